Source: an optimization exercise on an open RTL-to-GDS flow (aim: small area, a short achievable clock period and few clock cycles per item). Production flows keep margins and buffers that such runs may drop. In this exercise RTL edits were held to simulation tests only and were not proved equivalent to the original. Order is by start time. A run may have started before the one above it ended, and the first run may already hold edits. Not every run is shown, and edits may drop behaviour that the tests do not exercise.

===== config.mk =====
export PLATFORM = sky130hd
export DESIGN_NAME = maccol
export DESIGN_NICKNAME = maccol
export VERILOG_FILES = /design/flow/design.v
export SDC_FILE = /design/flow/constraint.sdc
export NUM_CORES = 4
export LEC_CHECK = 0
export CAP_MARGIN = 20
export CORE_MARGIN = 2
export CORE_UTILIZATION = 40
export SLEW_MARGIN = 20

===== run.sh =====
#!/bin/bash
# synth_recipe.tcl (not shown) runs the flow's synth.tcl, then flattens the netlist and writes it again
# the make line also repeats each setting of config.mk as NAME=value (left out here)
make -C /OpenROAD-flow-scripts/flow DESIGN_CONFIG=/design/flow/config.mk WORK_HOME=/design/flow/orfs CLKGATE_MAP_FILE= SYNTH_SCRIPT=/design/flow/synth_recipe.tcl finish

===== design.v =====
module maccol (
    input  wire         clk,
    input  wire         rst,           
    input  wire         in_valid,
    output wire         in_ready,
    input  wire         int4,
    input  wire [255:0] a,
    input  wire [255:0] b,
    input  wire [31:0]  acc_in,
    output reg          out_valid,
    output reg  [31:0]  acc_out,
    output reg          acc_sat
);
    assign in_ready = 1'b1;
    reg signed [20:0] dot;
    integer i;
    always @(*) begin
        dot = 21'sd0;
        if (int4) begin
            for (i = 0; i < 64; i = i + 1)
                dot = dot + $signed(a[4*i +: 4]) * $signed(b[4*i +: 4]);
        end else begin
            for (i = 0; i < 32; i = i + 1)
                dot = dot + $signed(a[8*i +: 8]) * $signed(b[8*i +: 8]);
        end
    end
    wire signed [32:0] sum = $signed({acc_in[31], acc_in}) + $signed({{12{dot[20]}}, dot});
    wire               pos_ovf = (sum > 33'sd2147483647);
    wire               neg_ovf = (sum < -33'sd2147483648);
    always @(posedge clk) begin
        if (rst) out_valid <= 1'b0;
        else     out_valid <= in_valid;
    end
    always @(posedge clk) begin
        if (in_valid) begin
            acc_out <= pos_ovf ? 32'h7FFFFFFF : neg_ovf ? 32'h80000000 : sum[31:0];
            acc_sat <= pos_ovf || neg_ovf;
        end
    end
endmodule

===== constraint.sdc =====
create_clock -name core_clock -period 20.0 [get_ports {clk}]
set_input_delay 4.0000 -clock core_clock [delete_from_list [all_inputs] [get_ports {clk}]]
set_output_delay 4.0000 -clock core_clock [all_outputs]
set_load 0.01 [all_outputs]

==> results of run 1 <==
## placed cells by master, fill, tap and decap left out, types with 13 or more instances in the layout
master              n
a21o_1             21
nand2b_1          211
or2_2              15
xnor2_1            79
nor2b_1            92
a211oi_1           13
and2_1            884
nor2_1            122
o21ai_0            52
edfxtp_1           33
nand2_1           983
xor2_1             34
buf_4              28
inv_1            5236
ha_1              898
clkdlybuf4s50_1   579
a21oi_1            70
fa_1             4703
o21a_1             15
## cell type report
cell class,count,area [um2]
Fill cell,34400,199000
Multi-Input combinational cell,8314,120000
Inverter,5236,19700
Timing Repair Buffer,609,6020
Tap cell,4730,5920
Sequential cell,34,1010
Clock buffer,5,125
Clock inverter,3,68.8
Antenna cell,11,27.5
## logic make-up (layout without fill, tap and decap cells)
| family | count (synthesis) | count (layout) | share of synthesized area |
|---|---|---|---|
| DFF | 34 | 34 | 0.00716 |
| adders and majority gates | 5611 | 5611 | 0.747 |
| xor gates and xnor gates | 113 | 113 | 0.00701 |
| other | 1 | 12 | 0.0000265 |
| buffers and inverters | 5397 | 5853 | 0.143 |
| and+or+nand+nor | 2349 | 2349 | 0.0844 |
| muxes | 5 | 5 | 0.000399 |
| AOI/OAI and AO/OA | 235 | 235 | 0.0107 |
## layer usage
| metal | track usage | share of wire | up-vias |
|---|---|---|---|
| met1 | 0.416 | 0.41 | 50100 |
| li1 | - | - | 38200 |
| met2 | 0.481 | 0.47 | 3781 |
| met4 | 0.0912 | 0.040 | 14 |
| met3 | 0.0515 | 0.082 | 545 |
| met5 | 0 | 0.00017 | - |
## sequential cells by signal, indices dropped and copies added, names as in the netlist
register and cells:
out_valid 1, acc_out 32, acc_sat 1
## synthesized netlist by cell type, types with 2 or more instances
cell type / number
a2111oi_0: 2
a211o_1: 2
o21ai_0: 52
nor2b_1: 92
o22ai_1: 3
buf_2: 5
inv_1: 5236
and4_1: 2
nor2_1: 122
mux2_2: 5
a31o_1: 2
o211ai_1: 8
a211oi_1: 13
or3_1: 3
ha_1: 898
o21a_1: 15
a41oi_1: 2
a2111o_1: 2
nand2b_1: 211
a31oi_1: 3
xnor2_1: 79
nand2_1: 983
o21bai_1: 9
or4_1: 2
and3_1: 5
nand4_1: 4
and2_1: 884
nor3_1: 9
o211a_1: 3
edfxtp_1: 33
a21o_1: 21
fa_1: 4703
xor2_1: 34
or2_2: 15
clkbuf_1: 155
nand3_1: 11
a21oi_1: 70
a21oi_2: 2
o31ai_1: 5
o21ai_1: 2
maj3_1: 10
## stage by stage
| stage | hold slack [ns] | setup slack (ns) | area (um2) |
|---|---|---|---|
| finish | 4.26 | 1.15 | 153000 |
| global route | 4.26 | 0.568 | 153000 |
| CTS | 4.26 | 1.32 | 153000 |
| detailed placement | 4.55 | 1.04 | 153000 |
| global placement | 4.54 | 1.16 | 153000 |
| floorplan | 4.07 | 3.82 | 141000 |
## path summary, 6_finish.rpt
check | startpoint | slack, ns | endpoint | cells past startpoint
worst max-delay path | a[139] | 1.15 | acc_out[4] | 38
worst min-delay path | rst | 4.26 | out_valid | 2
==> run summary, run 1 <==
status no timing/DRC/antenna violations; Final Hold Violating Endpoints 0; dpl cells about 19,000; Via Count a little over 90,000; DR WL/cell approximately 27 um; post-cts sizing count 0; die width between 500 and 600 um; initial antenna violation count 24; Critical Path AT 18.83 ns; area grow syn2layout 8.17%; vias in the first global route about 100k; CP Data Required Time about 20 ns; global route overflow 0; share of layout cells above drive strength 1 0.00479; IO Count between 500 and 600; Die Height around 600 um; DRT antenna net count 0; startpoint types input pin; Post-CTS Repair Setup Buffers 0; Core ar. 352,000 um2; Crit-path slowest cell a21oi_2; MaxCap Viol Count 0; Max Clk Rate about 0.053 GHz; actual slew at the worst max-slew pin 1.10 ns; Hold Crit Class input pin to register; TritonCTS clock tree done; number of synthesized flops with an enable pin 33; CP bufs+invs 6; RSZ-0062 raised after global routing no; minimum clock period 18.85 ns; async set-reset flop share out of synthesis 0; Fin Setup TNS 0 ns; CP Capture Type register; CP max stage delay 0.87 ns; crit path kind input pin to register; Setup Viol. Count Final 0; Slew Limit Fails 0; routability cong. 1.05; first-pass GRT wire length 751 mm; Reg clk slew, reported paths approximately 0.050 ns; Post-Route WL 520 mm; cell mode on critical path fa_1; die area roughly 360,000 um2; Syn. warnings 1; row cnt between 200 and 250; DP HPWL ~490 mm; ranking of synthesized cells by area fa_1, inv_1, ha_1, and2_1, nand2_1; DR iter-0 viols approximately 8,300; Via density roughly 4.9; Mapped Avg Cell Area approximately 10 um2; port bufs 581; Core Util, Final 0.434; Root Driver clkbuf_16; post-synth top area share 0.667; Residual DRC 0; largest net degree at the start of global routing 35; Netlist Area Pre-Place approximately 140,000 um2; # nets final 20,300; non-filler instance count after layout between 15,000 and 20,000; post-cts hold buffer count 0; Tot GR Track Use 0.299; H-Tree Depth 2; peak fanout along the critical path 22; Num Clock Sinks 34; Seq/Total Area, Yosys 0.00716; Slew headroom 0.260; CP top delay family adder cells; synthesis-stage register bit count 34; CTS Buffer Depth 2; Tcrit/Tclk final 0.943; ys flop type edfxtp_1; Pre-Repair DR Iteration Count 5; area leader, netlist fa_1; synthesized netlist cell count 13,700; Inserted Clock Buffers 5; synth unique cells 69; initial core utilization 0.401
Testbench counts, summed over its fixed seeds: cycles 32,008, items 32,000.
Power of run 1 is left out: the tool's default activity adds up to more than one toggle a clock period on the data nets, which glitch-free logic cannot reach.
## Run 2: large edit since run 1, in outline
design.v: 40 -> 6748 lines; modules unchanged: 0
  maccol: edited, 40 -> 6744 lines, shown in part
  maccol_fa: new, 4 lines
==> module maccol, changes in run 2, first 69 of 6760 lines <==
@@ -12,29 +12,6733 @@
     output reg          acc_sat
 );
-    assign in_ready = 1'b1;
-    reg signed [20:0] dot;
-    integer i;
-    always @(*) begin
-        dot = 21'sd0;
-        if (int4) begin
-            for (i = 0; i < 64; i = i + 1)
-                dot = dot + $signed(a[4*i +: 4]) * $signed(b[4*i +: 4]);
-        end else begin
-            for (i = 0; i < 32; i = i + 1)
-                dot = dot + $signed(a[8*i +: 8]) * $signed(b[8*i +: 8]);
-        end
-    end
-    wire signed [32:0] sum = $signed({acc_in[31], acc_in}) + $signed({{12{dot[20]}}, dot});
-    wire               pos_ovf = (sum > 33'sd2147483647);
-    wire               neg_ovf = (sum < -33'sd2147483648);
-    always @(posedge clk) begin
-        if (rst) out_valid <= 1'b0;
-        else     out_valid <= in_valid;
-    end
-    always @(posedge clk) begin
-        if (in_valid) begin
-            acc_out <= pos_ovf ? 32'h7FFFFFFF : neg_ovf ? 32'h80000000 : sum[31:0];
-            acc_sat <= pos_ovf || neg_ovf;
-        end
-    end
+  assign in_ready = 1'b1;
+  reg [255:0] ra, rb;
+  reg [31:0]  racc;
+  reg         rm, v0, v1;
+  always @(posedge clk) begin
+    ra <= a; rb <= b; racc <= acc_in; rm <= int4;
+  end
+  always @(posedge clk) begin
+    if (rst) begin v0 <= 1'b0; v1 <= 1'b0; out_valid <= 1'b0; end
+    else begin v0 <= in_valid; v1 <= v0; out_valid <= v1; end
+  end
+  reg r6309;
+  reg r6310;
+  reg r6311;
+  reg r6312;
+  reg r6313;
+  reg r6314;
+  reg r6315;
+  reg r6316;
+  reg r6317;
+  reg r6318;
+  reg r6319;
+  reg r6320;
+  reg r6321;
+  reg r6322;
+  reg r6323;
+  reg r6324;
+  reg r6325;
+  reg r6326;
+  reg r6327;
+  reg r6328;
+  reg r6329;
+  reg r6330;
+  reg r6331;
+  reg r6332;
+  reg r6333;
+  reg r6334;
+  reg r6335;
+  reg r6336;
+  reg r6337;
==> module maccol_fa as of run 2 <==
module maccol_fa (input wire x, input wire y, input wire z, output wire s, output wire c);
  assign s = x ^ y ^ z;
  assign c = (x & y) | (x & z) | (y & z);
endmodule
--- a/config.mk
+++ b/config.mk
@@ -8,4 +8,5 @@
 export CAP_MARGIN = 20
 export CORE_MARGIN = 2
-export CORE_UTILIZATION = 40
+export CORE_UTILIZATION = 50
 export SLEW_MARGIN = 20
+export SYNTH_HIERARCHICAL = 1
==> run summary, run 2 <==
async set-reset flop share out of synthesis 0 (unchanged); synthesized netlist cell count 5,960 (was 13,700); startpoint types register (was input pin); most frequent cell after synthesis fa_1 (was inv_1); Inserted Clock Buffers 74 (was 5); share of layout cells above drive strength 1 0.0256 (was 0.00479); DR iter-0 viols 8,142 (was 8,324); Slew headroom 0.229 (was 0.260); initial core utilization 0.505 (was 0.401); commonest non-fill, non-tap cells in the layout fa_1, nand2_1, dfxtp_1 (was inv_1, fa_1, nand2_1); Post-Route WL 369 mm (was 520 mm); CP Data Required Time 20.62 ns (was 19.98 ns); DRT antenna net count 0 (unchanged); Setup Viol. Count Final 0 (unchanged); Die Height 380 um (was 598 um); most common cell after layout, fill and taps aside fa_1 (was inv_1); FF+latch area 13,600 um2 (was 1010 um2); die width 380 um (was 598 um); first-pass GRT wire length 487 mm (was 751 mm); largest net degree at the start of global routing 73 (was 35); DP HPWL 323 mm (was 492 mm); Clock Latency Late Sink between 0.7 and 0.8 ns; status no timing/DRC/antenna violations (unchanged); die area 144,000 um2 (was 358,000 um2); post-synth top area share 0.581 (was 0.667); area grow syn2layout 13.8% (was 8.17%); row cnt 137 (was 218); Clock Skew 0.0400 ns; area of the multi-input gates 55,600 um2 (was 120,000 um2); wl on met1 124 mm (was 214 mm); crit path kind register to register (was input pin to register); CP Capture Type register (unchanged); number of synthesized flops with an enable pin 0 (was 33); synth unique cells 63 (was 69); WL met3 55.8 mm (was 42.8 mm); Seq/Total Area, Yosys 0.192 (was 0.00716); global route overflow 0 (unchanged); Num Clock Sinks 679 (was 34); MaxCap Viol Count 0 (unchanged); Root Driver clkbuf_16 (unchanged); Filler cells 11,700 (was 34,400); RSZ-0062 raised after global routing no (unchanged); actual slew at the worst max-slew pin 1.16 ns (was 1.10 ns); Tot GR Track Use 0.517 (was 0.299); Reg clk slew, reported paths 0.06 ns (was 0.05 ns); ys flop type dfxtp_1 (was edfxtp_1); top cells by count, synth fa_1, nand2_1, dfxtp_1, and2_1, nor2b_1 (was inv_1, fa_1, nand2_1, ha_1, and2_1); minimum clock period 7.58 ns (was 18.85 ns); ranking of synthesized cells by area fa_1, dfxtp_1, nand2_1, and2_1, nor2b_1 (was fa_1, inv_1, ha_1, and2_1, nand2_1); vias in the first global route 55,900 (was 104,000); H-Tree Depth 3 (was 2); Via Count 52,600 (was 92,700); # nets final 8,977 (was 20,300); Slew Limit Fails 0 (unchanged); routed wl met2 151 mm (was 242 mm); peak fanout along the critical path 70 (was 22); Syn. warnings 7 (was 1); Post-CTS Repair Setup Buffers 0 (unchanged); synthesis-stage register bit count 679 (was 34); Tcrit/Tclk final 0.379 (was 0.943); DR WL/cell 44.6 um (was 27.4 um); initial antenna violation count 50 (was 24); Hold Crit Class register to register (was input pin to register); post-cts hold buffer count 0 (unchanged); Critical Path AT 8.19 ns (was 18.83 ns); area leader, netlist fa_1 (unchanged); Final Hold Violating Endpoints 0 (unchanged); post-cts sizing count 0 (unchanged); routability cong. 1.11 (was 1.05); TritonCTS clock tree done (unchanged); Mapped Avg Cell Area 11.9 um2 (was 10.3 um2); Netlist Area Pre-Place 70,700 um2 (was 141,000 um2); Via density 6.35 (was 4.89); Residual DRC 0 (unchanged); port bufs 581 (unchanged); Top Layer Used met5 (unchanged); largest registers ra x256, rb x256 (was acc_out x32, acc_sat x1, out_valid x1); IO Count 583 (unchanged); Max Clk Rate 0.132 GHz (was 0.0530 GHz); CTS Buffer Depth 3 (was 2); Fin Setup TNS 0 ns (unchanged); Pre-Repair DR Iteration Count 9 (was 5); Core ar. 140,000 um2 (was 352,000 um2)
-- run 2: cell count changes in the layout (fill, tap and decap cells not counted), moves of 206 or more --
cell,change
ha_1,-857
inv_1,-5143
and2_1,-433
dfxtp_1,+674
nand2_1,+643
nor2b_1,+206
fa_1,-2652
-- run 2: cell families after synthesis --
family,synth area share
AND/OR/NAND/NOR,0.160
adder cells (fa/ha/maj),0.588
flip-flops,0.192
buffers and inverters,0.0209
XOR/XNOR,0.0255
AO/OA/AOI/OAI,0.0123
multiplexers,0.000743
other,0.000106
-- run 2: final cells by class --
type                            count  share of cell area
Clock inverter                     36             0.00635
Clock buffer                       99              0.0252
Inverter                           94             0.00448
Multi-Input combinational cell   4893               0.692
Timing Repair Buffer              595              0.0736
Antenna cell                       15            0.000467
Sequential cell                   679               0.169
Tap cell                         1876              0.0292
-- run 2: final timing paths --
check                               from     to  slack, ns  cells past startpoint
worst min-delay path            racc[31]  r6383       0.34                      0
worst min register to register  racc[31]  r6383       0.34                      0
worst max-delay path                  rm  r6339      12.42                     13
worst max register to register        rm  r6339      12.42                     13
-- run 2: critical path, stage by stage (launching register included) --
cell and delay, ns:
dfxtp_4 0.59, buf_4 0.68, buf_4 0.76, nor2b_1 0.39, and2_1 0.30, fa_1 0.52
fa_1 0.67, fa_1 0.48, fa_1 0.54, fa_1 0.43, fa_1 0.59, fa_1 0.45
fa_1 0.45, fa_1 0.47
-- run 2: per-layer routing --
metal  up-vias  track usage
li1      18700            -
met1     27700        0.625
met2      4921        0.717
met3      1284        0.239
met4        42        0.396
met5         -      0.00959
-- run 2: metrics by stage --
step                instances  area, um2  hold WS (ns)  utilization  setup WS [ns]
finish                   8287      80400         0.344        0.575          12.42
global route             8272      80400         0.358        0.575          12.26
CTS                      8272      80400         0.349        0.575          12.57
detailed placement       8137      77900         0.327        0.557          12.59
global placement         8137      77900         0.322        0.557          12.61
floorplan                5961      70700         0.310            -          14.06
-- run 2: per-module statistics from Yosys (local to each module, per instance) --
module,flip-flops and latches,cell area (um2)
maccol,679,29700
maccol_fa,0,20.0
Testbench counts for the RTL of run 2, summed over its fixed seeds: cycles 32,024, items 32,000.
Power of run 2 is left out for the same reason.
## Run 3: large edit since run 2, in outline
design.v: 6748 -> 6753 lines; modules unchanged: 0
  maccol: edited, 6744 -> 6749 lines, shown in part
  maccol_fa: edited, 4 -> 4 lines
==> module maccol, changes in run 3, first 104 of 13386 lines <==
@@ -15,6724 +15,6729 @@
   reg [255:0] ra, rb;
   reg [31:0]  racc;
-  reg         rm, v0, v1;
+  reg         rm;
   always @(posedge clk) begin
     ra <= a; rb <= b; racc <= acc_in; rm <= int4;
   end
+  reg v0, v1, v2;
   always @(posedge clk) begin
-    if (rst) begin v0 <= 1'b0; v1 <= 1'b0; out_valid <= 1'b0; end
-    else begin v0 <= in_valid; v1 <= v0; out_valid <= v1; end
+    if (rst) begin v0 <= 1'b0; v1 <= 1'b0; v2 <= 1'b0; out_valid <= 1'b0; end
+    else begin v0 <= in_valid; v1 <= v0; v2 <= v1; out_valid <= v2; end
   end
-  reg r6309;
-  reg r6310;
-  reg r6311;
-  reg r6312;
-  reg r6313;
-  reg r6314;
-  reg r6315;
-  reg r6316;
-  reg r6317;
-  reg r6318;
-  reg r6319;
-  reg r6320;
-  reg r6321;
-  reg r6322;
-  reg r6323;
-  reg r6324;
-  reg r6325;
-  reg r6326;
-  reg r6327;
-  reg r6328;
-  reg r6329;
-  reg r6330;
-  reg r6331;
-  reg r6332;
-  reg r6333;
-  reg r6334;
-  reg r6335;
-  reg r6336;
-  reg r6337;
-  reg r6338;
-  reg r6339;
-  reg r6340;
-  reg r6341;
-  reg r6342;
-  reg r6343;
-  reg r6344;
-  reg r6345;
-  reg r6346;
-  reg r6347;
-  reg r6348;
-  reg r6349;
-  reg r6350;
-  reg r6351;
-  reg r6352;
-  reg r6353;
-  reg r6354;
-  reg r6355;
-  reg r6356;
-  reg r6357;
-  reg r6358;
-  reg r6359;
-  reg r6360;
-  reg r6361;
-  reg r6362;
-  reg r6363;
-  reg r6364;
-  reg r6365;
-  reg r6366;
-  reg r6367;
-  reg r6368;
-  reg r6369;
-  reg r6370;
-  reg r6371;
-  reg r6372;
-  reg r6373;
-  reg r6374;
-  reg r6375;
-  reg r6376;
-  reg r6377;
-  reg r6378;
-  reg r6379;
-  reg r6380;
-  reg r6381;
-  reg r6382;
-  reg r6383;
-  reg r6384;
-  reg r6385;
-  reg r6386;
-  reg r6387;
-  reg r6388;
-  reg r6389;
-  reg r6390;
-  reg r6391;
-  reg r6392;
-  reg r6393;
-  reg r6394;
-  reg r6395;
-  reg r6396;
-  reg r6397;
==> module maccol_fa as of run 3 <==
module maccol_fa (input wire a, input wire b, input wire ci, output wire s, output wire co);
  assign s = a ^ b ^ ci;
  assign co = (a & b) | (a & ci) | (b & ci);
endmodule
==> run summary, run 3 <==
ys flop type dfxtp_1 (unchanged); Final Hold Violating Endpoints 0 (unchanged); Slew headroom 0.100 (was 0.229); minimum clock period 6.02 ns (was 7.58 ns); routability cong. 1.23 (was 1.11); Filler cells 11,400 (was 11,700); crit path kind register to register (unchanged); startpoint types register (unchanged); largest net degree at the start of global routing 58 (was 73); post-synth top area share 0.594 (was 0.581); Setup Viol. Count Final 0 (unchanged); worst setup path start ra[17] (was rm); non-filler instance count after layout 7,766 (was 8,287); area leader, netlist fa_1 (unchanged); RSZ-0062 raised after global routing no (unchanged); initial antenna violation count 28 (was 50); DP HPWL 318 mm (was 323 mm); FF+latch area 15,400 um2 (was 13,600 um2); RR Startpoint ra[17] (was rm); Via density 6.46 (was 6.35); Clock Skew 0.0495 ns (was 0.0400 ns); CP max stage delay 1.15 ns (was 0.76 ns); CP top delay family adder cells (unchanged); Worst Reg-to-Reg Cells 9 (was 13); vias in the first global route 52,400 (was 55,900); ranking of synthesized cells by area fa_1, dfxtp_1, nand2_1, and2_1, clkbuf_1 (was fa_1, dfxtp_1, nand2_1, and2_1, nor2b_1); cell mode on critical path fa_1 (unchanged); post-cts hold buffer count 0 (unchanged); DR WL/cell 47.4 um (was 44.6 um); MaxCap Viol Count 0 (unchanged); WHS Path Cells 0 (unchanged); first-pass GRT wire length 479 mm (was 487 mm); area grow syn2layout 13.4% (was 13.8%); r2r setup slk 13.98 ns (was 12.42 ns); Min Hold Slack 0.326 ns (was 0.344 ns); most common cell after layout, fill and taps aside fa_1 (unchanged); Post-CTS Repair Setup Buffers 0 (unchanged); CTS Buffer Depth 3 (unchanged); CP Capture Type register (unchanged); synth unique cells 51 (was 63); die width 376 um (was 380 um); TritonCTS clock tree done (unchanged); top cells by count, synth fa_1, nand2_1, dfxtp_1, clkbuf_1, and2_1 (was fa_1, nand2_1, dfxtp_1, and2_1, nor2b_1); synthesized netlist cell count 5,683 (was 5,960); Syn. warnings 7 (unchanged); post-cts sizing count 0 (unchanged); Netlist Area Pre-Place 69,300 um2 (was 70,700 um2); Slew Limit Fails 0 (unchanged); Seq/Total Area, Yosys 0.221 (was 0.192); Tot GR Track Use 0.529 (was 0.517); actual slew at the worst max-slew pin 1.35 ns (was 1.16 ns); Via Count 50,200 (was 52,600); Pre-Repair DR Iteration Count 8 (was 9); initial core utilization 0.504 (was 0.505); CP bufs+invs 0 (was 2); Fin Setup TNS 0 ns (unchanged); peak fanout along the critical path 10 (was 70); Post-Route WL 368 mm (was 369 mm); Root Driver clkbuf_16 (unchanged); Clock Latency Late Sink 0.76 ns (was 0.74 ns); Inserted Clock Buffers 83 (was 74); async set-reset flop share out of synthesis 0 (unchanged); commonest non-fill, non-tap cells in the layout fa_1, nand2_1, dfxtp_1 (unchanged); status no timing/DRC/antenna violations (unchanged); global route overflow 0 (unchanged); Max Clk Rate 0.166 GHz (was 0.132 GHz); share of layout cells above drive strength 1 0.0312 (was 0.0256); H-Tree Depth 3 (unchanged); dpl cells 7,597 (was 8,137); most frequent cell after synthesis fa_1 (unchanged); Num Clock Sinks 767 (was 679); Core ar. 137,000 um2 (was 140,000 um2); Hold Crit Class register to register (unchanged); # nets final 8,532 (was 8,977); CP Depth 9 (was 13); synthesis-stage register bit count 767 (was 679); number of synthesized flops with an enable pin 0 (unchanged); Mapped Avg Cell Area 12.2 um2 (was 11.9 um2); DRT antenna net count 0 (unchanged); row cnt 136 (was 137); Residual DRC 0 (unchanged); Crit-path slowest cell fa_1 (was buf_4); largest registers ra x256, rb x256 (unchanged); crit path cell chain nand2_1 > fa_1 > fa_1 > fa_1 > fa_1 > fa_1 > fa_1 > fa_1 > fa_1 (was buf_4 > buf_4 > nor2b_1 > and2_1 > fa_1 > fa_1 > fa_1 > fa_1 > fa_1 > fa_1 > fa_1 > fa_1 > fa_1); area of the multi-input gates 51,900 um2 (was 55,600 um2); Critical Path AT 6.64 ns (was 8.19 ns); IO Count 583 (unchanged); CP Data Required Time 20.62 ns (about the same); FF-to-FF End r6013 (was r6339); Tcrit/Tclk final 0.301 (was 0.379); die area 142,000 um2 (was 144,000 um2); Reg clk slew, reported paths 0.06 ns (about the same); worst setup path endpoint r6013 (was r6339); port bufs 581 (unchanged); Die Height 376 um (was 380 um); DR iter-0 viols 8,142 (unchanged)
run 3: layer usage:
| layer | global-route usage | part of all wire |
|---|---|---|
| met5 | 0.0346 | 0.0020 |
| met3 | 0.302 | 0.17 |
| met2 | 0.721 | 0.40 |
| met4 | 0.415 | 0.11 |
| met1 | 0.604 | 0.32 |
run 3: worst min path at each step:
stage                        start        to  slack [ns]
after floorplan           racc[31]     r6008        0.31
after global placement       r6006     r6501        0.31
after detailed placement        rm  rm1_6102        0.32
after CTS                    r6004     r6499        0.33
after global routing            rm  rm1_6102        0.33
final                        r6004     r6499        0.33
run 3: modules after synthesis (local to each module, per instance):
module / copies in the design / cells inside
maccol: 1 / 3625
maccol_fa: 2058 / 1
run 3: cell families (layout without fill, tap and decap cells):
group / after synthesis / after routing / share of synthesized area
mux: 2 / 2 / 0.000325
other cells: 1 / 17 / 0.0000541
xor+xnor: 27 / 27 / 0.00341
fa+ha+maj: 2096 / 2096 / 0.601
simple gates: 2154 / 2154 / 0.136
flops: 767 / 767 / 0.221
compound gates: 88 / 88 / 0.00819
buf+inv: 548 / 821 / 0.0297
run 3: layout make-up:
class | instances | share of cell area
flip-flops and latches | 767 | 0.195
inverters | 84 | 0.00401
diodes | 16 | 0.000509
multi-input cells | 4368 | 0.660
clock buffers | 100 | 0.0285
repair buffers | 584 | 0.0742
clock inverters | 53 | 0.00895
well taps | 1794 | 0.0285
run 3: stage by stage:
stage / cell area, um2 / worst slack, ns / utilization
2_1_floorplan: 69300 / 15.37 / -
3_3_place_gp: 75700 / 14.08 / 0.550
3_5_place_dp: 75700 / 14.22 / 0.550
6_report: 78700 / 13.98 / 0.572
5_1_grt: 78600 / 14.09 / 0.572
4_1_cts: 78600 / 14.23 / 0.572
Testbench counts for the RTL of run 3, summed over its fixed seeds: cycles 32,032, items 32,000.
Power of run 3 is not shown: the default activity estimate is doubtful for this run.
==> run 4, diff against run 3 <==
==> flow/run.sh (new file) <==
#!/bin/bash
# The standard layout, with the port buffers made from the smallest plain
# buffer (every input and output port still gets its own buffer).
set -euo pipefail
export BUFFER_PORTS_ARGS="-buffer_cell sky130_fd_sc_hd__buf_1"
bash standard.sh > orfs_make.log 2>&1
==> standard.sh (new file) <==
#!/bin/bash
# synth_recipe.tcl (not shown) runs the flow's synth.tcl, then flattens the netlist and writes it again
# the make line also repeats each setting of config.mk as NAME=value (left out here)
make -C /OpenROAD-flow-scripts/flow DESIGN_CONFIG=/design/flow/config.mk WORK_HOME=/design/flow/orfs CLKGATE_MAP_FILE= SYNTH_SCRIPT=/design/flow/synth_recipe.tcl "${@:-finish}"
removed: run.sh
==> run summary, run 4 <==
Core ar. 137,000 um2 (unchanged); synthesis-stage register bit count 767 (unchanged); Critical Path AT 7.14 ns (was 6.64 ns); final instance area 75,200 um2 (was 78,700 um2); area leader, netlist fa_1 (unchanged); IO Count 583 (unchanged); MaxCap Viol Count 0 (unchanged); CP Data Required Time 20.62 ns (about the same); Pre-Repair DR Iteration Count 6 (was 8); number of synthesized flops with an enable pin 0 (unchanged); Netlist Area Pre-Place 69,300 um2 (unchanged); crit path kind register to register (unchanged); startpoint types register (unchanged); Filler cells 11,800 (was 11,400); Inserted Clock Buffers 85 (was 83); synthesized netlist cell count 5,683 (unchanged); status no timing/DRC/antenna violations (unchanged); vias in the first global route 51,700 (was 52,400); Slew Limit Fails 0 (unchanged); Clock Skew 0.0780 ns (was 0.0495 ns); DR WL/cell 47.9 um (was 47.4 um); largest net degree at the start of global routing 57 (was 58); CP Capture Type register (unchanged); CTS Buffer Depth 3 (unchanged); Mapped Avg Cell Area 12.2 um2 (unchanged); Tcrit/Tclk final 0.326 (was 0.301); commonest non-fill, non-tap cells in the layout fa_1, nand2_1, dfxtp_1 (unchanged); DRT antenna net count 0 (unchanged); initial antenna violation count 18 (was 28); Max Clk Rate 0.153 GHz (was 0.166 GHz); Setup Viol. Count Final 0 (unchanged); routability cong. 1.19 (was 1.23); Reg clk slew, reported paths 0.06 ns (about the same); top cells by count, synth fa_1, nand2_1, dfxtp_1, clkbuf_1, and2_1 (unchanged); Seq/Total Area, Yosys 0.221 (unchanged); actual slew at the worst max-slew pin 1.26 ns (was 1.35 ns); Final Hold Violating Endpoints 0 (unchanged); initial core utilization 0.504 (unchanged); post-synth top area share 0.594 (unchanged); Post-CTS Repair Setup Buffers 0 (unchanged); Hold Crit Class register to register (unchanged); Via Count 49,200 (was 50,200); Slew headroom 0.158 (was 0.100); global route overflow 0 (unchanged); FF+latch area 15,400 um2 (about the same); first-pass GRT wire length 484 mm (was 479 mm); DP HPWL 327 mm (was 318 mm); # nets final 8,537 (was 8,532); post-cts sizing count 0 (unchanged); RSZ-0062 raised after global routing no (unchanged); Residual DRC 0 (unchanged); share of layout cells above drive strength 1 0.0312 (about the same); Via density 6.34 (was 6.46); ranking of synthesized cells by area fa_1, dfxtp_1, nand2_1, and2_1, clkbuf_1 (unchanged); Tot GR Track Use 0.537 (was 0.529); DR iter-0 viols 7,563 (was 8,142); port bufs 581 (unchanged); Min Hold Slack 0.328 ns (was 0.326 ns); most frequent cell after synthesis fa_1 (unchanged); largest registers ra x256, rb x256 (unchanged); die area 142,000 um2 (unchanged); Die Height 376 um (unchanged); Syn. warnings 7 (unchanged); Clock Latency Late Sink 0.79 ns (was 0.76 ns); post-cts hold buffer count 0 (unchanged); r2r setup slk 13.48 ns (was 13.98 ns); Fin Setup TNS 0 ns (unchanged); minimum clock period 6.52 ns (was 6.02 ns); synth unique cells 51 (unchanged); ys flop type dfxtp_1 (unchanged); area of the multi-input gates 51,900 um2 (unchanged); most common cell after layout, fill and taps aside fa_1 (unchanged); peak fanout along the critical path 8 (was 10); final setup margin 13.48 ns (was 13.98 ns); Num Clock Sinks 767 (unchanged); Root Driver clkbuf_16 (unchanged); Setup WS pre-CTS 13.75 ns (was 14.22 ns); row cnt 136 (unchanged); die width 376 um (unchanged); area grow syn2layout 8.42% (was 13.4%); H-Tree Depth 3 (unchanged); TritonCTS clock tree done (unchanged); async set-reset flop share out of synthesis 0 (unchanged); placed cell areas 72,100 um2 (was 75,700 um2); Post-Route WL 372 mm (was 368 mm)
run 4: changes by cell type in the layout (fill, tap and decap cells not counted), moves of 4 or more:
cell | before | now
clkbuf_1 | 7 | 12
buf_1 | 0 | 581
clkdlybuf4s50_1 | 581 | 0
clkinvlp_4 | 9 | 5
diode_2 | 16 | 6
clkinv_2 | 15 | 9
run 4: final cells by class:
cell class | instances | area share
multi-input cells | 4368 | 0.691
flip-flops and latches | 767 | 0.204
clock buffers | 111 | 0.0316
well taps | 1794 | 0.0299
repair buffers | 587 | 0.0296
clock inverters | 46 | 0.00960
inverters | 84 | 0.00419
diodes | 6 | 0.000200
run 4: path summary, 6_finish.rpt:
kind / endpoint / startpoint / cells after the start
max: r6083 / ra[4] / 9
min: r6500 / r6005 / 0
max reg2reg: r6083 / ra[4] / 9
min reg2reg: r6500 / r6005 / 0
run 4: per-module statistics from Yosys (local to each module, per instance):
module | cells inside | flip-flops and latches
maccol | 3625 | 767
maccol_fa | 1 | 0
run 4: logic make-up (layout without fill, tap and decap cells):
group           after synthesis  in the layout  share of synthesized area
compound gates               88             88                    0.00819
xor+xnor                     27             27                    0.00341
fa+ha+maj                  2096           2096                      0.601
buf+inv                     548            828                     0.0297
flops                       767            767                      0.221
mux                           2              2                   0.000325
other cells                   1              7                  0.0000541
simple gates               2154           2154                      0.136
run 4: critical path, stage by stage (launching register included):
cell	delay (ns)
dfxtp_1	0.95
nand2_1	0.64
fa_1	0.70
fa_1	0.85
fa_1	0.64
fa_1	0.51
fa_1	0.43
fa_1	0.43
fa_1	0.74
fa_1	0.48
run 4: through the flow:
stage                     instances  utilization
final                          7763        0.547
after floorplan                5683            -
after global routing           7758        0.547
after CTS                      7757        0.547
after detailed placement       7600        0.524
after global placement         7600        0.524
run 4: layer usage:
metal  GRT usage  vias to the layer above  part of all wire
met5     0.00103                        -           0.00025
met4       0.424                       14              0.11
met3       0.255                     1122              0.16
met2       0.733                     4839              0.40
met1       0.651                    26000              0.33
li1            -                    17200                 -
Power of run 4 is not shown: the default activity estimate is doubtful for this run.
==> run 5: too many edits to list; what changed since run 4 <==
design.v: 6753 -> 6856 lines; modules unchanged: 1
  maccol: edited, 6749 -> 6852 lines, shown in part
==> module maccol as of run 5, first 95 of 6852 lines <==
module maccol (
    input  wire         clk,
    input  wire         rst,           
    input  wire         in_valid,
    output wire         in_ready,
    input  wire         int4,
    input  wire [255:0] a,
    input  wire [255:0] b,
    input  wire [31:0]  acc_in,
    output reg          out_valid,
    output reg  [31:0]  acc_out,
    output reg          acc_sat
);
  assign in_ready = 1'b1;
  reg [255:0] ra, rb;
  reg [31:0]  racc;
  reg         rm;
  always @(posedge clk) begin
    ra <= a; rb <= b; racc <= acc_in; rm <= int4;
  end
  reg v0, v1, v2;
  always @(posedge clk) begin
    if (rst) begin v0 <= 1'b0; v1 <= 1'b0; v2 <= 1'b0; out_valid <= 1'b0; end
    else begin v0 <= in_valid; v1 <= v0; v2 <= v1; out_valid <= v2; end
  end
  reg q1_5886;
  reg q1_5887;
  reg q1_5888;
  reg q1_5889;
  reg q1_5890;
  reg q1_5891;
  reg q1_5892;
  reg q1_5893;
  reg q1_5894;
  reg q1_5895;
  reg q1_5896;
  reg q1_5897;
  reg q1_5898;
  reg q1_5899;
  reg q1_5900;
  reg q1_5901;
  reg q1_5902;
  reg q1_5903;
  reg q1_5904;
  reg q1_5905;
  reg q1_5906;
  reg q1_5907;
  reg q1_5908;
  reg q1_5909;
  reg q1_5910;
  reg q1_5911;
  reg q1_5912;
  reg q1_5913;
  reg q1_5914;
  reg q1_5915;
  reg q1_5916;
  reg q1_5917;
  reg q1_5918;
  reg q1_5919;
  reg q1_5920;
  reg q1_5921;
  reg q1_5922;
  reg q1_5923;
  reg q1_5924;
  reg q1_5925;
  reg q1_5926;
  reg q1_5927;
  reg q1_5928;
  reg q1_5929;
  reg q1_5930;
  reg q1_5931;
  reg q1_5932;
  reg q1_5933;
  reg q1_5934;
  reg q1_5935;
  reg q1_5936;
  reg q1_5937;
  reg q1_5938;
  reg q1_5939;
  reg q1_5940;
  reg q1_5941;
  reg q1_5942;
  reg q1_5943;
  reg q1_5944;
  reg q1_5945;
  reg q1_5946;
  reg q1_5947;
  reg q1_5948;
  reg q1_5949;
  reg q1_5950;
  reg q1_5951;
  reg q1_5952;
  reg q1_5953;
  reg q1_5954;
  reg q1_5955;
removed: flow/run.sh
removed: standard.sh
==> run.sh (new file) <==
#!/bin/bash
# synth_recipe.tcl (not shown) runs the flow's synth.tcl, then flattens the netlist and writes it again
# the make line also repeats each setting of config.mk as NAME=value (left out here)
make -C /OpenROAD-flow-scripts/flow DESIGN_CONFIG=/design/flow/config.mk WORK_HOME=/design/flow/orfs CLKGATE_MAP_FILE= SYNTH_SCRIPT=/design/flow/synth_recipe.tcl finish
--- a/config.mk
+++ b/config.mk
@@ -8,5 +8,5 @@
 export CAP_MARGIN = 20
 export CORE_MARGIN = 2
-export CORE_UTILIZATION = 50
+export CORE_UTILIZATION = 65
 export SLEW_MARGIN = 20
 export SYNTH_HIERARCHICAL = 1
==> run summary, run 5 <==
status no timing/DRC/antenna violations (unchanged); die width 334 um (was 376 um); CP max stage delay 0.55 ns (was 0.95 ns); DP HPWL 284 mm (was 327 mm); area leader, netlist fa_1 (unchanged); RSZ-0062 raised after global routing no (unchanged); Via Count 53,200 (was 49,200); row cnt 120 (was 136); IO Count 583 (unchanged); routability cong. 1.26 (was 1.19); Inserted Clock Buffers 86 (was 85); # nets final 8,661 (was 8,537); non-filler instance count after layout 7,503 (was 7,763); Slew Limit Fails 0 (unchanged); ranking of synthesized cells by area fa_1, dfxtp_1, nand2_1, and2_1, clkbuf_1 (unchanged); async set-reset flop share out of synthesis 0 (unchanged); initial antenna violation count 23 (was 18); Hold Crit Class register to register (unchanged); DRT antenna net count 0 (unchanged); Final Hold Violating Endpoints 0 (unchanged); startpoint types register (unchanged); Pre-Repair DR Iteration Count 11 (was 6); Setup Viol. Count Final 0 (unchanged); top cells by count, synth fa_1, nand2_1, dfxtp_1, clkbuf_1, and2_1 (unchanged); peak fanout along the critical path 1 (was 8); initial core utilization 0.657 (was 0.504); synthesis-stage register bit count 813 (was 767); Post-CTS Repair Setup Buffers 0 (unchanged); Fin Setup TNS 0 ns (unchanged); actual slew at the worst max-slew pin 1.16 ns (was 1.26 ns); CP bufs+invs 1 (was 0); CP Data Required Time 16.00 ns (was 20.62 ns); Crit-path slowest cell clkdlybuf4s50_1 (was dfxtp_1); CP top delay family buffers and inverters (was adder cells); most common cell after layout, fill and taps aside fa_1 (unchanged); minimum clock period 5.63 ns (was 6.52 ns); worst setup path start acc_out[3] (was ra[4]); Clock Latency Late Sink 0.75 ns (was 0.79 ns); DR WL/cell 45.2 um (was 47.9 um); most frequent cell after synthesis fa_1 (unchanged); ys flop type dfxtp_1 (unchanged); TritonCTS clock tree done (unchanged); MaxCap Viol Count 0 (unchanged); post-cts sizing count 0 (unchanged); worst hold start q1_5932 (was r6005); post-cts hold buffer count 0 (unchanged); Post-Route WL 339 mm (was 372 mm); Critical Path AT 1.63 ns (was 7.14 ns); CTS Buffer Depth 3 (unchanged); Core ar. 108,000 um2 (was 137,000 um2); Seq/Total Area, Yosys 0.230 (was 0.221); Reg clk slew, reported paths 0.06 ns (about the same); crit path kind register to primary output (was register to register); Clock Skew 0.0502 ns (was 0.0780 ns); Slew headroom 0.226 (was 0.158); area grow syn2layout 12.7% (was 8.42%); number of synthesized flops with an enable pin 0 (unchanged); port bufs 581 (unchanged); post-synth top area share 0.582 (was 0.594); Filler cells 7,043 (was 11,800); Die Height 334 um (was 376 um); dpl cells 7,323 (was 7,600); Syn. warnings 7 (unchanged); largest registers ra x256, rb x256 (unchanged); Residual DRC 0 (unchanged); H-Tree Depth 3 (unchanged); Via density 7.10 (was 6.34); vias in the first global route 55,300 (was 51,700); first-pass GRT wire length 453 mm (was 484 mm); CP Capture Type primary output (was register); Tcrit/Tclk final 0.281 (was 0.326); Netlist Area Pre-Place 70,700 um2 (was 69,300 um2); Root Driver clkbuf_16 (unchanged); synth unique cells 61 (was 51); RR Startpoint rb[14] (was ra[4]); commonest non-fill, non-tap cells in the layout fa_1, nand2_1, dfxtp_1 (unchanged); global route overflow 0 (unchanged); Max Clk Rate 0.178 GHz (was 0.153 GHz); share of layout cells above drive strength 1 0.0318 (was 0.0312); Tot GR Track Use 0.626 (was 0.537); Mapped Avg Cell Area 12.2 um2 (about the same); largest net degree at the start of global routing 54 (was 57); Num Clock Sinks 813 (was 767); die area 111,000 um2 (was 142,000 um2); crit path cell chain clkdlybuf4s50_1 (was nand2_1 > fa_1 > fa_1 > fa_1 > fa_1 > fa_1 > fa_1 > fa_1 > fa_1); DR iter-0 viols 10,400 (was 7,563); synthesized netlist cell count 5,798 (was 5,683)
-- run 5: logic make-up after synthesis --
logic type | Yosys count | share of synthesized area
simple gates | 2173 | 0.135
compound gates | 104 | 0.00947
mux | 2 | 0.000319
fa+ha+maj | 2105 | 0.591
other cells | 1 | 0.0000531
flops | 813 | 0.230
buf+inv | 571 | 0.0304
xor+xnor | 29 | 0.00359
-- run 5: area by class of cell --
type / count / area, um2 / share of cell area
multi-input cells: 4414 / 52200 / 0.656
clock buffers: 100 / 2280 / 0.0287
inverters: 107 / 402 / 0.00505
repair buffers: 586 / 5850 / 0.0735
diodes: 25 / 62.6 / 0.000786
flip-flops and latches: 813 / 16300 / 0.204
clock inverters: 55 / 734 / 0.00923
well taps: 1403 / 1760 / 0.0221
-- run 5: routing by layer --
layer  GRT usage  wire [um]
met5      0.0465        568
met4       0.531      42500
met3       0.430      69700
met2       0.812     129000
met1       0.688      97400
-- run 5: metrics by stage --
stage | util | cell area (um2) | hold slack, ns | setup WS [ns]
after detailed placement | 0.712 | 76500 | 0.312 | 14.92
after global placement | 0.712 | 76500 | 0.312 | 14.97
final | 0.740 | 79600 | 0.327 | 14.37
after floorplan | - | 70700 | 0.310 | 15.67
after CTS | 0.740 | 79500 | 0.327 | 14.37
after global routing | 0.740 | 79500 | 0.333 | 14.36
-- run 5: path summary, 6_finish.rpt --
kind                                    to  slack, ns  depth (start not counted)
worst min-delay path               q2_6536       0.33                          0
worst max register to register     q1_5978      14.66                          8
worst max-delay path            acc_out[3]      14.37                          1
worst min register to register     q2_6536       0.33                          0
-- run 5: modules after synthesis (local to each module, per instance) --
module	flip-flops and latches	area, um2
maccol	813	29600
maccol_fa	0	20.0
Testbench counts for the RTL of run 5, summed over its fixed seeds: cycles 32,032, items 32,000.
Power of run 5 is not shown: the default activity estimate is doubtful for this run.
--- run 6: outline of the changes from run 5 ---
design.v: 6856 -> 6929 lines; modules unchanged: 1
  maccol: edited, 6852 -> 6925 lines, shown in part
==> module maccol, changes in run 6, first 108 of 6536 lines <==
@@ -24,4 +24,30 @@
     else begin v0 <= in_valid; v1 <= v0; v2 <= v1; out_valid <= v2; end
   end
+  reg q1_5860;
+  reg q1_5861;
+  reg q1_5862;
+  reg q1_5863;
+  reg q1_5864;
+  reg q1_5865;
+  reg q1_5866;
+  reg q1_5867;
+  reg q1_5868;
+  reg q1_5869;
+  reg q1_5870;
+  reg q1_5871;
+  reg q1_5872;
+  reg q1_5873;
+  reg q1_5874;
+  reg q1_5875;
+  reg q1_5876;
+  reg q1_5877;
+  reg q1_5878;
+  reg q1_5879;
+  reg q1_5880;
+  reg q1_5881;
+  reg q1_5882;
+  reg q1_5883;
+  reg q1_5884;
+  reg q1_5885;
   reg q1_5886;
   reg q1_5887;
@@ -188,303 +214,297 @@
   reg q1_6048;
   reg q1_6049;
-  reg q1_6050;
-  reg q1_6051;
-  reg q1_6052;
-  reg q1_6053;
-  reg q1_6054;
-  reg q1_6055;
-  reg q1_6056;
-  reg q1_6057;
-  reg q1_6058;
-  reg q1_6059;
-  reg q1_6060;
-  reg q1_6061;
-  reg q1_6062;
-  reg rm1_6063;
-  reg q2_6488;
-  reg q2_6489;
-  reg q2_6490;
-  reg q2_6491;
-  reg q2_6492;
-  reg q2_6493;
-  reg q2_6494;
-  reg q2_6495;
-  reg q2_6496;
-  reg q2_6497;
-  reg q2_6498;
-  reg q2_6499;
-  reg q2_6500;
-  reg q2_6501;
-  reg q2_6502;
-  reg q2_6503;
-  reg q2_6504;
-  reg q2_6505;
-  reg q2_6506;
-  reg q2_6507;
-  reg q2_6508;
-  reg q2_6509;
-  reg q2_6510;
-  reg q2_6511;
-  reg q2_6512;
-  reg q2_6513;
-  reg q2_6514;
-  reg q2_6515;
-  reg q2_6516;
-  reg q2_6517;
-  reg q2_6518;
-  reg q2_6519;
-  reg q2_6520;
-  reg q2_6521;
-  reg q2_6522;
-  reg q2_6523;
-  reg q2_6524;
-  reg q2_6525;
-  reg q2_6526;
-  reg q2_6527;
-  reg q2_6528;
-  reg q2_6529;
-  reg q2_6530;
-  reg q2_6531;
-  reg q2_6532;
-  reg q2_6533;
-  reg q2_6534;
-  reg q2_6535;
-  reg q2_6536;
-  reg q2_6537;
-  reg q2_6538;
-  reg q2_6539;
-  reg q2_6540;
+  reg rm1_6050;
+  reg q2_6572;
+  reg q2_6573;
+  reg q2_6574;
+  reg q2_6575;
+  reg q2_6576;
+  reg q2_6577;
removed: run.sh
==> flow/run.sh (new file) <==
#!/bin/bash
# The standard layout, with the port buffers made from the smallest plain
# buffer (every input and output port still gets its own buffer).
set -euo pipefail
export BUFFER_PORTS_ARGS="-buffer_cell sky130_fd_sc_hd__buf_1"
bash standard.sh > orfs_make.log 2>&1
==> standard.sh (new file) <==
#!/bin/bash
# synth_recipe.tcl (not shown) runs the flow's synth.tcl, then flattens the netlist and writes it again
# the make line also repeats each setting of config.mk as NAME=value (left out here)
make -C /OpenROAD-flow-scripts/flow DESIGN_CONFIG=/design/flow/config.mk WORK_HOME=/design/flow/orfs CLKGATE_MAP_FILE= SYNTH_SCRIPT=/design/flow/synth_recipe.tcl "${@:-finish}"
--- a/config.mk
+++ b/config.mk
@@ -9,4 +9,4 @@
 export CORE_MARGIN = 2
 export CORE_UTILIZATION = 65
-export SLEW_MARGIN = 20
+export SLEW_MARGIN = 60
 export SYNTH_HIERARCHICAL = 1
==> run summary, run 6 <==
row cnt 120 (unchanged); Fin Setup TNS 0 ns (unchanged); Slew Limit Fails 0 (unchanged); CTS Buffer Depth 3 (unchanged); Worst Reg-to-Reg Cells 8 (unchanged); port bufs 581 (unchanged); placed cell areas 72,200 um2 (was 76,500 um2); Critical Path AT 5.86 ns (was 1.63 ns); area grow syn2layout 7.47% (was 12.7%); TritonCTS clock tree done (unchanged); final instance area 75,500 um2 (was 79,600 um2); Inserted Clock Buffers 86 (unchanged); Seq/Total Area, Yosys 0.235 (was 0.230); H-Tree Depth 3 (unchanged); area leader, netlist fa_1 (unchanged); Core ar. 107,000 um2 (was 108,000 um2); initial core utilization 0.656 (was 0.657); commonest non-fill, non-tap cells in the layout nand2_1, fa_1, dfxtp_1 (was fa_1, nand2_1, dfxtp_1); routability cong. 1.25 (was 1.26); synthesized netlist cell count 5,895 (was 5,798); minimum clock period 5.24 ns (was 5.63 ns); DR iter-0 viols 10,300 (was 10,400); number of synthesized flops with an enable pin 0 (unchanged); vias in the first global route 56,400 (was 55,300); Tot GR Track Use 0.650 (was 0.626); Via density 7.16 (was 7.10); die width 333 um (was 334 um); ranking of synthesized cells by area fa_1, dfxtp_1, nand2_1, clkbuf_1, ha_1 (was fa_1, dfxtp_1, nand2_1, and2_1, clkbuf_1); synthesis-stage register bit count 823 (was 813); CP Capture Type register (was primary output); Num Clock Sinks 823 (was 813); Max Clk Rate 0.191 GHz (was 0.178 GHz); most frequent cell after synthesis nand2_1 (was fa_1); RSZ-0062 raised after global routing no (unchanged); Netlist Area Pre-Place 70,200 um2 (was 70,700 um2); WHS Path Cells 0 (unchanged); Die Height 333 um (was 334 um); ys flop type dfxtp_1 (unchanged); crit path kind register to register (was register to primary output); post-cts hold buffer count 0 (unchanged); initial antenna violation count 27 (was 23); Clock Skew 0.0438 ns (was 0.0502 ns); share of layout cells above drive strength 1 0.0363 (was 0.0318); FF-to-FF End q1_5962 (was q1_5978); Mapped Avg Cell Area 11.9 um2 (was 12.2 um2); Post-CTS Repair Setup Buffers 0 (unchanged); DR WL/cell 46.4 um (was 45.2 um); largest registers ra x256, rb x256 (unchanged); Setup WS pre-CTS 14.87 ns (was 14.92 ns); global route overflow 0 (unchanged); IO Count 583 (unchanged); Post-Route WL 350 mm (was 339 mm); peak fanout along the critical path 8 (was 1); most common cell after layout, fill and taps aside nand2_1 (was fa_1); Hold Crit Class register to register (unchanged); die area 111,000 um2 (about the same); DP HPWL 296 mm (was 284 mm); Pre-Repair DR Iteration Count 13 (was 11); largest net degree at the start of global routing 78 (was 54); CP Data Required Time 20.62 ns (was 16.00 ns); RR Startpoint ra[4] (was rb[14]); # nets final 8,697 (was 8,661); startpoint types register (unchanged); WHS Endpoint q1_5910 (was q2_6536); synth unique cells 59 (was 61); DRT antenna net count 0 (unchanged); status no timing/DRC/antenna violations (unchanged); Slew headroom 0.423 (was 0.226); worst hold start racc[31] (was q1_5932); Clock Latency Late Sink 0.77 ns (was 0.75 ns); r2r setup slk 14.76 ns (was 14.66 ns); Syn. warnings 7 (unchanged); actual slew at the worst max-slew pin 0.863 ns (was 1.16 ns); final setup margin 14.76 ns (was 14.37 ns); Via Count 54,000 (was 53,200); Setup Viol. Count Final 0 (unchanged); Final Hold Violating Endpoints 0 (unchanged); async set-reset flop share out of synthesis 0 (unchanged); MaxCap Viol Count 0 (unchanged); Root Driver clkbuf_16 (unchanged); Tcrit/Tclk final 0.262 (was 0.281); Reg clk slew, reported paths 0.07 ns (was 0.06 ns); first-pass GRT wire length 467 mm (was 453 mm); top cells by count, synth nand2_1, fa_1, dfxtp_1, clkbuf_1, inv_1 (was fa_1, nand2_1, dfxtp_1, clkbuf_1, and2_1); Min Hold Slack 0.322 ns (was 0.327 ns); Residual DRC 0 (unchanged); post-cts sizing count 0 (unchanged); post-synth top area share 0.590 (was 0.582)
[run 6: cell count changes after synthesis, moves of 7 or more]
cell,change
fa_1,+15
dfxtp_1,+10
nor2_1,+10
o211ai_1,+7
clkbuf_1,+65
and2_1,-446
nand2_1,+470
inv_1,-9
ha_1,-7
[run 6: worst max path at each step]
stage                       end        start
global route        acc_out[19]  acc_out[19]
detailed placement      q1_5962        rb[3]
global placement        q1_5962        ra[4]
CTS                 acc_out[15]  acc_out[15]
finish                  q1_5962        ra[4]
floorplan            acc_out[0]   acc_out[0]
[run 6: Yosys stat by module, one instance, submodules excluded]
module     copies in the design  cells  flops+latches
maccol                        1   3827            823
maccol_fa                  2068      1              0
[run 6: logic make-up after synthesis]
kind of cell | Yosys count | share of synthesized area
AOI/OAI and AO/OA | 92 | 0.00926
xor gates and xnor gates | 22 | 0.00274
adders and majority gates | 2113 | 0.598
buffers and inverters | 629 | 0.0337
DFF | 823 | 0.235
muxes | 2 | 0.000303
other | 1 | 0.0000534
and+or+nand+nor | 2213 | 0.122
[run 6: layer usage]
layer  global-route usage  part of all wire  up-vias  wire [um]
met3                0.431              0.20     2358      69200
met4                0.613              0.14       28      47800
met5               0.0842            0.0031        -       1080
met2                0.847              0.38     7005     134000
met1                0.694              0.28    26900      98500
li1                     -                 -    17700          -
[run 6: area by class of cell]
class                           instances  area (um2)
Multi-Input combinational cell       4443       51400
Fill cell                            7357       31600
Timing Repair Buffer                  584        2210
Tap cell                             1403        1760
Inverter                               98         368
Clock inverter                         45         716
Antenna cell                           32        80.1
Clock buffer                          117        2410
Sequential cell                       823       16500
[run 6: critical path, stage by stage (launching register included)]
cell     delay, ns
dfxtp_2       0.64
nand2_1       0.46
fa_1          0.60
fa_1          0.58
fa_1          0.82
fa_1          0.53
fa_1          0.54
fa_1          0.46
fa_1          0.49
[run 6: through the flow]
step,cells,util
floorplan,5895,-
global placement,7351,0.674
global route,7526,0.705
detailed placement,7351,0.675
finish,7545,0.705
CTS,7513,0.704
Testbench counts for the RTL of run 6, summed over its fixed seeds: cycles 32,032, items 32,000.
Power of run 6 is not shown: the default activity estimate is doubtful for this run.
==> run 7, diff against run 6 <==
==> flow/run.sh (replaced) <==
#!/bin/bash
# The standard layout, with two changes to how it is made:
#  - the port buffers are the smallest plain buffer (every input and output
#    port still gets its own buffer);
#  - the clock tree is built from clkbuf_8 cells, without dummy loads.
set -euo pipefail
export BUFFER_PORTS_ARGS="-buffer_cell sky130_fd_sc_hd__buf_1"
export CTS_ARGS="-sink_clustering_enable -repair_clock_nets -dont_use_dummy_load -buf_list sky130_fd_sc_hd__clkbuf_8"
bash standard.sh > orfs_make.log 2>&1
==> run summary, run 7 <==
status no timing/DRC/antenna violations (unchanged); Final Hold Violating Endpoints 0 (unchanged); crit path kind register to primary output (was register to register); CP top delay family flip-flops (was adder cells); Post-CTS Repair Setup Buffers 0 (unchanged); async set-reset flop share out of synthesis 0 (unchanged); startpoint types register (unchanged); Num Clock Sinks 823 (unchanged); actual slew at the worst max-slew pin 0.723 ns (was 0.863 ns); routed wl met2 132 mm (was 134 mm); minimum clock period 5.39 ns (was 5.24 ns); top cells by count, synth nand2_1, fa_1, dfxtp_1, clkbuf_1, inv_1 (unchanged); Crit-path slowest cell dfxtp_1 (was fa_1); CP Capture Type primary output (was register); H-Tree Depth 4 (was 3); Filler cells 7,592 (was 7,357); Setup Viol. Count Final 0 (unchanged); IO Count 583 (unchanged); vias in the first global route 56,000 (was 56,400); routability cong. 1.25 (unchanged); Slew headroom 0.518 (was 0.423); Fin Setup TNS 0 ns (unchanged); Max Clk Rate 0.186 GHz (was 0.191 GHz); initial core utilization 0.656 (unchanged); initial antenna violation count 19 (was 27); CP bufs+invs 1 (was 0); CTS Buffer Depth 3 (unchanged); crit path cell chain buf_1 (was nand2_1 > fa_1 > fa_1 > fa_1 > fa_1 > fa_1 > fa_1 > fa_1); Seq/Total Area, Yosys 0.235 (unchanged); WL met3 69.6 mm (was 69.2 mm); die width 333 um (unchanged); first-pass GRT wire length 465 mm (was 467 mm); final setup margin 14.61 ns (was 14.76 ns); TritonCTS clock tree done (unchanged); row cnt 120 (unchanged); DP HPWL 296 mm (unchanged); number of synthesized flops with an enable pin 0 (unchanged); Mapped Avg Cell Area 11.9 um2 (unchanged); synthesized netlist cell count 5,895 (unchanged); Die Height 333 um (unchanged); wl on met1 97.9 mm (was 98.5 mm); Setup WS pre-CTS 14.87 ns (unchanged); ys flop type dfxtp_1 (unchanged); largest registers ra x256, rb x256 (unchanged); global route overflow 0 (unchanged); Min Hold Slack 0.308 ns (was 0.322 ns); Post-Route WL 349 mm (was 350 mm); Clock Latency Late Sink 0.91 ns (was 0.77 ns); Top Layer Used met5 (unchanged); Pre-Repair DR Iteration Count 13 (unchanged); post-synth top area share 0.590 (unchanged); Syn. warnings 7 (unchanged); Residual DRC 0 (unchanged); CP Data Required Time 16.00 ns (was 20.62 ns); synth unique cells 59 (unchanged); Root Driver clkbuf_8 (was clkbuf_16); die area 111,000 um2 (unchanged); most frequent cell after synthesis nand2_1 (unchanged); share of layout cells above drive strength 1 0.0357 (was 0.0363); DRT antenna net count 0 (unchanged); DR WL/cell 46.4 um (about the same); post-cts sizing count 0 (unchanged); peak fanout along the critical path 1 (was 8); Core ar. 107,000 um2 (unchanged); Slew Limit Fails 0 (unchanged); port bufs 581 (unchanged); area leader, netlist fa_1 (unchanged); Via density 7.15 (was 7.16); CP max stage delay 0.33 ns (was 0.82 ns); Netlist Area Pre-Place 70,200 um2 (unchanged); Clock Skew 0.0982 ns (was 0.0438 ns); Critical Path AT 1.39 ns (was 5.86 ns); commonest non-fill, non-tap cells in the layout nand2_1, fa_1, dfxtp_1 (unchanged); post-cts hold buffer count 0 (unchanged); DR iter-0 viols 9,906 (was 10,300); RSZ-0062 raised after global routing no (unchanged); Inserted Clock Buffers 136 (was 86); # nets final 8,747 (was 8,697); largest net degree at the start of global routing 78 (unchanged); synthesis-stage register bit count 823 (unchanged); most common cell after layout, fill and taps aside nand2_1 (unchanged); Tot GR Track Use 0.650 (about the same); area grow syn2layout 5.70% (was 7.47%); Tcrit/Tclk final 0.269 (was 0.262); ranking of synthesized cells by area fa_1, dfxtp_1, nand2_1, clkbuf_1, ha_1 (unchanged); Reg clk slew, reported paths 0.06 ns (was 0.07 ns); MaxCap Viol Count 0 (unchanged); Via Count 53,700 (was 54,000); Hold Crit Class register to register (unchanged)
run 7: changes by cell type in the layout (fill, tap and decap cells not counted), moves of 3 or more:
| cell | before | now |
|---|---|---|
| clkinv_16 | 5 | 0 |
| inv_6 | 6 | 0 |
| dfxtp_2 | 31 | 34 |
| bufinv_16 | 11 | 0 |
| clkinv_4 | 6 | 0 |
| dfxtp_1 | 792 | 789 |
| clkbuf_8 | 15 | 137 |
| clkbuf_1 | 17 | 0 |
| clkbuf_16 | 86 | 0 |
| clkinv_2 | 9 | 0 |
| clkinvlp_4 | 5 | 0 |
run 7: final timing paths:
path,from,end,slack (ns),depth (start not counted)
worst min-delay path,rm,rm1_6050,0.31,0
worst max register to register,ra[4],q1_5962,14.74,8
worst max-delay path,acc_out[14],acc_out[14],14.61,1
worst min register to register,rm,rm1_6050,0.31,0
run 7: kinds of logic after synthesis:
logic type | after synthesis | synth area share
DFF | 823 | 0.235
adders and majority gates | 2113 | 0.598
AOI/OAI and AO/OA | 92 | 0.00926
muxes | 2 | 0.000303
xor gates and xnor gates | 22 | 0.00274
other | 1 | 0.0000534
and+or+nand+nor | 2213 | 0.122
buffers and inverters | 629 | 0.0337
run 7: layout make-up:
type	instances	area, um2	area share
Antenna cell	32	80.1	0.00108
Tap cell	1403	1760	0.0236
Timing Repair Buffer	584	2210	0.0298
Clock buffer	136	1870	0.0252
Sequential cell	823	16500	0.222
Inverter	98	368	0.00495
Multi-Input combinational cell	4443	51400	0.693
run 7: routing by layer:
metal	GRT usage	vias up
met5	0.0699	-
met4	0.623	28
met3	0.437	2294
met2	0.838	6942
met1	0.695	26700
li1	-	17800
run 7: stage by stage:
stage           util  instances  area [um2]
5_1_grt        0.693       7502       74200
2_1_floorplan      -       5895       70200
3_5_place_dp   0.675       7351       72200
3_3_place_gp   0.674       7351       72200
6_report       0.694       7519       74200
4_1_cts        0.692       7487       74100
run 7: Yosys stat by module (local to each module, per instance):
module     copies in the design  flops+latches  cells inside
maccol                        1            823          3827
maccol_fa                  2068              0             1
Power of run 7 is not shown: the default activity estimate is doubtful for this run.
==> run 8, diff against run 7 <==
==> flow/run.sh (replaced) <==
#!/bin/bash
# The standard layout, with two changes to how it is made:
#  - the port buffers are the smallest plain buffer (every input and output
#    port still gets its own buffer);
#  - the clock tree uses larger sink clusters and no dummy loads.
set -euo pipefail
export BUFFER_PORTS_ARGS="-buffer_cell sky130_fd_sc_hd__buf_1"
export CTS_ARGS="-sink_clustering_enable -repair_clock_nets -dont_use_dummy_load -sink_clustering_size 30 -sink_clustering_max_diameter 80"
bash standard.sh > orfs_make.log 2>&1
==> run summary, run 8 <==
DP HPWL 296 mm (unchanged); # nets final 8,657 (was 8,747); Pre-Repair DR Iteration Count 11 (was 13); FF-to-FF End q1_5931 (was q1_5962); first-pass GRT wire length 460 mm (was 465 mm); area grow syn2layout 4.60% (was 5.70%); r2r setup slk 14.74 ns (about the same); CP Capture Type register (was primary output); Max Clk Rate 0.190 GHz (was 0.186 GHz); FF+latch area 16,500 um2 (about the same); Final Hold Violating Endpoints 0 (unchanged); initial core utilization 0.656 (unchanged); top cells by count, synth nand2_1, fa_1, dfxtp_1, clkbuf_1, inv_1 (unchanged); RSZ-0062 raised after global routing no (unchanged); Netlist Area Pre-Place 70,200 um2 (unchanged); async set-reset flop share out of synthesis 0 (unchanged); Residual DRC 0 (unchanged); number of synthesized flops with an enable pin 0 (unchanged); MaxCap Viol Count 0 (unchanged); peak fanout along the critical path 8 (was 1); actual slew at the worst max-slew pin 0.737 ns (was 0.723 ns); WHS Endpoint q1_5910 (was rm1_6050); area leader, netlist fa_1 (unchanged); ys flop type dfxtp_1 (unchanged); Post-Route WL 346 mm (was 349 mm); CP Data Required Time 20.55 ns (was 16.00 ns); synthesized netlist cell count 5,895 (unchanged); most frequent cell after synthesis nand2_1 (unchanged); DRT antenna net count 0 (unchanged); WHS Path Cells 0 (unchanged); synthesis-stage register bit count 823 (unchanged); worst hold start racc[31] (was rm); Core ar. 107,000 um2 (unchanged); Die Height 333 um (unchanged); post-cts sizing count 0 (unchanged); commonest non-fill, non-tap cells in the layout nand2_1, fa_1, dfxtp_1 (unchanged); non-filler instance count after layout 7,410 (was 7,519); initial antenna violation count 18 (was 19); Seq/Total Area, Yosys 0.235 (unchanged); Mapped Avg Cell Area 11.9 um2 (unchanged); startpoint types register (unchanged); Setup Viol. Count Final 0 (unchanged); share of layout cells above drive strength 1 0.0209 (was 0.0357); area of the multi-input gates 51,400 um2 (unchanged); Tcrit/Tclk final 0.263 (was 0.269); Slew Limit Fails 0 (unchanged); Fin Setup TNS 0 ns (unchanged); dpl cells 7,351 (unchanged); Tot GR Track Use 0.643 (was 0.650); Setup WS pre-CTS 14.87 ns (unchanged); crit path kind register to register (was register to primary output); TritonCTS clock tree done (unchanged); routability cong. 1.25 (unchanged); largest net degree at the start of global routing 78 (unchanged); Via Count 52,800 (was 53,700); Reg clk slew, reported paths 0.11 ns (was 0.06 ns); most common cell after layout, fill and taps aside nand2_1 (unchanged); status no timing/DRC/antenna violations (unchanged); die width 333 um (unchanged); synth unique cells 59 (unchanged); row cnt 120 (unchanged); RR Startpoint rb[22] (was ra[4]); largest registers ra x256, rb x256 (unchanged); H-Tree Depth 2 (was 4); final setup margin 14.74 ns (was 14.61 ns); Num Clock Sinks 823 (unchanged); DR WL/cell 46.7 um (was 46.4 um); ranking of synthesized cells by area fa_1, dfxtp_1, nand2_1, clkbuf_1, ha_1 (unchanged); Inserted Clock Buffers 46 (was 136); Root Driver clkbuf_16 (was clkbuf_8); vias in the first global route 55,300 (was 56,000); Critical Path AT 5.81 ns (was 1.39 ns); CTS Buffer Depth 3 (unchanged); Worst Reg-to-Reg Cells 8 (unchanged); Post-CTS Repair Setup Buffers 0 (unchanged); Hold Crit Class register to register (unchanged); Slew headroom 0.508 (was 0.518); Clock Latency Late Sink 0.75 ns (was 0.91 ns); DR iter-0 viols 9,383 (was 9,906); minimum clock period 5.26 ns (was 5.39 ns); global route overflow 0 (unchanged); post-synth top area share 0.590 (unchanged); Via density 7.13 (was 7.15); Filler cells 7,735 (was 7,592); Clock Skew 0.115 ns (was 0.0982 ns); post-cts hold buffer count 0 (unchanged); port bufs 581 (unchanged); die area 111,000 um2 (unchanged); Syn. warnings 7 (unchanged); IO Count 583 (unchanged)
==> run 8: worst max path at each step <==
stage                            from          end  slack, ns
after floorplan            acc_out[0]   acc_out[0]      15.67
after global placement          ra[4]      q1_5962      14.78
after detailed placement        rb[3]      q1_5962      14.87
after CTS                 acc_out[19]  acc_out[19]      14.76
after global routing      acc_out[19]  acc_out[19]      14.71
final                          rb[22]      q1_5931      14.74
==> run 8: layer usage <==
| layer | share of wire | GRT usage |
|---|---|---|
| met5 | 0.0038 | 0.0868 |
| met4 | 0.14 | 0.609 |
| met3 | 0.20 | 0.420 |
| met2 | 0.38 | 0.831 |
| met1 | 0.28 | 0.695 |
==> run 8: final cells by class <==
type                    count  area share
multi-input cells        4443       0.700
inverters                  98     0.00501
repair buffers            584      0.0301
well taps                1403      0.0239
diodes                     13    0.000443
flip-flops and latches    823       0.225
clock buffers              46      0.0157
==> run 8: through the flow <==
step / instance area, um2 / hold slack, ns / utilization
finish: 73500 / 0.331 / 0.686
global route: 73500 / 0.337 / 0.686
CTS: 73400 / 0.334 / 0.686
detailed placement: 72200 / 0.313 / 0.675
global placement: 72200 / 0.311 / 0.674
floorplan: 70200 / 0.310 / -
==> run 8: kinds of logic after synthesis <==
kind of cell / Yosys count / synth area share
other: 1 / 0.0000534
xor gates and xnor gates: 22 / 0.00274
DFF: 823 / 0.235
AOI/OAI and AO/OA: 92 / 0.00926
buffers and inverters: 629 / 0.0337
muxes: 2 / 0.000303
adders and majority gates: 2113 / 0.598
and+or+nand+nor: 2213 / 0.122
==> run 8: worst max-delay path: stages, from the launching register on <==
cell	delay [ns]
dfxtp_1	0.73
nand2_1	0.21
fa_1	0.61
fa_1	0.47
fa_1	0.93
fa_1	0.58
fa_1	0.54
fa_1	0.56
fa_1	0.43
==> run 8: per-module statistics from Yosys, one instance, submodules excluded <==
module,cell area (um2),cells inside
maccol,28800,3827
maccol_fa,20.0,1
Power of run 8 is not shown: the default activity estimate is doubtful for this run.
## Run 9: large edit since run 8, in outline
design.v: 6929 -> 6936 lines; modules unchanged: 1
  maccol: edited, 6925 -> 6932 lines, shown in part
==> module maccol, changes in run 9, first 93 of 5929 lines <==
@@ -24,4 +24,12 @@
     else begin v0 <= in_valid; v1 <= v0; v2 <= v1; out_valid <= v2; end
   end
+  reg q1_5852;
+  reg q1_5853;
+  reg q1_5854;
+  reg q1_5855;
+  reg q1_5856;
+  reg q1_5857;
+  reg q1_5858;
+  reg q1_5859;
   reg q1_5860;
   reg q1_5861;
@@ -210,28 +218,5 @@
   reg q1_6044;
   reg q1_6045;
-  reg q1_6046;
-  reg q1_6047;
-  reg q1_6048;
-  reg q1_6049;
-  reg rm1_6050;
-  reg q2_6572;
-  reg q2_6573;
-  reg q2_6574;
-  reg q2_6575;
-  reg q2_6576;
-  reg q2_6577;
-  reg q2_6578;
-  reg q2_6579;
-  reg q2_6580;
-  reg q2_6581;
-  reg q2_6582;
-  reg q2_6583;
-  reg q2_6584;
-  reg q2_6585;
-  reg q2_6586;
-  reg q2_6587;
-  reg q2_6588;
-  reg q2_6589;
-  reg q2_6590;
+  reg rm1_6046;
   reg q2_6591;
   reg q2_6592;
@@ -265,246 +250,261 @@
   reg q2_6620;
   reg q2_6621;
+  reg q2_6622;
+  reg q2_6623;
+  reg q2_6624;
+  reg q2_6625;
+  reg q2_6626;
+  reg q2_6627;
+  reg q2_6628;
+  reg q2_6629;
+  reg q2_6630;
+  reg q2_6631;
+  reg q2_6632;
+  reg q2_6633;
+  reg q2_6634;
+  reg q2_6635;
+  reg q2_6636;
   always @(posedge clk) begin
-    q1_5860 <= s2110;
-    q1_5861 <= s2190;
-    q1_5862 <= s2326;
-    q1_5863 <= s2454;
-    q1_5864 <= c2327;
-    q1_5865 <= s2456;
-    q1_5866 <= s2546;
-    q1_5867 <= s2548;
-    q1_5868 <= c2457;
-    q1_5869 <= s2550;
-    q1_5870 <= c2591;
-    q1_5871 <= s2642;
-    q1_5872 <= c2593;
-    q1_5873 <= s2644;
-    q1_5874 <= c2595;
-    q1_5875 <= c2549;
-    q1_5876 <= c2551;
-    q1_5877 <= s2592;
-    q1_5878 <= s2594;
-    q1_5879 <= s2664;
-    q1_5880 <= c2643;
-    q1_5881 <= s2666;
-    q1_5882 <= c2645;
-    q1_5883 <= c2667;
-    q1_5884 <= s2676;
-    q1_5885 <= c2677;
-    q1_5886 <= s2680;
-    q1_5887 <= na2059;
-    q1_5888 <= c2679;
-    q1_5889 <= c2681;
-    q1_5890 <= na2060;
==> run summary, run 9 <==
top cells by count, synth nand2_1, fa_1, dfxtp_1, clkbuf_1, inv_1 (unchanged); MaxCap Viol Count 0 (unchanged); Reg clk slew, reported paths 0.11 ns (about the same); Post-Route WL 346 mm (about the same); DR iter-0 viols 9,639 (was 9,383); CP Capture Type primary output (was register); die area 111,000 um2 (about the same); Clock Latency Late Sink 0.74 ns (was 0.75 ns); largest registers ra x256, rb x256 (unchanged); DRT antenna net count 0 (unchanged); Pre-Repair DR Iteration Count 12 (was 11); Mapped Avg Cell Area 11.9 um2 (about the same); Via Count 53,200 (was 52,800); status no timing/DRC/antenna violations (unchanged); CP Data Required Time 16.00 ns (was 20.55 ns); Hold Crit Class register to register (unchanged); synth unique cells 60 (was 59); Final Hold Violating Endpoints 0 (unchanged); IO Count 583 (unchanged); Seq/Total Area, Yosys 0.234 (was 0.235); r2r setup slk 14.89 ns (was 14.74 ns); area leader, netlist fa_1 (unchanged); H-Tree Depth 2 (unchanged); synthesized netlist cell count 5,896 (was 5,895); Max Clk Rate 0.192 GHz (was 0.190 GHz); port bufs 581 (unchanged); Inserted Clock Buffers 45 (was 46); Via density 7.17 (was 7.13); dpl cells 7,352 (was 7,351); initial antenna violation count 31 (was 18); non-filler instance count after layout 7,424 (was 7,410); crit path cell chain buf_1 (was nand2_1 > fa_1 > fa_1 > fa_1 > fa_1 > fa_1 > fa_1 > fa_1); initial core utilization 0.655 (was 0.656); CP max stage delay 0.34 ns (was 0.93 ns); area grow syn2layout 4.68% (was 4.60%); ys flop type dfxtp_1 (unchanged); Netlist Area Pre-Place 70,300 um2 (was 70,200 um2); Critical Path AT 1.21 ns (was 5.81 ns); Root Driver clkbuf_16 (unchanged); post-synth top area share 0.591 (was 0.590); Residual DRC 0 (unchanged); minimum clock period 5.21 ns (was 5.26 ns); commonest non-fill, non-tap cells in the layout nand2_1, fa_1, dfxtp_1 (unchanged); Num Clock Sinks 823 (unchanged); routability cong. 1.33 (was 1.25); Slew Limit Fails 0 (unchanged); most frequent cell after synthesis nand2_1 (unchanged); Syn. warnings 7 (unchanged); TritonCTS clock tree done (unchanged); die width 333 um (about the same); RSZ-0062 raised after global routing no (unchanged); Slew headroom 0.542 (was 0.508); most common cell after layout, fill and taps aside nand2_1 (unchanged); CP top delay family flip-flops (was adder cells); crit path kind register to primary output (was register to register); DR WL/cell 46.7 um (about the same); largest net degree at the start of global routing 39 (was 78); Clock Skew 0.130 ns (was 0.115 ns); Core ar. 107,000 um2 (about the same); row cnt 120 (unchanged); share of layout cells above drive strength 1 0.0224 (was 0.0209); startpoint types register (unchanged); async set-reset flop share out of synthesis 0 (unchanged); CTS Buffer Depth 3 (unchanged); vias in the first global route 54,900 (was 55,300); actual slew at the worst max-slew pin 0.686 ns (was 0.737 ns); synthesis-stage register bit count 823 (unchanged); global route overflow 0 (unchanged); number of synthesized flops with an enable pin 0 (unchanged); first-pass GRT wire length 458 mm (was 460 mm); final instance area 73,600 um2 (was 73,500 um2); post-cts sizing count 0 (unchanged); Setup Viol. Count Final 0 (unchanged); post-cts hold buffer count 0 (unchanged); Fin Setup TNS 0 ns (unchanged); ranking of synthesized cells by area fa_1, dfxtp_1, nand2_1, clkbuf_1, ha_1 (unchanged); placed cell areas 72,300 um2 (was 72,200 um2); Tcrit/Tclk final 0.261 (was 0.263); Post-CTS Repair Setup Buffers 0 (unchanged); CP bufs+invs 1 (was 0); Die Height 333 um (about the same); Tot GR Track Use 0.640 (was 0.643); Crit-path slowest cell dfxtp_1 (was fa_1); peak fanout along the critical path 1 (was 8); DP HPWL 297 mm (was 296 mm); # nets final 8,657 (unchanged)
[run 9: worst reg2reg max path: cells and delay by family, from the launching register on]
| family | cells | cell delay, ns |
|---|---|---|
| adder cells (fa/ha/maj) | 7 | 4.08 |
| AND/OR/NAND/NOR | 1 | 0.16 |
| flip-flops | 1 | 0.76 |
[run 9: metal layers]
layer / vias up / track usage / part of all wire
met5: - / 0.0994 / 0.0040
met4: 40 / 0.598 / 0.14
met3: 2414 / 0.429 / 0.20
met2: 6744 / 0.839 / 0.38
met1: 26500 / 0.676 / 0.28
li1: 17600 / - / -
[run 9: Yosys stat by module (local to each module, per instance)]
module,area (um2),times used
maccol,28800,1
maccol_fa,20.0,2073
[run 9: final cells by class]
class | instances | area, um2
inverter | 101 | 382
tap | 1403 | 1760
sequential | 823 | 16500
clock buffer | 45 | 1130
timing repair buffer | 586 | 2250
fill | 7596 | 33600
multi-input combinational | 4439 | 51500
antenna | 27 | 67.6
[run 9: per-stage QoR]
stage	hold slack (ns)	util	worst slack [ns]
3_5_place_dp	0.312	0.675	15.15
2_1_floorplan	0.310	-	15.32
5_1_grt	0.346	0.686	14.77
3_3_place_gp	0.313	0.674	14.98
4_1_cts	0.339	0.685	14.77
6_report	0.345	0.686	14.79
[run 9: cells by family (layout without fill, tap and decap cells)]
family                     count (synthesis)  in the layout  synth area share
and+or+nand+nor                         2209           2209             0.122
adders and majority gates               2113           2113             0.598
DFF                                      823            823             0.234
buffers and inverters                    634            732            0.0339
AOI/OAI and AO/OA                         92             92           0.00899
xor gates and xnor gates                  23             23           0.00287
other                                      1             28         0.0000534
muxes                                      1              1          0.000160
[run 9: path summary, 6_finish.rpt]
check | startpoint | endpoint | depth (start not counted)
setup / recovery | acc_out[13] | acc_out[13] | 1
hold / removal | q1_5898 | q2_6632 | 0
setup reg to reg | rb[16] | q1_5930 | 8
hold reg to reg | q1_5898 | q2_6632 | 0
Testbench counts for the RTL of run 9, summed over its fixed seeds: cycles 32,032, items 32,000.
Power of run 9 is not shown: the default activity estimate is doubtful for this run.
==> run 10, diff against run 9 <==
==> design.v: back to that of run 6 <==
--- a/config.mk
+++ b/config.mk
@@ -8,5 +8,5 @@
 export CAP_MARGIN = 20
 export CORE_MARGIN = 2
-export CORE_UTILIZATION = 65
+export CORE_UTILIZATION = 72
 export SLEW_MARGIN = 60
 export SYNTH_HIERARCHICAL = 1
==> run summary, run 10 <==
port bufs 581 (unchanged); post-cts sizing count 0 (unchanged); H-Tree Depth 2 (unchanged); Root Driver clkbuf_16 (unchanged); most frequent cell after synthesis nand2_1 (unchanged); CTS Buffer Depth 3 (unchanged); synth unique cells 59 (was 60); ys flop type dfxtp_1 (unchanged); Seq/Total Area, Yosys 0.235 (was 0.234); initial core utilization 0.726 (was 0.655); Inserted Clock Buffers 45 (unchanged); Post-CTS Repair Setup Buffers 0 (unchanged); Die Height 316 um (was 333 um); placed cell areas 72,100 um2 (was 72,300 um2); Exit stage 5_1_grt; post-cts hold buffer count 0 (unchanged); status aborted with a tool error (was no timing/DRC/antenna violations); post-synth top area share 0.590 (was 0.591); largest net degree at the start of global routing between 70 and 80; synthesis-stage register bit count 823 (unchanged); DP HPWL 279 mm (was 297 mm); ranking of synthesized cells by area fa_1, dfxtp_1, nand2_1, clkbuf_1, ha_1 (unchanged); synthesized netlist cell count 5,895 (was 5,896); top cells by count, synth nand2_1, fa_1, dfxtp_1, clkbuf_1, inv_1 (unchanged); area leader, netlist fa_1 (unchanged); row cnt 114 (was 120); Run Error [ERROR GRT-0116] Global routing finished with congestion. Check the congestion regions in the DRC Viewer.; routability cong. 1.33 (about the same); die width 316 um (was 333 um); Netlist Area Pre-Place 70,200 um2 (was 70,300 um2); number of synthesized flops with an enable pin 0 (unchanged); Num Clock Sinks 823 (unchanged); async set-reset flop share out of synthesis 0 (unchanged); Mapped Avg Cell Area 11.9 um2 (about the same); IO Count 583 (unchanged); Syn. warnings 7 (unchanged)
run 10: modules after synthesis, one instance, submodules excluded:
module / flip-flops and latches / copies in the design / cells / area [um2]
maccol: 823 / 1 / 3827 / 28800
maccol_fa: 0 / 2068 / 1 / 20.0
run 10: metrics by stage:
step                hold WS [ns]  std cells  setup slack (ns)  utilization
floorplan                  0.310       5895             15.67            -
global placement           0.310       7224             14.89        0.745
detailed placement         0.312       7224             15.09        0.745
CTS                        0.336       7269             14.77        0.757
run 10: kinds of logic after synthesis:
kind of cell    synth area share
compound gates           0.00926
flops                      0.235
simple gates               0.122
xor+xnor                 0.00274
other cells            0.0000534
mux                     0.000303
fa+ha+maj                  0.598
buf+inv                   0.0337
run 10: worst max-delay path by stage:
stage                 from     endpoint
2_1_floorplan   acc_out[0]   acc_out[0]
3_3_place_gp         ra[4]      q1_5952
3_5_place_dp         rb[3]      q1_5952
4_1_cts        acc_out[26]  acc_out[26]
Testbench counts for the RTL of run 10, summed over its fixed seeds: cycles 32,032, items 32,000.
==> run 11, diff against run 10 <==
==> design.v: back to that of run 9 <==
--- a/config.mk
+++ b/config.mk
@@ -8,5 +8,5 @@
 export CAP_MARGIN = 20
 export CORE_MARGIN = 2
-export CORE_UTILIZATION = 72
-export SLEW_MARGIN = 60
+export CORE_UTILIZATION = 65
+export SLEW_MARGIN = 40
 export SYNTH_HIERARCHICAL = 1
==> run summary, run 11 <==
status no timing/DRC/antenna violations (was aborted with a tool error); most common cell after layout, fill and taps aside nand2_1; final instance area 73,400 um2; Slew headroom 0.349; final setup margin between 10 and 15 ns; RR Startpoint ra[4]; Max Clk Rate about 0.19 GHz; IO Count 583 (unchanged); Mapped Avg Cell Area 11.9 um2 (about the same); number of synthesized flops with an enable pin 0 (unchanged); wl on met1 just under 100 mm; die width 333 um (was 316 um); die area 111,000 um2; Pre-Repair DR Iteration Count 11; vias in the first global route roughly 55,000; Via density roughly 7.2; synthesized netlist cell count 5,896 (was 5,895); CP Data Required Time ~21 ns; share of layout cells above drive strength 1 0.0142; Post-CTS Repair Setup Buffers 0 (unchanged); worst hold start q1_5899; routability cong. 1.33 (about the same); placed cell areas 72,200 um2 (was 72,100 um2); actual slew at the worst max-slew pin a little under 1 ns; row cnt 120 (was 114); initial core utilization 0.655 (was 0.726); crit path kind register to register; peak fanout along the critical path 8; Tcrit/Tclk final 0.264; routed wl met2 132 mm; startpoint types register; DP HPWL 297 mm (was 279 mm); ranking of synthesized cells by area fa_1, dfxtp_1, nand2_1, clkbuf_1, ha_1 (unchanged); # nets final around 8,700; post-cts sizing count 0 (unchanged); Netlist Area Pre-Place 70,300 um2 (was 70,200 um2); Setup Viol. Count Final 0; MaxCap Viol Count 0; Syn. warnings 7 (unchanged); port bufs 581 (unchanged); Critical Path AT ~5.8 ns; Fin Setup TNS 0 ns; Residual DRC 0; DRT antenna net count 0; TritonCTS clock tree done; Clock Skew between 0.09 and 0.1 ns; RSZ-0062 raised after global routing no; H-Tree Depth 2 (unchanged); Inserted Clock Buffers 44 (was 45); largest net degree at the start of global routing 54; Slew Limit Fails 0; CP Capture Type register; r2r setup slk 14.72 ns; DR WL/cell 46.7 um; Die Height 333 um (was 316 um); Final Hold Violating Endpoints 0; initial antenna violation count 34; post-synth top area share 0.591 (was 0.590); Tot GR Track Use 0.642; Via Count 53,400; global route overflow 0; DR iter-0 viols approximately 9,500; WHS Endpoint q2_6633; largest registers ra x256, rb x256; FF-to-FF End q1_5956; Clock Latency Late Sink between 0.7 and 0.8 ns; Filler cells between 7,000 and 8,000; Seq/Total Area, Yosys 0.234 (was 0.235); synth unique cells 60 (was 59); first-pass GRT wire length about 460 mm; WHS Path Cells 0; Top Layer Used met5; minimum clock period between 5 and 6 ns; Min Hold Slack roughly 0.34 ns; Num Clock Sinks 823 (unchanged); CTS Buffer Depth 3 (unchanged); Root Driver clkbuf_16 (unchanged); async set-reset flop share out of synthesis 0 (unchanged); post-cts hold buffer count 0 (unchanged); area leader, netlist fa_1 (unchanged); Post-Route WL 347 mm; Worst Reg-to-Reg Cells 8; commonest non-fill, non-tap cells in the layout nand2_1, fa_1, dfxtp_1; Hold Crit Class register to register; top cells by count, synth nand2_1, fa_1, dfxtp_1, clkbuf_1, inv_1 (unchanged); Reg clk slew, reported paths ~0.11 ns; Setup WS pre-CTS 15.00 ns (was 15.09 ns); WL met3 between 70 and 80 mm; most frequent cell after synthesis nand2_1 (unchanged); synthesis-stage register bit count 823 (unchanged); area grow syn2layout 4.51%; ys flop type dfxtp_1 (unchanged); Core ar. ~110,000 um2
## run 11: changes by cell type after synthesis, sizes merged, moves of 5 or more
cell	change
nand3	-8
o21ai	+7
a21o	-5
nand4	+5
## run 11: layout make-up
cell class	instances	area [um2]	share of cell area
Antenna cell	37	92.6	0.00126
Sequential cell	823	16500	0.224
Inverter	101	379	0.00516
Timing Repair Buffer	585	2220	0.0303
Tap cell	1403	1760	0.0239
Multi-Input combinational cell	4439	51400	0.700
Clock buffer	44	1100	0.0150
## run 11: worst max-delay path, stage by stage, from the launching register on
cell and delay (ns):
dfxtp_1 0.96, nand2_1 0.36, fa_1 0.53, fa_1 0.56, fa_1 0.50, fa_1 0.66, fa_1 0.52, fa_1 0.59
fa_1 0.41
## run 11: layer usage
layer  vias to the layer above  global-route usage
met2                      6973               0.836
met3                      2355               0.449
met5                         -              0.0881
met4                        28               0.602
li1                      17600                   -
met1                     26500               0.668
## run 11: how the worst max path moves through the flow
stage                     start     endpoint  slack (ns)  cells past startpoint
floorplan              rm1_6046      q2_6612       15.32                     11
global placement          ra[4]      q1_5946       14.98                      8
detailed placement        ra[4]      q1_5946       15.00                      8
CTS                 acc_out[13]  acc_out[13]       14.78                      1
global route        acc_out[10]  acc_out[10]       14.77                      1
finish                    ra[4]      q1_5956       14.72                      8
## run 11: per-stage QoR
step                      instances  utilization
final                          7432        0.685
after global routing           7410        0.685
after CTS                      7395        0.684
after detailed placement       7351        0.674
after global placement         7350        0.674
after floorplan                5896            -
## run 11: cells by family (layout without fill, tap and decap cells)
| group | count (synthesis) | count (layout) | synth area share |
|---|---|---|---|
| simple gates | 2209 | 2209 | 0.122 |
| flops | 823 | 823 | 0.234 |
| xor+xnor | 23 | 23 | 0.00287 |
| compound gates | 92 | 92 | 0.00899 |
| mux | 1 | 1 | 0.000160 |
| other cells | 1 | 38 | 0.0000534 |
| buf+inv | 634 | 730 | 0.0339 |
| fa+ha+maj | 2113 | 2113 | 0.598 |
## run 11: per-module statistics from Yosys, one instance, submodules excluded
module | flip-flops and latches | times used | cells inside | area [um2]
maccol | 823 | 1 | 3823 | 28800
maccol_fa | 0 | 2073 | 1 | 20.0
Testbench counts for the RTL of run 11, summed over its fixed seeds: cycles 32,032, items 32,000.
Power of run 11 is not shown: the default activity estimate is doubtful for this run.
==> run 12, diff against run 11 <==
==> flow/run.sh (replaced) <==
#!/bin/bash
# The standard layout, with two changes to how it is made:
#  - the port buffers are the smallest plain buffer (every input and output
#    port still gets its own buffer);
#  - the clock tree uses its own sink cluster limits and no dummy loads.
set -euo pipefail
export BUFFER_PORTS_ARGS="-buffer_cell sky130_fd_sc_hd__buf_1"
export CTS_ARGS="-sink_clustering_enable -repair_clock_nets -dont_use_dummy_load -sink_clustering_size 24 -sink_clustering_max_diameter 60"
bash standard.sh > orfs_make.log 2>&1
--- a/config.mk
+++ b/config.mk
@@ -9,4 +9,4 @@
 export CORE_MARGIN = 2
 export CORE_UTILIZATION = 65
-export SLEW_MARGIN = 40
+export SLEW_MARGIN = 60
 export SYNTH_HIERARCHICAL = 1
==> run summary, run 12 <==
DP HPWL 297 mm (about the same); Num Clock Sinks 823 (unchanged); Setup Viol. Count Final 0 (unchanged); FF+latch area 16,500 um2 (about the same); commonest non-fill, non-tap cells in the layout nand2_1, fa_1, dfxtp_1 (unchanged); Die Height 333 um (unchanged); Clock Skew 0.123 ns (was 0.0931 ns); ys flop type dfxtp_1 (unchanged); status no timing/DRC/antenna violations (unchanged); Fin Setup TNS 0 ns (unchanged); area of the multi-input gates 51,500 um2 (was 51,400 um2); die width 333 um (unchanged); initial antenna violation count 23 (was 34); Pre-Repair DR Iteration Count 17 (was 11); post-cts hold buffer count 0 (unchanged); DR iter-0 viols 9,487 (was 9,450); dpl cells 7,352 (was 7,351); Slew headroom 0.520 (was 0.349); post-synth top area share 0.591 (unchanged); non-filler instance count after layout 7,445 (was 7,432); die area 111,000 um2 (unchanged); synthesized netlist cell count 5,896 (unchanged); Mapped Avg Cell Area 11.9 um2 (unchanged); Filler cells 7,505 (was 7,722); initial core utilization 0.655 (unchanged); Via Count 53,400 (about the same); peak fanout along the critical path 1 (was 8); Slew Limit Fails 0 (unchanged); crit path cell chain buf_1 (was nand2_1 > fa_1 > fa_1 > fa_1 > fa_1 > fa_1 > fa_1 > fa_1); synth unique cells 60 (unchanged); area grow syn2layout 5.58% (was 4.51%); port bufs 581 (unchanged); Reg clk slew, reported paths 0.09 ns (was 0.11 ns); share of layout cells above drive strength 1 0.0262 (was 0.0142); H-Tree Depth 3 (was 2); async set-reset flop share out of synthesis 0 (unchanged); ranking of synthesized cells by area fa_1, dfxtp_1, nand2_1, clkbuf_1, ha_1 (unchanged); Clock Latency Late Sink 0.76 ns (was 0.72 ns); Inserted Clock Buffers 71 (was 44); actual slew at the worst max-slew pin 0.718 ns (was 0.975 ns); Hold Crit Class register to register (unchanged); most common cell after layout, fill and taps aside nand2_1 (unchanged); startpoint types register (unchanged); IO Count 583 (unchanged); largest registers ra x256, rb x256 (unchanged); Tot GR Track Use 0.646 (was 0.642); # nets final 8,683 (was 8,655); vias in the first global route 55,600 (was 54,700); number of synthesized flops with an enable pin 0 (unchanged); Core ar. 107,000 um2 (unchanged); global route overflow 0 (unchanged); Critical Path AT 1.22 ns (was 5.80 ns); most frequent cell after synthesis nand2_1 (unchanged); DRT antenna net count 0 (unchanged); CP Capture Type primary output (was register); first-pass GRT wire length 461 mm (was 458 mm); MaxCap Viol Count 0 (unchanged); Post-CTS Repair Setup Buffers 0 (unchanged); DR WL/cell 46.9 um (was 46.7 um); Tcrit/Tclk final 0.261 (was 0.264); CP bufs+invs 1 (was 0); Netlist Area Pre-Place 70,300 um2 (unchanged); synthesis-stage register bit count 823 (unchanged); Final Hold Violating Endpoints 0 (unchanged); RSZ-0062 raised after global routing no (unchanged); routability cong. 1.33 (unchanged); Via density 7.17 (was 7.19); CP top delay family flip-flops (was adder cells); Seq/Total Area, Yosys 0.234 (unchanged); Max Clk Rate 0.192 GHz (was 0.189 GHz); minimum clock period 5.22 ns (was 5.28 ns); Syn. warnings 7 (unchanged); Residual DRC 0 (unchanged); largest net degree at the start of global routing 39 (was 54); crit path kind register to primary output (was register to register); Root Driver clkbuf_16 (unchanged); CTS Buffer Depth 3 (unchanged); Crit-path slowest cell dfxtp_1 (unchanged); post-cts sizing count 0 (unchanged); area leader, netlist fa_1 (unchanged); CP max stage delay 0.32 ns (was 0.96 ns); row cnt 120 (unchanged); Post-Route WL 349 mm (was 347 mm); TritonCTS clock tree done (unchanged); top cells by count, synth nand2_1, fa_1, dfxtp_1, clkbuf_1, inv_1 (unchanged); CP Data Required Time 16.00 ns (was 20.51 ns)
run 12: logic make-up (layout without fill, tap and decap cells):
| logic type | after synthesis | in the layout | share of synthesized area |
|---|---|---|---|
| buffers and inverters | 634 | 758 | 0.0339 |
| xor gates and xnor gates | 23 | 23 | 0.00287 |
| AOI/OAI and AO/OA | 92 | 92 | 0.00899 |
| other | 1 | 23 | 0.0000534 |
| muxes | 1 | 1 | 0.000160 |
| and+or+nand+nor | 2209 | 2209 | 0.122 |
| adders and majority gates | 2113 | 2113 | 0.598 |
| DFF | 823 | 823 | 0.234 |
run 12: path summary, 6_finish.rpt:
| kind | to | slack (ns) | start | depth (start not counted) |
|---|---|---|---|---|
| max | acc_out[10] | 14.78 | acc_out[10] | 1 |
| min | q2_6635 | 0.31 | q1_5901 | 0 |
| min reg2reg | q2_6635 | 0.31 | q1_5901 | 0 |
| max reg2reg | q1_5870 | 14.94 | rb[218] | 8 |
run 12: final cells by class:
cell class	count	share of cell area
clock buffers	71	0.0239
flip-flops and latches	823	0.223
inverters	101	0.00514
well taps	1403	0.0237
diodes	22	0.000742
repair buffers	586	0.0303
multi-input cells	4439	0.694
run 12: metal layers:
metal / wire length [um] / GRT usage / vias to the layer above
met5: 1800 / 0.137 / -
met4: 48800 / 0.612 / 42
met3: 68900 / 0.438 / 2348
met2: 132000 / 0.842 / 6922
met1: 97500 / 0.675 / 26500
li1: - / - / 17600
run 12: stage by stage:
step / utilization / cell area [um2] / hold WS (ns) / setup WS (ns)
floorplan: - / 70300 / 0.310 / 15.32
global placement: 0.674 / 72200 / 0.313 / 14.98
detailed placement: 0.675 / 72300 / 0.312 / 15.15
CTS: 0.691 / 74100 / 0.305 / 14.76
global route: 0.692 / 74200 / 0.315 / 14.73
finish: 0.692 / 74200 / 0.313 / 14.78
run 12: per-module statistics from Yosys (local to each module, per instance):
| module | flops+latches | area, um2 | times used |
|---|---|---|---|
| maccol | 823 | 28800 | 1 |
| maccol_fa | 0 | 20.0 | 2073 |
Power of run 12 is not shown: the default activity estimate is doubtful for this run.

-- static timing again, ports no longer ideal --
The flow's constraints put no driver on any port. The routed layouts listed below were extracted and timed again, unchanged, in two steps.
Step 1, drivers: a clkbuf_16 drives clk and a buf_2 each remaining input, both assumed.
Step 2, shift: input delay + t, output delay - t, t = (earliest + latest rising clock arrival at the registers) / 2. This alone moves slack from input paths to output paths.
Slacks: ideal / step 1 / step 2; pairs: ideal / step 1.
| run | shift t [ns] | setup slack, ns | worst data-port slew with drivers (ns) |
|---|---|---|---|
| run 1 | 0.322 | 1.150 / 1.169 / 0.848 | 0.17 |
| run 2 | 0.810 | 12.421 / 12.421 / 12.421 | 0.09 |
| run 3 | 0.826 | 13.976 / 13.976 / 13.976 | 0.09 |
| run 4 | 0.836 | 13.482 / 13.482 / 13.482 | 0.10 |
| run 5 | 0.810 | 14.371 / 14.290 / 14.664 | 0.08 |
| run 6 | 0.831 | 14.755 / 14.679 / 14.755 | 0.11 |
| run 7 | 0.945 | 14.611 / 14.524 / 14.743 | 0.11 |
| run 8 | 0.781 | 14.742 / 14.668 / 14.742 | 0.11 |
| run 9 | 0.761 | 14.788 / 14.700 / 14.886 | 0.07 |
| run 11 | 0.767 | 14.716 / 14.712 / 14.716 | 0.09 |
| run 12 | 0.780 | 14.779 / 14.692 / 14.936 | 0.08 |
After both steps every run listed still meets setup and hold. The setup slack of run 1, which loses most, moves by +0.019 ns with the drivers and by -0.302 ns with both steps.
